This is an optimization exercise on Yosys and OpenROAD, whose aim is small area, a short achievable clock period and few clock cycles per item, not a production implementation. RTL that was checked went through simulation tests only; none was proved equivalent to the original. The runs stand in the order in which they began. Some may have run side by side, so a run need not build on the results above it, and the first need not be the original design. Some runs may be left out. An edit can pass the tests and still lose a function that they never use. No functional check of the RTL was part of run 1. Power figures rest on the tool's default switching activity, not on a simulated workload.

==> flow/design.v <==
module rs_word_decoder (
  input              clk,
  input              rst,
  input              in_valid,
  output             in_ready,
  input      [303:0] in_word,
  output             out_valid,
  input              out_ready,
  output     [303:0] out_word,
  output     [1:0]   out_nerr,
  output             out_uncorrectable
);
  localparam [2:0] S_IDLE  = 3'd0,
                   S_SYND  = 3'd1,
                   S_BM    = 3'd2,
                   S_OMEGA = 3'd3,
                   S_CHIEN = 3'd4,
                   S_DONE  = 3'd5;
  function automatic [7:0] gf_mul(input [7:0] a, input [7:0] b);
    reg [7:0] p;
    reg [7:0] aa;
    integer i;
    begin
      p  = 8'h00;
      aa = a;
      for (i = 0; i < 8; i = i + 1) begin
        if (b[i]) p = p ^ aa;
        aa = {aa[6:0], 1'b0} ^ (aa[7] ? 8'h1D : 8'h00);
      end
      gf_mul = p;
    end
  endfunction
  function automatic [7:0] gf_inv(input [7:0] a);
    begin
      case (a)
        8'h00: gf_inv = 8'h00;
        8'h01: gf_inv = 8'h01;
        8'h02: gf_inv = 8'h8E;
        8'h03: gf_inv = 8'hF4;
        8'h04: gf_inv = 8'h47;
        8'h05: gf_inv = 8'hA7;
        8'h06: gf_inv = 8'h7A;
        8'h07: gf_inv = 8'hBA;
        8'h08: gf_inv = 8'hAD;
        8'h09: gf_inv = 8'h9D;
        8'h0A: gf_inv = 8'hDD;
        8'h0B: gf_inv = 8'h98;
        8'h0C: gf_inv = 8'h3D;
        8'h0D: gf_inv = 8'hAA;
        8'h0E: gf_inv = 8'h5D;
        8'h0F: gf_inv = 8'h96;
        8'h10: gf_inv = 8'hD8;
        8'h11: gf_inv = 8'h72;
        8'h12: gf_inv = 8'hC0;
        8'h13: gf_inv = 8'h58;
        8'h14: gf_inv = 8'hE0;
        8'h15: gf_inv = 8'h3E;
        8'h16: gf_inv = 8'h4C;
        8'h17: gf_inv = 8'h66;
        8'h18: gf_inv = 8'h90;
        8'h19: gf_inv = 8'hDE;
        8'h1A: gf_inv = 8'h55;
        8'h1B: gf_inv = 8'h80;
        8'h1C: gf_inv = 8'hA0;
        8'h1D: gf_inv = 8'h83;
        8'h1E: gf_inv = 8'h4B;
        8'h1F: gf_inv = 8'h2A;
        8'h20: gf_inv = 8'h6C;
        8'h21: gf_inv = 8'hED;
        8'h22: gf_inv = 8'h39;
        8'h23: gf_inv = 8'h51;
        8'h24: gf_inv = 8'h60;
        8'h25: gf_inv = 8'h56;
        8'h26: gf_inv = 8'h2C;
        8'h27: gf_inv = 8'h8A;
        8'h28: gf_inv = 8'h70;
        8'h29: gf_inv = 8'hD0;
        8'h2A: gf_inv = 8'h1F;
        8'h2B: gf_inv = 8'h4A;
        8'h2C: gf_inv = 8'h26;
        8'h2D: gf_inv = 8'h8B;
        8'h2E: gf_inv = 8'h33;
        8'h2F: gf_inv = 8'h6E;
        8'h30: gf_inv = 8'h48;
        8'h31: gf_inv = 8'h89;
        8'h32: gf_inv = 8'h6F;
        8'h33: gf_inv = 8'h2E;
        8'h34: gf_inv = 8'hA4;
        8'h35: gf_inv = 8'hC3;
        8'h36: gf_inv = 8'h40;
        8'h37: gf_inv = 8'h5E;
        8'h38: gf_inv = 8'h50;
        8'h39: gf_inv = 8'h22;
        8'h3A: gf_inv = 8'hCF;
        8'h3B: gf_inv = 8'hA9;
        8'h3C: gf_inv = 8'hAB;
        8'h3D: gf_inv = 8'h0C;
        8'h3E: gf_inv = 8'h15;
        8'h3F: gf_inv = 8'hE1;
        8'h40: gf_inv = 8'h36;
        8'h41: gf_inv = 8'h5F;
        8'h42: gf_inv = 8'hF8;
        8'h43: gf_inv = 8'hD5;
        8'h44: gf_inv = 8'h92;
        8'h45: gf_inv = 8'h4E;
        8'h46: gf_inv = 8'hA6;
        8'h47: gf_inv = 8'h04;
        8'h48: gf_inv = 8'h30;
        8'h49: gf_inv = 8'h88;
        8'h4A: gf_inv = 8'h2B;
        8'h4B: gf_inv = 8'h1E;
        8'h4C: gf_inv = 8'h16;
        8'h4D: gf_inv = 8'h67;
        8'h4E: gf_inv = 8'h45;
        8'h4F: gf_inv = 8'h93;
        8'h50: gf_inv = 8'h38;
        8'h51: gf_inv = 8'h23;
        8'h52: gf_inv = 8'h68;
        8'h53: gf_inv = 8'h8C;
        8'h54: gf_inv = 8'h81;
        8'h55: gf_inv = 8'h1A;
        8'h56: gf_inv = 8'h25;
        8'h57: gf_inv = 8'h61;
        8'h58: gf_inv = 8'h13;
        8'h59: gf_inv = 8'hC1;
        8'h5A: gf_inv = 8'hCB;
        8'h5B: gf_inv = 8'h63;
        8'h5C: gf_inv = 8'h97;
        8'h5D: gf_inv = 8'h0E;
        8'h5E: gf_inv = 8'h37;
        8'h5F: gf_inv = 8'h41;
        8'h60: gf_inv = 8'h24;
        8'h61: gf_inv = 8'h57;
        8'h62: gf_inv = 8'hCA;
        8'h63: gf_inv = 8'h5B;
        8'h64: gf_inv = 8'hB9;
        8'h65: gf_inv = 8'hC4;
        8'h66: gf_inv = 8'h17;
        8'h67: gf_inv = 8'h4D;
        8'h68: gf_inv = 8'h52;
        8'h69: gf_inv = 8'h8D;
        8'h6A: gf_inv = 8'hEF;
        8'h6B: gf_inv = 8'hB3;
        8'h6C: gf_inv = 8'h20;
        8'h6D: gf_inv = 8'hEC;
        8'h6E: gf_inv = 8'h2F;
        8'h6F: gf_inv = 8'h32;
        8'h70: gf_inv = 8'h28;
        8'h71: gf_inv = 8'hD1;
        8'h72: gf_inv = 8'h11;
        8'h73: gf_inv = 8'hD9;
        8'h74: gf_inv = 8'hE9;
        8'h75: gf_inv = 8'hFB;
        8'h76: gf_inv = 8'hDA;
        8'h77: gf_inv = 8'h79;
        8'h78: gf_inv = 8'hDB;
        8'h79: gf_inv = 8'h77;
        8'h7A: gf_inv = 8'h06;
        8'h7B: gf_inv = 8'hBB;
        8'h7C: gf_inv = 8'h84;
        8'h7D: gf_inv = 8'hCD;
        8'h7E: gf_inv = 8'hFE;
        8'h7F: gf_inv = 8'hFC;
        8'h80: gf_inv = 8'h1B;
        8'h81: gf_inv = 8'h54;
        8'h82: gf_inv = 8'hA1;
        8'h83: gf_inv = 8'h1D;
        8'h84: gf_inv = 8'h7C;
        8'h85: gf_inv = 8'hCC;
        8'h86: gf_inv = 8'hE4;
        8'h87: gf_inv = 8'hB0;
        8'h88: gf_inv = 8'h49;
        8'h89: gf_inv = 8'h31;
        8'h8A: gf_inv = 8'h27;
        8'h8B: gf_inv = 8'h2D;
        8'h8C: gf_inv = 8'h53;
        8'h8D: gf_inv = 8'h69;
        8'h8E: gf_inv = 8'h02;
        8'h8F: gf_inv = 8'hF5;
        8'h90: gf_inv = 8'h18;
        8'h91: gf_inv = 8'hDF;
        8'h92: gf_inv = 8'h44;
        8'h93: gf_inv = 8'h4F;
        8'h94: gf_inv = 8'h9B;
        8'h95: gf_inv = 8'hBC;
        8'h96: gf_inv = 8'h0F;
        8'h97: gf_inv = 8'h5C;
        8'h98: gf_inv = 8'h0B;
        8'h99: gf_inv = 8'hDC;
        8'h9A: gf_inv = 8'hBD;
        8'h9B: gf_inv = 8'h94;
        8'h9C: gf_inv = 8'hAC;
        8'h9D: gf_inv = 8'h09;
        8'h9E: gf_inv = 8'hC7;
        8'h9F: gf_inv = 8'hA2;
        8'hA0: gf_inv = 8'h1C;
        8'hA1: gf_inv = 8'h82;
        8'hA2: gf_inv = 8'h9F;
        8'hA3: gf_inv = 8'hC6;
        8'hA4: gf_inv = 8'h34;
        8'hA5: gf_inv = 8'hC2;
        8'hA6: gf_inv = 8'h46;
        8'hA7: gf_inv = 8'h05;
        8'hA8: gf_inv = 8'hCE;
        8'hA9: gf_inv = 8'h3B;
        8'hAA: gf_inv = 8'h0D;
        8'hAB: gf_inv = 8'h3C;
        8'hAC: gf_inv = 8'h9C;
        8'hAD: gf_inv = 8'h08;
        8'hAE: gf_inv = 8'hBE;
        8'hAF: gf_inv = 8'hB7;
        8'hB0: gf_inv = 8'h87;
        8'hB1: gf_inv = 8'hE5;
        8'hB2: gf_inv = 8'hEE;
        8'hB3: gf_inv = 8'h6B;
        8'hB4: gf_inv = 8'hEB;
        8'hB5: gf_inv = 8'hF2;
        8'hB6: gf_inv = 8'hBF;
        8'hB7: gf_inv = 8'hAF;
        8'hB8: gf_inv = 8'hC5;
        8'hB9: gf_inv = 8'h64;
        8'hBA: gf_inv = 8'h07;
        8'hBB: gf_inv = 8'h7B;
        8'hBC: gf_inv = 8'h95;
        8'hBD: gf_inv = 8'h9A;
        8'hBE: gf_inv = 8'hAE;
        8'hBF: gf_inv = 8'hB6;
        8'hC0: gf_inv = 8'h12;
        8'hC1: gf_inv = 8'h59;
        8'hC2: gf_inv = 8'hA5;
        8'hC3: gf_inv = 8'h35;
        8'hC4: gf_inv = 8'h65;
        8'hC5: gf_inv = 8'hB8;
        8'hC6: gf_inv = 8'hA3;
        8'hC7: gf_inv = 8'h9E;
        8'hC8: gf_inv = 8'hD2;
        8'hC9: gf_inv = 8'hF7;
        8'hCA: gf_inv = 8'h62;
        8'hCB: gf_inv = 8'h5A;
        8'hCC: gf_inv = 8'h85;
        8'hCD: gf_inv = 8'h7D;
        8'hCE: gf_inv = 8'hA8;
        8'hCF: gf_inv = 8'h3A;
        8'hD0: gf_inv = 8'h29;
        8'hD1: gf_inv = 8'h71;
        8'hD2: gf_inv = 8'hC8;
        8'hD3: gf_inv = 8'hF6;
        8'hD4: gf_inv = 8'hF9;
        8'hD5: gf_inv = 8'h43;
        8'hD6: gf_inv = 8'hD7;
        8'hD7: gf_inv = 8'hD6;
        8'hD8: gf_inv = 8'h10;
        8'hD9: gf_inv = 8'h73;
        8'hDA: gf_inv = 8'h76;
        8'hDB: gf_inv = 8'h78;
        8'hDC: gf_inv = 8'h99;
        8'hDD: gf_inv = 8'h0A;
        8'hDE: gf_inv = 8'h19;
        8'hDF: gf_inv = 8'h91;
        8'hE0: gf_inv = 8'h14;
        8'hE1: gf_inv = 8'h3F;
        8'hE2: gf_inv = 8'hE6;
        8'hE3: gf_inv = 8'hF0;
        8'hE4: gf_inv = 8'h86;
        8'hE5: gf_inv = 8'hB1;
        8'hE6: gf_inv = 8'hE2;
        8'hE7: gf_inv = 8'hF1;
        8'hE8: gf_inv = 8'hFA;
        8'hE9: gf_inv = 8'h74;
        8'hEA: gf_inv = 8'hF3;
        8'hEB: gf_inv = 8'hB4;
        8'hEC: gf_inv = 8'h6D;
        8'hED: gf_inv = 8'h21;
        8'hEE: gf_inv = 8'hB2;
        8'hEF: gf_inv = 8'h6A;
        8'hF0: gf_inv = 8'hE3;
        8'hF1: gf_inv = 8'hE7;
        8'hF2: gf_inv = 8'hB5;
        8'hF3: gf_inv = 8'hEA;
        8'hF4: gf_inv = 8'h03;
        8'hF5: gf_inv = 8'h8F;
        8'hF6: gf_inv = 8'hD3;
        8'hF7: gf_inv = 8'hC9;
        8'hF8: gf_inv = 8'h42;
        8'hF9: gf_inv = 8'hD4;
        8'hFA: gf_inv = 8'hE8;
        8'hFB: gf_inv = 8'h75;
        8'hFC: gf_inv = 8'h7F;
        8'hFD: gf_inv = 8'hFF;
        8'hFE: gf_inv = 8'h7E;
        8'hFF: gf_inv = 8'hFD;
        default: gf_inv = 8'h00;
      endcase
    end
  endfunction
  reg [2:0]   state;
  reg [5:0]   k;           
  reg [2:0]   r;           
  reg [303:0] rx;          
  reg [303:0] cw;          
  reg [7:0]   syn   [0:5];
  reg [7:0]   lam   [0:3];  
  reg [7:0]   bpol  [0:3];  
  reg [7:0]   gam;
  reg [2:0]   nlen;        
  reg [7:0]   lterm [0:3];  
  reg [7:0]   oterm [0:2];  
  reg [5:0]   nroots;
  integer j;
  wire [7:0] rx_sym = rx[8*k +: 8];
  reg [7:0] disc;
  reg [7:0] lam_next [0:3];
  always @* begin
    disc = 8'h00;
    for (j = 0; j < 4; j = j + 1)
      if ({29'd0, r} >= j) disc = disc ^ gf_mul(lam[j], syn[{29'd0, r} - j]);
    for (j = 0; j < 4; j = j + 1)
      lam_next[j] = gf_mul(gam, lam[j]) ^ ((j == 0) ? 8'h00 : gf_mul(disc, bpol[j - 1]));
  end
  reg [7:0] omega [0:2];
  always @* begin
    omega[0] = gf_mul(lam[0], syn[0]);
    omega[1] = gf_mul(lam[0], syn[1]) ^ gf_mul(lam[1], syn[0]);
    omega[2] = gf_mul(lam[0], syn[2]) ^ gf_mul(lam[1], syn[1]) ^ gf_mul(lam[2], syn[0]);
  end
  wire [7:0] lam_val = lterm[0] ^ lterm[1] ^ lterm[2] ^ lterm[3];
  wire [7:0] odd_val = lterm[1] ^ lterm[3];
  wire [7:0] om_val  = oterm[0] ^ oterm[1] ^ oterm[2];
  wire [7:0] err_val = gf_mul(om_val, gf_inv(odd_val));
  wire       is_root = (lam_val == 8'h00);
  wire uncorrectable = (nlen > 3'd3) || (nroots != {3'b000, nlen});
  assign in_ready          = (state == S_IDLE);
  assign out_valid         = (state == S_DONE);
  assign out_word          = uncorrectable ? rx : cw;
  assign out_nerr          = uncorrectable ? 2'd0 : nlen[1:0];
  assign out_uncorrectable = uncorrectable;
  always @(posedge clk) begin
    if (rst) begin
      state <= S_IDLE;
    end else begin
      case (state)
        S_IDLE: begin
          if (in_valid) begin
            rx <= in_word;
            cw <= in_word;
            for (j = 0; j < 6; j = j + 1) syn[j] <= 8'h00;
            k     <= 6'd0;
            state <= S_SYND;
          end
        end
        S_SYND: begin
          syn[0] <= syn[0] ^ rx_sym;
          syn[1] <= gf_mul(syn[1], 8'h02) ^ rx_sym;
          syn[2] <= gf_mul(syn[2], 8'h04) ^ rx_sym;
          syn[3] <= gf_mul(syn[3], 8'h08) ^ rx_sym;
          syn[4] <= gf_mul(syn[4], 8'h10) ^ rx_sym;
          syn[5] <= gf_mul(syn[5], 8'h20) ^ rx_sym;
          if (k == 6'd37) begin
            lam[0]  <= 8'h01;
            bpol[0] <= 8'h01;
            for (j = 1; j < 4; j = j + 1) begin
              lam[j]  <= 8'h00;
              bpol[j] <= 8'h00;
            end
            gam   <= 8'h01;
            nlen  <= 3'd0;
            r     <= 3'd0;
            state <= S_BM;
          end else begin
            k <= k + 6'd1;
          end
        end
        S_BM: begin
          for (j = 0; j < 4; j = j + 1) lam[j] <= lam_next[j];
          if (disc != 8'h00 && {nlen, 1'b0} <= {1'b0, r}) begin
            for (j = 0; j < 4; j = j + 1) bpol[j] <= lam[j];
            nlen <= r + 3'd1 - nlen;
            gam  <= disc;
          end else begin
            bpol[0] <= 8'h00;
            for (j = 1; j < 4; j = j + 1) bpol[j] <= bpol[j - 1];
          end
          r <= r + 3'd1;
          if (r == 3'd5) state <= S_OMEGA;
        end
        S_OMEGA: begin
          lterm[0] <= lam[0];
          lterm[1] <= gf_mul(lam[1], 8'h2B);
          lterm[2] <= gf_mul(lam[2], 8'h31);
          lterm[3] <= gf_mul(lam[3], 8'hA8);
          oterm[0] <= omega[0];
          oterm[1] <= gf_mul(omega[1], 8'h2B);
          oterm[2] <= gf_mul(omega[2], 8'h31);
          nroots <= 6'd0;
          k      <= 6'd0;
          state  <= S_CHIEN;
        end
        S_CHIEN: begin
          if (is_root) begin
            cw[8*k +: 8] <= rx_sym ^ err_val;
            nroots       <= nroots + 6'd1;
          end
          lterm[1] <= gf_mul(lterm[1], 8'h02);
          lterm[2] <= gf_mul(lterm[2], 8'h04);
          lterm[3] <= gf_mul(lterm[3], 8'h08);
          oterm[1] <= gf_mul(oterm[1], 8'h02);
          oterm[2] <= gf_mul(oterm[2], 8'h04);
          if (k == 6'd37) state <= S_DONE;
          else            k <= k + 6'd1;
        end
        S_DONE: begin
          if (out_ready) state <= S_IDLE;
        end
        default: state <= S_IDLE;
      endcase
    end
  end
endmodule
==> flow/run.sh <==
#!/bin/bash
# synth_recipe.tcl (not shown) runs the flow's synth.tcl, then flattens the netlist and writes it again
# the make line also repeats each setting of config.mk as NAME=value (left out here)
make -C /OpenROAD-flow-scripts/flow DESIGN_CONFIG=/design/flow/config.mk WORK_HOME=/design/flow/orfs CLKGATE_MAP_FILE= SYNTH_SCRIPT=/design/flow/synth_recipe.tcl finish
==> flow/config.mk <==
export PLATFORM = sky130hd
export DESIGN_NAME = rs_word_decoder
export DESIGN_NICKNAME = rs_word_decoder
export VERILOG_FILES = /design/flow/design.v
export SDC_FILE = /design/flow/constraint.sdc
export NUM_CORES = 4
export LEC_CHECK = 0
export CAP_MARGIN = 20
export CORE_MARGIN = 2
export CORE_UTILIZATION = 40
export PLACE_DENSITY = 0.6
export SLEW_MARGIN = 20
==> flow/constraint.sdc <==
create_clock -name core_clock -period 8.0 [get_ports {clk}]
set_input_delay 1.6000 -clock core_clock [delete_from_list [all_inputs] [get_ports {clk}]]
set_output_delay 1.6000 -clock core_clock [all_outputs]
set_load 0.01 [all_outputs]
==> parameters.txt, run 1 <==
Parameter                              Value

Detailed routing
  Via/cell ratio    5.99
  WL met1    111000 um
  Post-detailed-route count of antenna-violating nets    0
  Remaining design rule violation count    0
  Total wirelength of the detailed-routed design    284000 um
  Average wire per standard cell    29.6 um
  Vias after detailed routing    57.5k
  First-pass detailed-route iteration total    8
  Highest metal used    met5
  Detailed Route Iter0 Violations    7912
  Met2 Routed Length    128000 um
  Met3 WL post-DR    32000 um

Power
  Switching fraction of total power    0.369
  Internal cell power    11.8 mW
  Total Power    18.7 mW
  Cell leakage power    27.2 nW
  Sw Pwr    6.90 mW
  Flop pwr share    0.278
  Worst IR drop on VDD    0.387 mV
  Comb pwr share    0.483
  Clock share of power    0.239
  Pwr dens    247 nW/um^2

Finish
  Highest-count cells in the layout ignoring fill and taps    sky130_fd_sc_hd__nand2_1 (1252), sky130_fd_sc_hd__xnor2_1 (914), sky130_fd_sc_hd__edfxtp_1 (794), sky130_fd_sc_hd__nor2_1 (726), sky130_fd_sc_hd__clkdlybuf4s50_1 (616)
  Synth-to-layout area growth    18.1%
  Most frequent standard cell in the layout excluding fill and tap cells    sky130_fd_sc_hd__nand2_1
  Post-route core utilization    0.474
  Number of fill cells    15.1k
  Layout cell share with drive strength beyond 1    0.114
  FF+latch area    23900 um^2
  Area used by multi-input combinational logic    38000 um^2
  Layout Cells excl Fill    9591
  Final layout net count    7730

Place
  Post-DP HPWL    203000 um
  Count of buffers from port buffering    616
  Number of cells after detailed placement    9375
  DP Worst Slack    1350 ps
  GPL Wtd Cong    1.00

Job
  Maxcap violations    0

Timing
  Max Slew Vio Count    0
  Final setup TNS    0 ps
  Setup repair after global routing missed its margin    false
  Period Utilization, post-route    0.848
  Final setup vio count    0
  Final setup margin    1220 ps
  Transition time at the pin with the least slew margin    1350 ps
  Time the worst path needs with I/O delays and setup    6780 ps
  Highest Clock Rate    147 MHz
  Relative max-transition margin    0.0942
  Clock skew after layout    127 ps
  Final Hold Violating Endpoints    0

Synth
  Async set or reset register ratio after synthesis    0
  Total number of yosys warnings    8
  Synth top area share    0.371
  Leading cell types by total area after synthesis    sky130_fd_sc_hd__edfxtp_1 (37%), sky130_fd_sc_hd__xnor2_1 (13%), sky130_fd_sc_hd__nand2_1 (7.3%)
  Cell type with the largest total area after synthesis    sky130_fd_sc_hd__edfxtp_1
  Post-synthesis sequential element count    797
  Number of enable flip-flop cells after synthesis    794
  Post-synthesis net count    7411
  Cells after synthesis    7069
  Register area share after synthesis    0.372
  Average instance area after synthesis    9.09 um^2
  Post-synthesis instance area    64200 um^2
  Commonest register cell after synthesis    sky130_fd_sc_hd__edfxtp_1
  Count of unique library cells instantiated by Yosys    109

Critical path
  Critical path class    reg2reg
  Worst Setup End Kind    register
  Type of element launching the critical path    register
  Reg-to-reg setup timing slack    1220 ps
  Critical Path AT    7230 ps
  CP required    8450 ps
  Max FO, Critical Path    23

CTS
  Number of setup buffers added after CTS    0
  Clock Latency Late Sink    780 ps
  Worst-path clk slew    70 ps
  Clock H-tree levels    3
  Largest buffer count on any clock path    3
  CTS Hold Bufs    0
  Number of clock sinks    797
  Post_cts resized    0
  Inserted Clock Buffers    97
  Clock root cell    sky130_fd_sc_hd__clkbuf_16
  TritonCTS clock tree    built

GRT
  Gr usage total    0.333
  Via count of the first global-routing pass    52.9k
  Number of antenna violations at the first check in global routing    56
  Global route total overflow    0
  Maximum number of pins on one net before global-route repair    183
  Global-route wire length before repair    398000 um

Status
  Status    complete, no violations

Die
  Floorplan die area    164000 um^2
  Core box area    160000 um^2
  Site row count    147
  Chip Width    405 um
  I/O pin count    617
  Initial cell density of the core    0.401
  Die Ht    405 um

Min path
  Class of the tightest hold or removal check    reg2reg
[layout make-up]
type / count / area share
Clock buffer: 124 / 0.0336
Tap cell: 2086 / 0.0344
Multi-Input combinational cell: 5607 / 0.501
Sequential cell: 797 / 0.315
Clock inverter: 54 / 0.00807
Timing Repair Buffer: 822 / 0.104
Antenna cell: 38 / 0.00125
Inverter: 63 / 0.00313
[synth_stat cells (all sizes together), types with 11 or more instances]
library cell / number
nand4: 11
o21ai: 433
nor3: 56
o22ai: 27
nand2: 1254
or2: 15
o211ai: 66
mux2: 333
o31ai: 11
edfxtp: 794
mux4: 74
inv: 59
nor2b: 21
xor2: 284
buf: 169
nor3b: 13
a311oi: 11
mux2i: 86
nand3: 51
a221oi: 24
and3: 16
o21bai: 12
a31oi: 20
a222oi: 11
nor2: 729
clkbuf: 433
o311ai: 11
a22oi: 68
a22o: 15
o221ai: 25
and2: 41
nand3b: 24
nand2b: 40
a211o: 21
a21oi: 548
a211oi: 46
xnor2: 946
o211a: 17
xnor3: 64
ha: 33
a221o: 11
or3: 30
[metal layers]
metal | vias to the layer above | GRT usage
met5 | - | 0
met4 | 24 | 0.152
met3 | 578 | 0.0839
met2 | 3530 | 0.516
met1 | 28000 | 0.438
li1 | 25300 | -
[logic make-up (layout without fill, tap and decap cells)]
logic type	after synthesis	in the layout	synth area share
compound gates	1453	1453	0.138
xor+xnor	1296	1296	0.195
fa+ha+maj	34	34	0.00674
buf+inv	665	1063	0.0420
flops	797	797	0.372
mux	493	493	0.0978
other cells	0	38	0
simple gates	2331	2331	0.149
[worst paths after layout]
kind,depth (start not counted),end,start
worst max-delay path,18,gam[0]$_SDFFCE_PP1P_,r[0]$_SDFFCE_PP0P_
worst min-delay path,2,oterm[1][7]$_DFFE_PP_,oterm[1][6]$_DFFE_PP_
worst max register to register,18,gam[0]$_SDFFCE_PP1P_,r[0]$_SDFFCE_PP0P_
worst min register to register,2,oterm[1][7]$_DFFE_PP_,oterm[1][6]$_DFFE_PP_
[state kept, by name, summed over array words and instances, names as in the netlist, 6 cells and up]
signal	count
syn	48
cw	304
bpol	24
gam	8
oterm	24
rx	304
lterm	32
k	6
nroots	6
lam	32
[power groups by stage]
| stage | Sequential (mW) | Clock (mW) | Combinational, mW |
|---|---|---|---|
| global placement | 5.26 | 0 | 8.89 |
| CTS | 5.18 | 4.51 | 8.96 |
| finish | 5.20 | 4.48 | 9.05 |
| detailed placement | 5.27 | 0 | 8.92 |
| floorplan | 5.15 | 0 | 6.88 |
| global route | 5.20 | 4.67 | 9.68 |
[worst max-delay path: stages (launching register included)]
cell and delay [ps]:
sky130_fd_sc_hd__edfxtp_1 510, sky130_fd_sc_hd__ha_1 270, sky130_fd_sc_hd__ha_1 790, sky130_fd_sc_hd__o21ba_2 330, sky130_fd_sc_hd__o221ai_1 610, sky130_fd_sc_hd__nand3b_1 160
sky130_fd_sc_hd__xor2_1 190, sky130_fd_sc_hd__xnor3_1 420, sky130_fd_sc_hd__xnor3_1 290, sky130_fd_sc_hd__nand2_1 70, sky130_fd_sc_hd__xnor2_1 350, sky130_fd_sc_hd__xnor3_2 520
sky130_fd_sc_hd__buf_4 320, sky130_fd_sc_hd__nor3_1 80, sky130_fd_sc_hd__a311o_1 380, sky130_fd_sc_hd__nor2_1 410, sky130_fd_sc_hd__inv_1 160, sky130_fd_sc_hd__a21oi_1 370
sky130_fd_sc_hd__buf_4 240
[per-stage QoR]
stage / area [um^2] / hold slack (ps)
after global placement: 72600 / 546
final: 75800 / 569
after floorplan: 64400 / 421
after detailed placement: 72600 / 556
after CTS: 75700 / 570
after global routing: 75800 / 612
## Run 2: large edit since run 1, in outline
flow/design.v: 418 -> 508 lines; modules unchanged: 0
  rs_word_decoder: edited, 418 -> 508 lines, shown in part
==> module rs_word_decoder, changes in run 2, first 54 of 872 lines <==
@@ -10,12 +10,6 @@
   output     [1:0]   out_nerr,
   output             out_uncorrectable
 );
-  localparam [2:0] S_IDLE  = 3'd0,
-                   S_SYND  = 3'd1,
-                   S_BM    = 3'd2,
-                   S_OMEGA = 3'd3,
-                   S_CHIEN = 3'd4,
-                   S_DONE  = 3'd5;
   function automatic [7:0] gf_mul(input [7:0] a, input [7:0] b);
     reg [7:0] p;
     reg [7:0] aa;
@@ -30,389 +24,485 @@
       gf_mul = p;
     end
   endfunction
-  function automatic [7:0] gf_inv(input [7:0] a);
+  function automatic [3:0] g16_mul(input [3:0] a, input [3:0] b);
+    reg [6:0] p;
+    begin
+      p = ({7{b[0]}} & {3'b0, a}) ^ ({7{b[1]}} & {2'b0, a, 1'b0}) ^
+          ({7{b[2]}} & {1'b0, a, 2'b0}) ^ ({7{b[3]}} & {a, 3'b0});
+      g16_mul = p[3:0] ^ {p[6:4], 1'b0} ^ {1'b0, p[6:4]};
+    end
+  endfunction
+  function automatic [7:0] gt_mul(input [7:0] a, input [7:0] b);
+    reg [3:0] m0, m1, m2;
+    begin
+      m0 = g16_mul(a[3:0], b[3:0]);
+      m1 = g16_mul(a[7:4], b[7:4]);
+      m2 = g16_mul(a[3:0] ^ a[7:4], b[3:0] ^ b[7:4]);
+      gt_mul = {m2 ^ m0, m0 ^ {(m1[0] ^ m1[3]), (m1[2] ^ m1[3]), (m1[1] ^ m1[2]), (m1[1])}};
+    end
+  endfunction
+  function automatic [3:0] g16_inv(input [3:0] a);
     begin
       case (a)
-        8'h00: gf_inv = 8'h00;
-        8'h01: gf_inv = 8'h01;
-        8'h02: gf_inv = 8'h8E;
-        8'h03: gf_inv = 8'hF4;
-        8'h04: gf_inv = 8'h47;
-        8'h05: gf_inv = 8'hA7;
-        8'h06: gf_inv = 8'h7A;
-        8'h07: gf_inv = 8'hBA;
-        8'h08: gf_inv = 8'hAD;
-        8'h09: gf_inv = 8'h9D;
-        8'h0A: gf_inv = 8'hDD;
-        8'h0B: gf_inv = 8'h98;
-        8'h0C: gf_inv = 8'h3D;
-        8'h0D: gf_inv = 8'hAA;
-        8'h0E: gf_inv = 8'h5D;
-        8'h0F: gf_inv = 8'h96;
--- a/flow/config.mk
+++ b/flow/config.mk
@@ -9,4 +9,5 @@
 export CORE_MARGIN = 2
 export CORE_UTILIZATION = 40
 export PLACE_DENSITY = 0.6
+export SETUP_SLACK_MARGIN = 3.2
 export SLEW_MARGIN = 20
==> run 2 against run 1 <==
Cell count rose to 2.7 times the previous value; count of clock-buffer cells in the layout increased by 207; largest cell class unchanged; still clean on timing, DRC and antenna; synthesized area grew to 3.0 times the previous value.
==> parameters.txt, run 2 <==
Parameter                              Value

Timing
  Highest Clock Rate    189 MHz
  Period Utilization, post-route    0.661
  Final setup TNS    0 ps
  Final Hold Violating Endpoints    0
  Setup repair after global routing missed its margin    true
  Final setup vio count    0
  Clock skew after layout    178 ps
  Relative max-transition margin    0.0373
  Transition time at the pin with the least slew margin    1440 ps
  Max Slew Vio Count    0
  Time the worst path needs with I/O delays and setup    5290 ps

GRT
  Global route total overflow    0
  Gr usage total    0.521
  Maximum number of pins on one net before global-route repair    208
  Number of antenna violations at the first check in global routing    224
  Global-route wire length before repair    1620000 um
  Via count of the first global-routing pass    147k

Detailed routing
  First-pass detailed-route iteration total    11
  Average wire per standard cell    50.4 um
  Post-detailed-route count of antenna-violating nets    0
  Remaining design rule violation count    0
  Vias after detailed routing    169k
  Via/cell ratio    6.56
  Detailed Route Iter0 Violations    35.0k
  Total wirelength of the detailed-routed design    1300000 um

Critical path
  Startpoint of the most critical register-to-register path    lam1[5]$_DFFE_PP_
  Critical Path AT    6040 ps
  Worst Setup End Kind    register
  Critical path class    in2reg
  Max FO, Critical Path    5
  CP required    8750 ps
  Reg-to-reg setup timing slack    2770 ps
  Cell count of the worst reg-to-reg path    11
  Type of element launching the critical path    primary input
  Worst r2r dst    od5_1[4]$_DFFE_PP_
  Worst setup path startpoint    in_word[39]

Synth
  Most common library cells after synthesis    sky130_fd_sc_hd__xnor2_1 (6618), sky130_fd_sc_hd__edfxtp_1 (2632), sky130_fd_sc_hd__xor2_1 (1719)
  Async set or reset register ratio after synthesis    0
  Cell type with the largest total area after synthesis    sky130_fd_sc_hd__edfxtp_1
  Register area share after synthesis    0.415
  Total number of yosys warnings    1
  Post-synthesis net count    18.4k
  Number of enable flip-flop cells after synthesis    2632
  Leading cell types by total area after synthesis    sky130_fd_sc_hd__edfxtp_1 (41%), sky130_fd_sc_hd__xnor2_1 (30%), sky130_fd_sc_hd__xor2_1 (7.9%)
  Commonest register cell after synthesis    sky130_fd_sc_hd__edfxtp_1
  Synth top area share    0.414
  Post-synthesis sequential element count    2639
  Cells after synthesis    18.1k
  Most common cell in the netlist    sky130_fd_sc_hd__xnor2_1
  Post-synthesis instance area    191000 um^2
  Average instance area after synthesis    10.6 um^2
  Count of unique library cells instantiated by Yosys    96

Die
  Chip Width    695 um
  Core box area    475000 um^2
  I/O pin count    617
  Site row count    253
  Die Ht    695 um
  Initial cell density of the core    0.402
  Floorplan die area    483000 um^2

Finish
  Layout cell share with drive strength beyond 1    0.132
  Final layout net count    19.5k
  Synth-to-layout area growth    17.8%
  Highest-count cells in the layout ignoring fill and taps    sky130_fd_sc_hd__xnor2_1 (6265), sky130_fd_sc_hd__edfxtp_1 (2632), sky130_fd_sc_hd__xor2_1 (1626), sky130_fd_sc_hd__nor2_1 (1380), sky130_fd_sc_hd__nand2_1 (1347)
  Most frequent standard cell in the layout excluding fill and tap cells    sky130_fd_sc_hd__xnor2_1
  Number of fill cells    43.5k

CTS
  Inserted Clock Buffers    286
  Number of clock sinks    2639
  Largest buffer count on any clock path    4
  Clock root cell    sky130_fd_sc_hd__clkbuf_16
  Clock H-tree levels    5
  CTS Hold Bufs    0
  TritonCTS clock tree    built
  Clock Latency Late Sink    1050 ps
  Worst-path clk slew    70 ps

Place
  GPL Wtd Cong    1.29
  Count of buffers from port buffering    616
  Post-DP HPWL    992000 um

Min path
  Class of the tightest hold or removal check    reg2reg
  Source of the worst hold timing path    w1[154]$_DFFE_PP_
  Hold Path End    w2[154]$_DFFE_PP_
  Hold path cells    0

Status
  Status    complete, no violations

Job
  Maxcap violations    0
==> run 2: cell families after synthesis <==
family | Yosys count | synth area share
mux | 61 | 0.00360
xor+xnor | 8509 | 0.402
compound gates | 2022 | 0.0723
flops | 2639 | 0.415
fa+ha+maj | 37 | 0.00237
buf+inv | 1247 | 0.0252
simple gates | 3568 | 0.0796
==> run 2: critical path, cell delays in order <==
cell,delay [ps]
sky130_fd_sc_hd__clkdlybuf4s50_1,1010
sky130_fd_sc_hd__buf_4,360
sky130_fd_sc_hd__xnor2_1,120
sky130_fd_sc_hd__xnor2_1,570
sky130_fd_sc_hd__xnor2_1,180
sky130_fd_sc_hd__xnor2_1,760
sky130_fd_sc_hd__xnor2_1,180
sky130_fd_sc_hd__xnor2_1,860
sky130_fd_sc_hd__xnor2_1,170
sky130_fd_sc_hd__xnor2_1,180
==> run 2: repair_timing <==
action                                  4_1_cts  5_1_grt
resized for setup                           248      147
pin swaps                                    22       16
setup buffers                                57       59
endpoints found under the setup margin      274      132
==> run 2: how the worst max path moves through the flow <==
stage	cells after the start	end	slack, ps
2_1_floorplan	3	cons3$_DFFE_PP_	-34040
3_3_place_gp	10	s1_4[6]$_DFFE_PP_	830
3_5_place_dp	9	s1_4[6]$_DFFE_PP_	1310
4_1_cts	11	od5_1[2]$_DFFE_PP_	3090
5_1_grt	11	od5_2[4]$_DFFE_PP_	3110
6_report	10	s1_1[6]$_DFFE_PP_	2710
==> run 2: cell type report <==
cell class / count / area, um^2 / share of cell area
multi-input combinational: 14200 / 112000 / 0.498
clock buffer: 331 / 7350 / 0.0327
clock inverter: 179 / 1930 / 0.00858
sequential: 2639 / 79200 / 0.352
inverter: 126 / 480 / 0.00214
antenna: 201 / 503 / 0.00224
timing repair buffer: 1860 / 15600 / 0.0693
tap: 6247 / 7820 / 0.0348
==> run 2: layer usage <==
layer,vias up,share of wire,track usage
met4,102,0.091,0.370
met2,17200,0.37,0.665
met3,4433,0.16,0.266
li1,63500,-,-
met5,-,0.0012,0.0183
met1,83900,0.38,0.664
==> run 2: stage by stage <==
step                area [um^2]  hold WS [ps]  setup WS (ps)  cells  utilization
floorplan                191000           400         -34040  18100            -
global placement         211000           400            833  24900        0.444
detailed placement       211000           405           1310  24900        0.445
CTS                      223000           354           3090  25500        0.469
global route             224000           362           3110  25600        0.473
finish                   225000           355           2710  25800        0.474
Testbench counts for the RTL of run 2, summed over its fixed seeds: cycles 1,656, items 1,600.
Power of run 2 is left out: the tool's default activity adds up to more than one toggle a clock period on the data nets, which glitch-free logic cannot reach.
==> inputs of run 3 (changes only) <==
--- a/flow/design.v
+++ b/flow/design.v
@@ -64,13 +64,22 @@
       endcase
     end
   endfunction
-  function automatic [7:0] gt_inv(input [7:0] a);
-    reg [3:0] a1, a0, d;
+  function automatic [7:0] gt_conj(input [7:0] a);
+    begin
+      gt_conj = {a[7:4], a[3:0] ^ a[7:4]};
+    end
+  endfunction
+  function automatic [3:0] gt_norm(input [7:0] a);
+    reg [3:0] a1, a0;
     begin
       a1 = a[7:4];
       a0 = a[3:0];
-      d  = g16_inv(gt_l1sq(a1) ^ g16_mul(a1, a0) ^ {(a0[3]), (a0[1] ^ a0[3]), (a0[2]), (a0[0] ^ a0[2])});
-      gt_inv = {g16_mul(a1, d), g16_mul(a0 ^ a1, d)};
+      gt_norm = gt_l1sq(a1) ^ g16_mul(a1, a0) ^ {(a0[3]), (a0[1] ^ a0[3]), (a0[2]), (a0[0] ^ a0[2])};
+    end
+  endfunction
+  function automatic [7:0] gt_scale(input [7:0] a, input [3:0] d);
+    begin
+      gt_scale = {g16_mul(a[7:4], d), g16_mul(a[3:0], d)};
     end
   endfunction
   function automatic [3:0] gt_l1sq(input [3:0] a);
@@ -94,9 +103,36 @@
     end
   endfunction
   reg          ov;
-  wire         adv = ~ov | out_ready;
-  assign in_ready = adv;
-  wire [303:0] win = in_word;
+  reg          v6;
+  reg  [303:0] w6;
+  reg  [2:0]   tg6;
+  reg  [2:0]   tin;     
+  reg  [2:0]   tout;    
+  wire         dlv  = v6 & (tg6 == tout) & (~ov | out_ready);
+  wire         recirc = v6 & ~dlv;
+  assign in_ready = ~recirc;
+  always @(posedge clk) begin
+    if (rst) begin
+      tin  <= 3'd0;
+      tout <= 3'd0;
+    end else begin
+      if (~recirc & in_valid) tin <= tin + 3'd1;
+      if (dlv)                tout <= tout + 3'd1;
+    end
+  end
+  reg          v0;
+  reg  [2:0]   tg0;
+  reg  [303:0] w0;
+  always @(posedge clk) begin
+    if (rst) v0 <= 1'b0;
+    else     v0 <= recirc | in_valid;
+  end
+  always @(posedge clk)
+    begin
+      tg0 <= recirc ? tg6 : tin;
+      w0  <= recirc ? w6 : in_word;
+    end
+  wire [303:0] win = w0;
   wire [7:0] syn0;
   wire [7:0] syn1;
   wire [7:0] syn2;
@@ -152,15 +188,17 @@
   assign syn5[6] = win[1] ^ win[2] ^ win[4] ^ win[6] ^ win[10] ^ win[11] ^ win[14] ^ win[15] ^ win[16] ^ win[17] ^ win[18] ^ win[20] ^ win[23] ^ win[24] ^ win[26] ^ win[27] ^ win[28] ^ win[29] ^ win[30] ^ win[31] ^ win[34] ^ win[35] ^ win[36] ^ win[37] ^ win[39] ^ win[40] ^ win[41] ^ win[43] ^ win[44] ^ win[47] ^ win[48] ^ win[49] ^ win[50] ^ win[52] ^ win[53] ^ win[54] ^ win[56] ^ win[58] ^ win[61] ^ win[62] ^ win[63] ^ win[64] ^ win[67] ^ win[69] ^ win[71] ^ win[75] ^ win[77] ^ win[81] ^ win[84] ^ win[89] ^ win[91] ^ win[92] ^ win[94] ^ win[97] ^ win[98] ^ win[102] ^ win[105] ^ win[106] ^ win[107] ^ win[110] ^ win[111] ^ win[112] ^ win[113] ^ win[114] ^ win[115] ^ win[118] ^ win[119] ^ win[120] ^ win[121] ^ win[125] ^ win[126] ^ win[127] ^ win[130] ^ win[131] ^ win[133] ^ win[134] ^ win[138] ^ win[143] ^ win[144] ^ win[145] ^ win[147] ^ win[151] ^ win[152] ^ win[154] ^ win[156] ^ win[157] ^ win[158] ^ win[160] ^ win[162] ^ win[163] ^ win[164] ^ win[165] ^ win[167] ^ win[168] ^ win[169] ^ win[170] ^ win[172] ^ win[173] ^ win[175] ^ win[179] ^ win[180] ^ win[181] ^ win[182] ^ win[183] ^ win[184] ^ win[186] ^ win[187] ^ win[193] ^ win[194] ^ win[197] ^ win[199] ^ win[201] ^ win[202] ^ win[204] ^ win[206] ^ win[207] ^ win[209] ^ win[211] ^ win[212] ^ win[214] ^ win[215] ^ win[220] ^ win[222] ^ win[224] ^ win[227] ^ win[232] ^ win[233] ^ win[235] ^ win[236] ^ win[237] ^ win[242] ^ win[245] ^ win[246] ^ win[248] ^ win[249] ^ win[252] ^ win[255] ^ win[261] ^ win[262] ^ win[265] ^ win[266] ^ win[267] ^ win[273] ^ win[276] ^ win[278] ^ win[279] ^ win[280] ^ win[281] ^ win[282] ^ win[286] ^ win[289] ^ win[293] ^ win[294] ^ win[295] ^ win[302];
   assign syn5[7] = win[2] ^ win[3] ^ win[5] ^ win[7] ^ win[8] ^ win[11] ^ win[12] ^ win[15] ^ win[16] ^ win[17] ^ win[18] ^ win[19] ^ win[21] ^ win[24] ^ win[25] ^ win[27] ^ win[28] ^ win[29] ^ win[30] ^ win[31] ^ win[32] ^ win[35] ^ win[36] ^ win[37] ^ win[38] ^ win[40] ^ win[41] ^ win[42] ^ win[44] ^ win[45] ^ win[49] ^ win[50] ^ win[51] ^ win[53] ^ win[54] ^ win[55] ^ win[57] ^ win[59] ^ win[62] ^ win[63] ^ win[65] ^ win[68] ^ win[70] ^ win[72] ^ win[76] ^ win[78] ^ win[80] ^ win[82] ^ win[85] ^ win[90] ^ win[92] ^ win[93] ^ win[95] ^ win[98] ^ win[99] ^ win[103] ^ win[106] ^ win[107] ^ win[108] ^ win[111] ^ win[113] ^ win[114] ^ win[115] ^ win[116] ^ win[119] ^ win[121] ^ win[122] ^ win[126] ^ win[127] ^ win[131] ^ win[132] ^ win[134] ^ win[135] ^ win[139] ^ win[144] ^ win[145] ^ win[146] ^ win[148] ^ win[152] ^ win[153] ^ win[155] ^ win[157] ^ win[158] ^ win[159] ^ win[160] ^ win[161] ^ win[163] ^ win[164] ^ win[165] ^ win[166] ^ win[168] ^ win[169] ^ win[170] ^ win[171] ^ win[173] ^ win[174] ^ win[180] ^ win[181] ^ win[182] ^ win[183] ^ win[185] ^ win[187] ^ win[188] ^ win[192] ^ win[194] ^ win[195] ^ win[198] ^ win[200] ^ win[202] ^ win[203] ^ win[205] ^ win[207] ^ win[208] ^ win[210] ^ win[212] ^ win[213] ^ win[215] ^ win[221] ^ win[223] ^ win[224] ^ win[225] ^ win[228] ^ win[233] ^ win[234] ^ win[236] ^ win[237] ^ win[238] ^ win[240] ^ win[243] ^ win[246] ^ win[247] ^ win[249] ^ win[250] ^ win[253] ^ win[262] ^ win[263] ^ win[264] ^ win[266] ^ win[267] ^ win[268] ^ win[274] ^ win[277] ^ win[279] ^ win[281] ^ win[282] ^ win[283] ^ win[287] ^ win[290] ^ win[294] ^ win[295] ^ win[303];
   reg          v1;
+  reg  [2:0]   tg1;
   reg  [303:0] w1;
   reg  [7:0]   s1_0, s1_1, s1_2, s1_3, s1_4, s1_5;
   always @(posedge clk) begin
     if (rst)      v1 <= 1'b0;
-    else if (adv) v1 <= in_valid;
+    else     v1 <= v0;
   end
   always @(posedge clk)
-    if (adv) begin
-      w1 <= win;
+    begin
+      tg1 <= tg0;
+      w1 <= w0;
       s1_0 <= syn0; s1_1 <= syn1; s1_2 <= syn2;
       s1_3 <= syn3; s1_4 <= syn4; s1_5 <= syn5;
     end
@@ -184,6 +222,7 @@
   wire [7:0] p04 = gt_mul(t0, t4);
   wire [7:0] p05 = gt_mul(t0, t5);
   reg          v2;
+  reg  [2:0]   tg2;
   reg  [303:0] w2;
   reg  [7:0]   s2_0, s2_1, s2_2, s2_3, s2_4, s2_5;
   reg  [7:0]   x1, x2, x3, x4, x5, x6, d2, l21;
@@ -191,11 +230,12 @@
   reg          z0ok;      
   always @(posedge clk) begin
     if (rst)      v2 <= 1'b0;
-    else if (adv) v2 <= v1;
+    else     v2 <= v1;
   end
   always @(posedge clk)
-    if (adv) begin
+    begin
       w2 <= w1;
+      tg2 <= tg1;
       s2_0 <= t0; s2_1 <= t1; s2_2 <= t2;
       s2_3 <= t3; s2_4 <= t4; s2_5 <= t5;
       x1  <= p24 ^ gt_sq(t3);
@@ -220,23 +260,29 @@
   wire nz1 = |s2_0;
   wire [3:0] cs = nz3 ? 4'b1000 : nz2 ? 4'b0100 : nz1 ? 4'b0010 : 4'b0001;
   reg          v3;
+  reg  [2:0]   tg3;
   reg  [303:0] w3;
   reg  [7:0]   s3_0, s3_1, s3_2;
   reg  [7:0]   d3r, l31r, l32r, l33r, d2r, l21r, l22r, s3p0, s3p1;
+  reg  [7:0]   lt0, lt1, lt2;    
   reg  [3:0]   cs3;
   reg          cons3;
   always @(posedge clk) begin
     if (rst)      v3 <= 1'b0;
-    else if (adv) v3 <= v2;
+    else     v3 <= v2;
   end
   always @(posedge clk)
-    if (adv) begin
+    begin
       w3 <= w2;
+      tg3 <= tg2;
       s3_0 <= s2_0; s3_1 <= s2_1; s3_2 <= s2_2;
       d3r  <= to_poly(d3);  l31r <= to_poly(l31); l32r <= to_poly(l32); l33r <= to_poly(l33);
       d2r  <= to_poly(d2);  l21r <= to_poly(l21); l22r <= to_poly(x3);
       s3p0 <= to_poly(s2_0); s3p1 <= to_poly(s2_1);
       cs3  <= cs;
+      lt0  <= cs[3] ? d3  : cs[2] ? d2  : cs[1] ? s2_0 : 8'h01;
+      lt1  <= cs[3] ? l31 : cs[2] ? l21 : cs[1] ? s2_1 : 8'h00;
+      lt2  <= cs[3] ? l32 : cs[2] ? x3  : 8'h00;
       cons3 <= cs[3] | (cs[2] & (c2 == 8'h00)) |
                (cs[1] & (l21 == 8'h00) & (z2v == 8'h00) & (z3v == 8'h00)) |
                (cs[0] & z0ok);
@@ -247,9 +293,6 @@
   wire [7:0] lm3 = ({8{cs3[3]}} & l33r);
   wire [1:0] nu  = {cs3[3] | cs3[2], cs3[3] | cs3[1]};
   wire       cons = cons3;
-  wire [7:0] lt0 = to_tow(lm0);
-  wire [7:0] lt1 = to_tow(lm1);
-  wire [7:0] lt2 = to_tow(lm2);
   wire [7:0] om0 = gt_mul(lt0, s3_0);
   wire [7:0] om1 = gt_mul(lt0, s3_1) ^ gt_mul(lt1, s3_0);
   wire [7:0] om2 = gt_mul(lt0, s3_2) ^ gt_mul(lt1, s3_1) ^ gt_mul(lt2, s3_0);
@@ -293,6 +336,7 @@
   assign root[36] = ~((lm0[0] ^ lm1[1] ^ lm2[0] ^ lm2[2] ^ lm3[0] ^ lm3[1] ^ lm3[3]) | (lm0[1] ^ lm1[0] ^ lm1[2] ^ lm2[0] ^ lm2[1] ^ lm2[3] ^ lm3[1] ^ lm3[2] ^ lm3[4]) | (lm0[2] ^ lm1[0] ^ lm1[3] ^ lm2[0] ^ lm2[1] ^ lm2[4] ^ lm3[0] ^ lm3[1] ^ lm3[2] ^ lm3[5]) | (lm0[3] ^ lm1[0] ^ lm1[4] ^ lm2[1] ^ lm2[5] ^ lm3[0] ^ lm3[2] ^ lm3[6]) | (lm0[4] ^ lm1[5] ^ lm2[6] ^ lm3[7]) | (lm0[5] ^ lm1[6] ^ lm2[7] ^ lm3[0]) | (lm0[6] ^ lm1[7] ^ lm2[0] ^ lm3[1]) | (lm0[7] ^ lm1[0] ^ lm2[1] ^ lm3[0] ^ lm3[2]));
   assign root[37] = ~((lm0[0] ^ lm1[0] ^ lm2[0] ^ lm3[0]) | (lm0[1] ^ lm1[1] ^ lm2[1] ^ lm3[1]) | (lm0[2] ^ lm1[2] ^ lm2[2] ^ lm3[2]) | (lm0[3] ^ lm1[3] ^ lm2[3] ^ lm3[3]) | (lm0[4] ^ lm1[4] ^ lm2[4] ^ lm3[4]) | (lm0[5] ^ lm1[5] ^ lm2[5] ^ lm3[5]) | (lm0[6] ^ lm1[6] ^ lm2[6] ^ lm3[6]) | (lm0[7] ^ lm1[7] ^ lm2[7] ^ lm3[7]));
   reg          v4;
+  reg  [2:0]   tg4;
   reg  [303:0] w4;
   reg  [37:0]  root4;
   reg  [7:0]   lam1, lam3, omg0, omg1, omg2;
@@ -300,26 +344,25 @@
   reg          cons4;
   always @(posedge clk) begin
     if (rst)      v4 <= 1'b0;
-    else if (adv) v4 <= v3;
+    else     v4 <= v3;
   end
   always @(posedge clk)
-    if (adv) begin
+    begin
       w4 <= w3;
+      tg4 <= tg3;
       root4 <= root;
       lam1 <= lm1; lam3 <= lm3;
       omg0 <= om0; omg1 <= om1; omg2 <= om2;
       nu4 <= nu; cons4 <= cons;
     end
-  wire [37:0] bef, aft, g0, g1, g2, g1bef;
+  wire [37:0] bef, aft, g0, g1, g2;
   genvar gk;
   generate
     for (gk = 0; gk < 38; gk = gk + 1) begin : g_slot
       if (gk == 0) begin : g_f
         assign bef[gk]   = 1'b0;
-        assign g1bef[gk] = 1'b0;
       end else begin : g_n
         assign bef[gk]   = |root4[gk-1:0];
-        assign g1bef[gk] = |g1[gk-1:0];
       end
       if (gk == 37) begin : g_l
         assign aft[gk] = 1'b0;
@@ -334,10 +377,6 @@
   wire n1 = |root4;
   wire n2 = |(root4 & bef);
   wire n3 = |g1;
-  wire n4 = |(g1 & g1bef);
-  wire cnt_ok = (nu4 == 2'd0) ? ~n1 :
-                (nu4 == 2'd1) ? (n1 & ~n2) :
-                (nu4 == 2'd2) ? (n2 & ~n3) : (n3 & ~n4);
   wire [7:0] oddk [0:37];
   wire [7:0] omk  [0:37];
   assign oddk[0] = {(lam1[0] ^ lam1[2] ^ lam1[7] ^ lam3[0] ^ lam3[3] ^ lam3[5] ^ lam3[7]), (lam1[0] ^ lam3[0] ^ lam3[3] ^ lam3[4] ^ lam3[7]), (lam1[2] ^ lam1[5] ^ lam3[0] ^ lam3[1] ^ lam3[2] ^ lam3[3] ^ lam3[6]), (lam1[1] ^ lam1[2] ^ lam1[4] ^ lam1[6] ^ lam3[0] ^ lam3[4] ^ lam3[5] ^ lam3[6] ^ lam3[7]), (lam1[3] ^ lam1[4] ^ lam1[5] ^ lam1[6] ^ lam1[7] ^ lam3[5]), (lam1[1] ^ lam1[2] ^ lam1[6] ^ lam1[7] ^ lam3[2] ^ lam3[5] ^ lam3[6]), (lam1[0] ^ lam1[2] ^ lam1[5] ^ lam1[7] ^ lam3[1] ^ lam3[3] ^ lam3[4]), (lam1[0] ^ lam1[2] ^ lam1[3] ^ lam1[4] ^ lam1[7] ^ lam3[4] ^ lam3[7])};
@@ -436,49 +475,71 @@
     end
   end
   reg          v5;
+  reg  [2:0]   tg5;
   reg  [303:0] w5;
   reg  [7:0]   od5_0, od5_1, od5_2, om5_0, om5_1, om5_2;
   reg  [5:0]   id5_0, id5_1, id5_2;
   reg  [2:0]   sv5;
   reg  [1:0]   nu5;
-  reg          corr5;
+  reg          cons5, n1_5, n2_5, n3_5;
+  reg  [37:0]  g1_5;
   always @(posedge clk) begin
     if (rst)      v5 <= 1'b0;
-    else if (adv) v5 <= v4;
+    else     v5 <= v4;
   end
   always @(posedge clk)
-    if (adv) begin
+    begin
       w5 <= w4;
+      tg5 <= tg4;
       od5_0 <= sod0; od5_1 <= sod1; od5_2 <= sod2;
       om5_0 <= som0; om5_1 <= som1; om5_2 <= som2;
       id5_0 <= sid0; id5_1 <= sid1; id5_2 <= sid2;
       sv5   <= {|g2, |g1, |g0};
       nu5   <= nu4;
-      corr5 <= cons4 & cnt_ok;
+      cons5 <= cons4;
+      n1_5 <= n1; n2_5 <= n2; n3_5 <= n3;
+      g1_5 <= g1;
     end
-  reg          v6;
-  reg  [303:0] w6;
-  reg  [7:0]   iv6_0, iv6_1, iv6_2, om6_0, om6_1, om6_2;
+  wire [37:0] g1bef;
+  genvar gq;
+  generate
+    for (gq = 0; gq < 38; gq = gq + 1) begin : g_cnt
+      if (gq == 0) begin : g_f
+        assign g1bef[gq] = 1'b0;
+      end else begin : g_n
+        assign g1bef[gq] = |g1_5[gq-1:0];
+      end
+    end
+  endgenerate
+  wire n4 = |(g1_5 & g1bef);
+  wire cnt_ok = (nu5 == 2'd0) ? ~n1_5 :
+                (nu5 == 2'd1) ? (n1_5 & ~n2_5) :
+                (nu5 == 2'd2) ? (n2_5 & ~n3_5) : (n3_5 & ~n4);
+  wire corr5 = cons5 & cnt_ok;
+  reg  [7:0]   pn6_0, pn6_1, pn6_2;    
+  reg  [3:0]   dn6_0, dn6_1, dn6_2;    
   reg  [5:0]   id6_0, id6_1, id6_2;
   reg  [2:0]   sv6;
   reg  [1:0]   nu6;
   reg          corr6;
   always @(posedge clk) begin
     if (rst)      v6 <= 1'b0;
-    else if (adv) v6 <= v5;
+    else     v6 <= v5;
   end
   always @(posedge clk)
-    if (adv) begin
+    begin
       w6 <= w5;
-      iv6_0 <= gt_inv(od5_0); iv6_1 <= gt_inv(od5_1); iv6_2 <= gt_inv(od5_2);
-      om6_0 <= om5_0; om6_1 <= om5_1; om6_2 <= om5_2;
+      tg6 <= tg5;
+      pn6_0 <= gt_mul(om5_0, gt_conj(od5_0)); dn6_0 <= gt_norm(od5_0);
+      pn6_1 <= gt_mul(om5_1, gt_conj(od5_1)); dn6_1 <= gt_norm(od5_1);
+      pn6_2 <= gt_mul(om5_2, gt_conj(od5_2)); dn6_2 <= gt_norm(od5_2);
       id6_0 <= id5_0; id6_1 <= id5_1; id6_2 <= id5_2;
       sv6 <= sv5 & {3{corr5}};
-      nu6 <= nu5; corr6 <= corr5;
+      nu6 <= nu5; corr6 <= corr5;    
     end
-  wire [7:0] ev0 = to_poly(gt_mul(om6_0, iv6_0));
-  wire [7:0] ev1 = to_poly(gt_mul(om6_1, iv6_1));
-  wire [7:0] ev2 = to_poly(gt_mul(om6_2, iv6_2));
+  wire [7:0] ev0 = to_poly(gt_scale(pn6_0, g16_inv(dn6_0)));
+  wire [7:0] ev1 = to_poly(gt_scale(pn6_1, g16_inv(dn6_1)));
+  wire [7:0] ev2 = to_poly(gt_scale(pn6_2, g16_inv(dn6_2)));
   reg  [303:0] fix;
   integer q;
   always @* begin
@@ -493,10 +554,11 @@
   reg          ou;
   always @(posedge clk) begin
     if (rst)      ov <= 1'b0;
-    else if (adv) ov <= v6;
+    else if (dlv) ov <= 1'b1;
+    else if (out_ready) ov <= 1'b0;
   end
   always @(posedge clk)
-    if (adv) begin
+    if (dlv) begin
       ow <= fix;
       on <= corr6 ? nu6 : 2'd0;
       ou <= ~corr6;
==> run 3 against run 2 <==
The layout now fails its checks (capacitance limit, slew limit); clock skew decreased by 54 ps; via count increased by 0.94%; synthesized cell count is 4.9% higher; setup slack gained 120 ps; utilization increased by 0.23 points; non-clock buffer count is 78 lower; critical path type is now reg2reg; highest routed layer unchanged.
==> parameters.txt, run 3 <==
Parameter                              Value

Die
  Die Ht    675 um
  Floorplan die area    456000 um^2
  I/O pin count    617
  Initial cell density of the core    0.401
  Site row count    246
  Chip Width    675 um
  Core box area    449000 um^2

Synth
  Post-synthesis sequential element count    3021
  Leading cell types by total area after synthesis    sky130_fd_sc_hd__xnor2_1 (33%), sky130_fd_sc_hd__dfxtp_1 (30%), sky130_fd_sc_hd__xor2_1 (7.9%)
  Multiplexer fraction of the synthesized cell area    0.0234
  Synth top area share    0.325
  Most common library cells after synthesis    sky130_fd_sc_hd__xnor2_1 (6688), sky130_fd_sc_hd__dfxtp_1 (2714), sky130_fd_sc_hd__nor2_1 (1724)
  Count of unique library cells instantiated by Yosys    102
  Most common cell in the netlist    sky130_fd_sc_hd__xnor2_1
  Number of enable flip-flop cells after synthesis    307
  Cells after synthesis    19.0k
  Commonest register cell after synthesis    sky130_fd_sc_hd__dfxtp_1
  Cell type with the largest total area after synthesis    sky130_fd_sc_hd__xnor2_1
  Post-synthesis instance area    180000 um^2
  XOR/XNOR share of the synthesized area    0.433
  Total number of yosys warnings    1
  Share of the synthesized area in compound gates (AO/OA/AOI/OAI)    0.0647
  Adder-cell share of the synthesized area    0.00313
  Post-synthesis net count    19.3k
  Simple-Gate Fraction of Synth Area    0.0940
  Register area share after synthesis    0.353
  Async set or reset register ratio after synthesis    0
  Combinational family with the most area after synthesis    XOR/XNOR gates
  Average instance area after synthesis    9.50 um^2

Timing
  Transition time at the pin with the least slew margin    1590 ps
  Highest Clock Rate    194 MHz
  Relative max-transition margin    -0.0587
  Clock skew after layout    124 ps
  Final Hold Violating Endpoints    0
  Final setup vio count    0
  Time the worst path needs with I/O delays and setup    5170 ps
  Max Slew Vio Count    4
  Final setup TNS    0 ps
  Period Utilization, post-route    0.646
  Setup repair after global routing missed its margin    true

Finish
  Area used by multi-input combinational logic    115000 um^2
  Number of fill cells    42.2k
  Final layout net count    20.3k
  Synth-to-layout area growth    18.5%
  FF+latch area    63700 um^2

Place
  Post-DP HPWL    979000 um
  Count of buffers from port buffering    616
  GPL Wtd Cong    1.22

Detailed routing
  First-pass detailed-route iteration total    15
  Total wirelength of the detailed-routed design    1310000 um
  Post-detailed-route count of antenna-violating nets    0
  Remaining design rule violation count    0
  Detailed Route Iter0 Violations    30.5k
  Vias after detailed routing    171k
  Via/cell ratio    6.45
  Average wire per standard cell    49.5 um

Status
  SO Faults    capacitance limit, slew limit
  Status    finished with violations

Critical path
  Cell repeated most along the worst path    sky130_fd_sc_hd__xnor2_1
  CP required    8810 ps
  Max FO, Critical Path    38
  Critical path class    reg2reg
  Worst Setup End Kind    register
  Cell-by-cell listing of the critical path    buf_4, a22oi_2, buf_4, xnor2_1, xnor2_1, xnor2_1, xnor2_1, a21oi_1, nor3_1
  Critical Path AT    5980 ps
  Delay contributed by the slowest stage of the critical path    1040 ps
  Worst path slowest cell    sky130_fd_sc_hd__xnor2_1
  Type of element launching the critical path    register

GRT
  Number of antenna violations at the first check in global routing    243
  Maximum number of pins on one net before global-route repair    128
  Global route total overflow    0
  Via count of the first global-routing pass    150k
  Gr usage total    0.560
  Global-route wire length before repair    1650000 um

CTS
  Largest buffer count on any clock path    4
  Inserted Clock Buffers    314
  TritonCTS clock tree    built
  Clock root cell    sky130_fd_sc_hd__clkbuf_16
  Clock Latency Late Sink    1100 ps
  Clock H-tree levels    5
  Worst-path clk slew    70 ps
  CTS Hold Bufs    0
  Number of clock sinks    3021

Job
  Maxcap violations    1

Min path
  Class of the tightest hold or removal check    reg2reg
==> run 3: layout make-up <==
type | instances | area share
clock inverters | 129 | 0.00766
inverters | 140 | 0.00258
well taps | 5952 | 0.0349
multi-input cells | 14700 | 0.538
diodes | 301 | 0.00353
clock buffers | 450 | 0.0436
repair buffers | 1782 | 0.0719
flip-flops and latches | 3021 | 0.298
==> run 3: through the flow <==
stage               hold slack, ps  setup WS, ps   util  instances  instance area [um^2]
finish                         245          2830  0.476      26400                214000
global route                   235          3020  0.475      26200                213000
CTS                            224          3010  0.470      26100                211000
detailed placement             312          2640  0.445      25500                200000
global placement               309          1820  0.444      25500                199000
floorplan                      310          3170      -      19000                180000
==> run 3: final timing paths <==
check	from	depth (start not counted)	slack, ps	to
setup / recovery	cs3[3]$_DFF_P_	9	2830	root4[6]$_DFF_P_
hold / removal	w5[136]$_DFF_P_	0	240	w6[136]$_DFF_P_
hold reg to reg	w5[136]$_DFF_P_	0	240	w6[136]$_DFF_P_
setup reg to reg	cs3[3]$_DFF_P_	9	2830	root4[6]$_DFF_P_
==> run 3: repair_timing <==
| item | 4_1_cts | 5_1_grt |
|---|---|---|
| pin swaps | 2 | 4 |
| resized for setup | 19 | 59 |
| setup endpoints to repair | 35 | 70 |
| gates cloned | 1 | 0 |
| setup buffers | 6 | 14 |
==> run 3: kinds of logic after synthesis <==
| group | Yosys count |
|---|---|
| muxes | 374 |
| and+or+nand+nor | 3961 |
| xor gates and xnor gates | 8570 |
| buffers and inverters | 1277 |
| AOI/OAI and AO/OA | 1715 |
| adders and majority gates | 46 |
| DFF | 3021 |
==> run 3: layer usage <==
| metal | vias to the layer above | wire (um) | global-route usage |
|---|---|---|---|
| li1 | 63800 | - | - |
| met1 | 82400 | 439000 | 0.599 |
| met2 | 17700 | 513000 | 0.758 |
| met3 | 6626 | 185000 | 0.300 |
| met4 | 65 | 171000 | 0.576 |
| met5 | - | 1500 | 0.0381 |
==> run 3: critical path: cells and delay by family, from the launching register on <==
| family | cells | cell delay (ps) |
|---|---|---|
| XOR/XNOR | 4 | 2560 |
| buffers and inverters | 2 | 850 |
| flip-flops | 1 | 680 |
| AND/OR/NAND/NOR | 1 | 500 |
| AO/OA/AOI/OAI | 2 | 320 |
Testbench counts for the RTL of run 3, summed over its fixed seeds: cycles 1,664, items 1,600.
Power of run 3 is left out for the same reason.
==> run 4: too many edits to list; what changed since run 3 <==
flow/design.v: 570 -> 609 lines; modules unchanged: 0
  rs_word_decoder: edited, 570 -> 609 lines, shown in part
==> module rs_word_decoder, changes in run 4, first 62 of 704 lines <==
@@ -103,25 +103,32 @@
     end
   endfunction
   reg          ov;
-  reg          v6;
-  reg  [303:0] w6;
-  reg  [2:0]   tg6;
-  reg  [2:0]   tin;     
-  reg  [2:0]   tout;    
-  wire         dlv  = v6 & (tg6 == tout) & (~ov | out_ready);
-  wire         recirc = v6 & ~dlv;
-  assign in_ready = ~recirc;
+  reg          v8;
+  reg  [303:0] w8;
+  reg  [3:0]   tg8;
+  reg  [3:0]   tin;     
+  reg  [3:0]   tout;    
+  wire         dlv  = v8 & (tg8 == tout) & (~ov | out_ready);
+  reg          ira, irb;
+  assign in_ready = ira | (irb & out_ready);
+  wire         recirc = ~in_ready;
+  wire [3:0]   tout_n = dlv ? tout + 4'd1 : tout;
+  wire         ov_n   = dlv | (ov & ~out_ready);
   always @(posedge clk) begin
     if (rst) begin
-      tin  <= 3'd0;
-      tout <= 3'd0;
+      tin  <= 4'd0;
+      tout <= 4'd0;
+      ira  <= 1'b1;
+      irb  <= 1'b0;
     end else begin
-      if (~recirc & in_valid) tin <= tin + 3'd1;
-      if (dlv)                tout <= tout + 3'd1;
+      if (~recirc & in_valid) tin <= tin + 4'd1;
+      tout <= tout_n;
+      ira  <= ~v7 | ((tg7 == tout_n) & ~ov_n);
+      irb  <= (tg7 == tout_n);
     end
   end
   reg          v0;
-  reg  [2:0]   tg0;
+  reg  [3:0]   tg0;
   reg  [303:0] w0;
   always @(posedge clk) begin
     if (rst) v0 <= 1'b0;
@@ -129,76 +136,75 @@
   end
   always @(posedge clk)
     begin
-      tg0 <= recirc ? tg6 : tin;
-      w0  <= recirc ? w6 : in_word;
+      tg0 <= recirc ? tg8 : tin;
+      w0  <= recirc ? w8 : in_word;
     end
-  wire [303:0] win = w0;
   wire [7:0] syn0;
   wire [7:0] syn1;
   wire [7:0] syn2;
   wire [7:0] syn3;
   wire [7:0] syn4;
   wire [7:0] syn5;
--- a/flow/config.mk
+++ b/flow/config.mk
@@ -5,9 +5,9 @@
 export SDC_FILE = /design/flow/constraint.sdc
 export NUM_CORES = 4
 export LEC_CHECK = 0
-export CAP_MARGIN = 20
+export CAP_MARGIN = 40
 export CORE_MARGIN = 2
 export CORE_UTILIZATION = 40
 export PLACE_DENSITY = 0.6
-export SETUP_SLACK_MARGIN = 3.2
-export SLEW_MARGIN = 20
+export SETUP_SLACK_MARGIN = 3.9
+export SLEW_MARGIN = 40
==> run 4 against run 3 <==
Fails layout checks on antenna rules; routed wire length shrank 5.1%; critical path depth did not move; count of clock-buffer cells in the layout grew 76; via count decreased by 1.9%; clock skew is 57 ps higher; non-clock buffer count fell by 143; utilization hardly changed; worst hold slack worse by 23 ps; synthesized area up 6.3%; cell area grew 6.5%.
==> parameters.txt, run 4 <==
Parameter                              Value

Status
  Status    finished with violations
  SO Faults    antenna rules

Synth
  Number of enable flip-flop cells after synthesis    307
  Cells after synthesis    19.8k
  Post-synthesis instance area    191000 um^2
  Synth top area share    0.366
  Post-synthesis net count    20.1k
  Async set or reset register ratio after synthesis    0
  Most common library cells after synthesis    sky130_fd_sc_hd__xnor2_1 (6391), sky130_fd_sc_hd__dfxtp_1 (3501), sky130_fd_sc_hd__nand2_1 (2094)
  Most common cell in the netlist    sky130_fd_sc_hd__xnor2_1
  Cell type with the largest total area after synthesis    sky130_fd_sc_hd__dfxtp_1
  Average instance area after synthesis    9.69 um^2
  Leading cell types by total area after synthesis    sky130_fd_sc_hd__dfxtp_1 (37%), sky130_fd_sc_hd__xnor2_1 (29%), sky130_fd_sc_hd__xor2_1 (7.3%)
  Commonest register cell after synthesis    sky130_fd_sc_hd__dfxtp_1
  Post-synthesis sequential element count    3808
  Register area share after synthesis    0.414
  Total number of yosys warnings    1
  Count of unique library cells instantiated by Yosys    105

Timing
  Max Slew Vio Count    0
  Final Hold Violating Endpoints    0
  Final setup TNS    0 ps
  Transition time at the pin with the least slew margin    1090 ps
  Highest Clock Rate    230 MHz
  Time the worst path needs with I/O delays and setup    4350 ps
  Setup repair after global routing missed its margin    true
  Worst hold slack after final layout    222 ps
  Period Utilization, post-route    0.544
  Clock skew after layout    181 ps
  Final setup vio count    0
  Relative max-transition margin    0.266

CTS
  Clock H-tree levels    5
  Inserted Clock Buffers    380
  TritonCTS clock tree    built
  Clock Latency Late Sink    1130 ps
  Largest buffer count on any clock path    4
  Number of clock sinks    3808
  Clock root cell    sky130_fd_sc_hd__clkbuf_16
  Worst-path clk slew    70 ps

Finish
  Post-layout instance area    227000 um^2
  Synth-to-layout area growth    18.8%
  Final layout net count    20.9k
  Number of fill cells    44.3k
  Post-route core utilization    0.476

Detailed routing
  First-pass detailed-route iteration total    14
  Vias after detailed routing    167k
  Detailed Route Iter0 Violations    29.4k
  Remaining design rule violation count    0
  Post-detailed-route count of antenna-violating nets    3
  Total wirelength of the detailed-routed design    1240000 um
  Via/cell ratio    6.09
  Average wire per standard cell    45.2 um

Die
  Core box area    478000 um^2
  Initial cell density of the core    0.401
  I/O pin count    617
  Die Ht    696 um
  Site row count    254
  Floorplan die area    484000 um^2
  Chip Width    696 um

Critical path
  Max FO, Critical Path    8
  Critical Path AT    5280 ps
  Type of element launching the critical path    register
  Worst Setup End Kind    register
  CP required    8930 ps
  Critical path class    reg2reg

GRT
  Global-route wire length before repair    1570000 um
  Via count of the first global-routing pass    151k
  Gr usage total    0.496
  Number of antenna violations at the first check in global routing    187
  Global route total overflow    0
  Maximum number of pins on one net before global-route repair    109

Place
  Post-DP HPWL    914000 um
  Count of buffers from port buffering    616
  Placed Area    212000 um^2
  GPL Wtd Cong    1.14

Job
  Maxcap violations    0

Min path
  Class of the tightest hold or removal check    reg2reg
[run 4: cell count changes after synthesis, sizes merged, moves of 86 or more]
cell and change:
a22o +121, dfxtp +787, nand2 +735, nor2 -116, mux2 -319, xnor2 -313
a22oi +335, o22ai -262, nand4 +86, clkbuf +147
[run 4: stage by stage]
step | std cells | worst slack, ps
CTS | 27200 | 3800
finish | 27500 | 3650
global route | 27300 | 3810
detailed placement | 26500 | 2880
floorplan | 19800 | 3990
global placement | 26500 | 2910
[run 4: worst paths after layout]
| path | from | to | slack [ps] | depth (start not counted) |
|---|---|---|---|---|
| worst min register to register | w3[177]$_DFF_P_ | w4[177]$_DFF_P_ | 220 | 0 |
| worst max-delay path | w0[86]$_DFF_P_ | s1_3[5]$_DFF_P_ | 3650 | 9 |
| worst min-delay path | w3[177]$_DFF_P_ | w4[177]$_DFF_P_ | 220 | 0 |
| worst max register to register | w0[86]$_DFF_P_ | s1_3[5]$_DFF_P_ | 3650 | 9 |
[run 4: metal layers]
layer,vias up,part of all wire,global-route usage
li1,65600,-,-
met1,81700,0.37,0.593
met2,15100,0.41,0.697
met3,4874,0.12,0.193
met4,62,0.10,0.414
met5,-,0.00044,0.0135
[run 4: cell type report]
cell class,count,area (um^2),share of cell area
clock inverters,182,2360,0.0104
diodes,231,578,0.00254
multi-input cells,14600,111000,0.489
inverters,95,389,0.00171
flip-flops and latches,3808,79700,0.351
clock buffers,526,11000,0.0484
repair buffers,1639,14100,0.0620
repair inverters,3,26.3,0.000116
well taps,6400,8010,0.0352
[run 4: kinds of logic after synthesis]
family	synth area share
buffers and inverters	0.0278
AND/OR/NAND/NOR	0.101
multiplexers	0.00285
flip-flops	0.414
AO/OA/AOI/OAI	0.0660
XOR/XNOR	0.385
adder cells (fa/ha/maj)	0.00332
[run 4: critical path, cell delays in order, from the launching register on]
cell and delay (ps):
sky130_fd_sc_hd__dfxtp_2 320, sky130_fd_sc_hd__buf_4 270, sky130_fd_sc_hd__xnor2_1 720, sky130_fd_sc_hd__xnor2_1 240, sky130_fd_sc_hd__xor2_1 580, sky130_fd_sc_hd__xnor2_1 360
sky130_fd_sc_hd__xnor2_1 730, sky130_fd_sc_hd__xnor3_1 550, sky130_fd_sc_hd__xnor2_1 240, sky130_fd_sc_hd__xnor2_1 150
[run 4: what timing repair did]
item                       4_1_cts  5_1_grt
pin swaps                        8        7
setup buffers                   18        9
hold buffers                     0        0
setup endpoints to repair      246      106
gates cloned                     4        0
resized for setup               67       58
Testbench counts for the RTL of run 4, summed over its fixed seeds: cycles 1,680, items 1,600.
Power of run 4 is left out for the same reason.
==> inputs of run 5 (changes only) <==
--- a/flow/config.mk
+++ b/flow/config.mk
@@ -9,5 +9,5 @@
 export CORE_MARGIN = 2
 export CORE_UTILIZATION = 40
 export PLACE_DENSITY = 0.6
-export SETUP_SLACK_MARGIN = 3.9
+export SETUP_SLACK_MARGIN = 4.25
 export SLEW_MARGIN = 40
==> run 5 against run 4 <==
Still fails the layout checks on antenna rules; sequential share of layout area decreased by 0.34 points; synthesized cell count unchanged; clock skew decreased by 61 ps; critical path depth decreased by 2; non-clock buffer count increased by 26; cell area increased by 1.1%; maximum frequency increased by 6.0%; setup slack improved by 250 ps; first-iteration DRC count increased by 0.50%; via count increased by 0.30%; count of clock-buffer cells in the layout decreased by 8; synthesized area unchanged; highest routed layer unchanged.
==> parameters.txt, run 5 <==
Parameter                              Value

Status
  Status    finished with violations
  SO Faults    antenna rules

Critical path
  Top delay family on crit path    XOR/XNOR gates
  Cell repeated most along the worst path    sky130_fd_sc_hd__xnor2_1
  Combined buffer and inverter count along the critical path    1
  Critical path class    reg2reg
  Number of cells on the critical path    7
  Type of element launching the critical path    register
  Critical Path AT    4900 ps
  Cell-by-cell listing of the critical path    buf_4, xor2_2, xnor2_1, xnor2_1, xnor2_1, xnor2_1, xnor2_1
  Worst path slowest cell    sky130_fd_sc_hd__xnor2_1
  Delay contributed by the slowest stage of the critical path    830 ps
  Cell count of the worst reg-to-reg path    7
  CP required    8790 ps
  Reg-to-reg setup timing slack    3890 ps
  Max FO, Critical Path    9
  Worst Setup End Kind    register

CTS
  Clock root cell    sky130_fd_sc_hd__clkbuf_16
  CTS Hold Bufs    0
  Inserted Clock Buffers    379
  Clock Latency Late Sink    1070 ps
  Worst-path clk slew    70 ps
  Largest buffer count on any clock path    4
  Number of clock sinks    3808
  TritonCTS clock tree    built
  Clock H-tree levels    5

Timing
  Worst hold slack after final layout    228 ps
  Final setup TNS    0 ps
  Highest Clock Rate    243 MHz
  Relative max-transition margin    0.272
  Time the worst path needs with I/O delays and setup    4110 ps
  Final setup vio count    0
  Final Hold Violating Endpoints    0
  Clock skew after layout    120 ps
  Setup repair after global routing missed its margin    true
  Max Slew Vio Count    0
  Transition time at the pin with the least slew margin    1080 ps
  Period Utilization, post-route    0.514

Detailed routing
  Post-detailed-route count of antenna-violating nets    2
  Detailed Route Iter0 Violations    29.6k
  Total wirelength of the detailed-routed design    1250000 um
  First-pass detailed-route iteration total    20
  Average wire per standard cell    45.5 um
  Remaining design rule violation count    0
  Via/cell ratio    6.10
  Vias after detailed routing    168k

Place
  Post-DP HPWL    923000 um
  GPL Wtd Cong    1.17
  Number of cells after detailed placement    26.5k
  Count of buffers from port buffering    616

Die
  Floorplan die area    484000 um^2
  I/O pin count    617
  Die Ht    696 um
  Site row count    254
  Chip Width    696 um
  Initial cell density of the core    0.401
  Core box area    478000 um^2

Finish
  Post-route core utilization    0.481
  Number of fill cells    44.1k
  Layout Cells excl Fill    27.5k
  Synth-to-layout area growth    20.1%
  Final layout net count    20.9k

GRT
  Global-route wire length before repair    1580000 um
  Number of antenna violations at the first check in global routing    168
  Maximum number of pins on one net before global-route repair    136
  Via count of the first global-routing pass    151k
  Global route total overflow    0
  Gr usage total    0.499

Synth
  Async set or reset register ratio after synthesis    0
  Post-synthesis net count    20.1k
  Register area share after synthesis    0.414
  Cells after synthesis    19.8k
  Leading cell types by total area after synthesis    sky130_fd_sc_hd__dfxtp_1 (37%), sky130_fd_sc_hd__xnor2_1 (29%), sky130_fd_sc_hd__xor2_1 (7.3%)
  Most common library cells after synthesis    sky130_fd_sc_hd__xnor2_1 (6391), sky130_fd_sc_hd__dfxtp_1 (3501), sky130_fd_sc_hd__nand2_1 (2094)
  Commonest register cell after synthesis    sky130_fd_sc_hd__dfxtp_1
  Count of unique library cells instantiated by Yosys    105
  Synth top area share    0.366
  Most common cell in the netlist    sky130_fd_sc_hd__xnor2_1
  Cell type with the largest total area after synthesis    sky130_fd_sc_hd__dfxtp_1
  Post-synthesis sequential element count    3808
  Total number of yosys warnings    1
  Number of enable flip-flop cells after synthesis    307
  Post-synthesis instance area    191000 um^2
  Average instance area after synthesis    9.69 um^2

Min path
  Class of the tightest hold or removal check    reg2reg
  Hold path cells    0

Job
  Maxcap violations    0
-- run 5: cell counts after synthesis --
Identical to the previous run, type by type.
-- run 5: stage by stage --
| stage | area (um^2) | setup slack [ps] |
|---|---|---|
| 3_3_place_gp | 210000 | 2850 |
| 5_1_grt | 230000 | 4080 |
| 4_1_cts | 228000 | 3970 |
| 6_report | 230000 | 3890 |
| 2_1_floorplan | 192000 | 4250 |
| 3_5_place_dp | 212000 | 3060 |
-- run 5: layout make-up --
type	instances	area, um^2	share of cell area
multi-input combinational	14600	113000	0.493
sequential	3808	79800	0.347
timing repair buffer	1665	14600	0.0637
clock buffer	518	10900	0.0475
tap	6400	8010	0.0348
clock inverter	193	2330	0.0101
antenna	209	523	0.00227
inverter	95	382	0.00166
timing repair inverter	3	26.3	0.000114
-- run 5: cell families after synthesis --
logic type	synth area share
AOI/OAI and AO/OA	0.0660
xor gates and xnor gates	0.385
adders and majority gates	0.00332
buffers and inverters	0.0278
DFF	0.414
muxes	0.00285
and+or+nand+nor	0.101
-- run 5: path summary, 6_finish.rpt --
kind | from | endpoint
max | w0[140]$_DFF_P_ | s1_0[4]$_DFF_P_
min | w6[176]$_DFF_P_ | w7[176]$_DFF_P_
max reg2reg | w0[140]$_DFF_P_ | s1_0[4]$_DFF_P_
min reg2reg | w6[176]$_DFF_P_ | w7[176]$_DFF_P_
-- run 5: metal layers --
metal,part of all wire,global-route usage
met4,0.11,0.416
met5,0.00065,0.0200
met3,0.13,0.186
met2,0.40,0.697
met1,0.37,0.604
-- run 5: what timing repair did --
action / CTS / global route
pin swaps: 22 / 26
gates resized for setup: 339 / 206
cloned: 3 / 2
setup endpoints to repair: 447 / 168
setup buffers: 42 / 44
Power of run 5 is left out for the same reason.

## afterwards: timing with drivers on the ports
How much do the figures lean on ideal ports? The routed layouts below were timed once more, with nothing changed but the port constraints. Step 1: set_driving_cell puts a clkbuf_16 on clk and a buf_2 on each other input, an assumption about the parent block. Step 2 also shifts input and output timing later by t, the mid clock arrival at the registers, as if the neighbouring blocks saw the same clock. a / b / c = no drivers / after step 1 / after step 2; a / b = the first two.
run	shift t [ns]	slack for setup (ns)	hold WS [ns]	latest minus earliest clock arrival (ns)	pins driven straight from the clock port
run 1	0.798	1.217 / 1.217 / 1.217	0.569 / 0.569 / 0.569	0.127 / 0.127	1
run 2	1.106	2.714 / 2.684 / 1.579	0.355 / 0.355 / 0.355	0.188 / 0.187	1
After both steps setup and hold are still met in every run listed. For run 2, which loses most, drivers alone change the setup slack by -0.030 ns; drivers and shift together by -1.135 ns.
